Context: an optimization exercise on an open-source flow, tuned for small area, a short achievable clock period and few clock cycles per item. The choices shown serve that exercise and are no tape-out recipe. Where RTL was checked, it was by simulation tests only, not by an equivalence proof against the original. Runs are listed by start time; runs that overlapped did not see each other's results, and the first one shown may already differ from the original design. The series may have gaps, and a smaller design here may also do less where the tests do not look. No functional check of the RTL was part of runs 2 and 4.

### flow/constraint.sdc
create_clock -name core_clock -period 34.0 [get_ports {clk}]
set_input_delay 6.8000 -clock core_clock [delete_from_list [all_inputs] [get_ports {clk}]]
set_output_delay 6.8000 -clock core_clock [all_outputs]
set_load 0.01 [all_outputs]
### flow/run.sh
#!/bin/bash
# synth_recipe.tcl (not shown) runs the flow's synth.tcl, then flattens the netlist and writes it again
# the make line also repeats each setting of config.mk as NAME=value (left out here)
make -C /OpenROAD-flow-scripts/flow DESIGN_CONFIG=/design/flow/config.mk WORK_HOME=/design/flow/orfs CLKGATE_MAP_FILE= SYNTH_SCRIPT=/design/flow/synth_recipe.tcl finish
### flow/config.mk
export PLATFORM = sky130hd
export DESIGN_NAME = loop_law
export DESIGN_NICKNAME = loop_law
export VERILOG_FILES = /design/flow/design.v
export SDC_FILE = /design/flow/constraint.sdc
export NUM_CORES = 4
export LEC_CHECK = 0
export CAP_MARGIN = 20
export CORE_MARGIN = 2
export CORE_UTILIZATION = 40
export SLEW_MARGIN = 20
### flow/design.v
module loop_law_round15 #(
    parameter W = 40
) (
    input  signed [W-1:0]  a,
    output signed [W-15:0] q
);
    wire              neg = a[W-1];
    wire signed [W:0] a_ext = {a[W-1], a};
    wire        [W:0] mag = neg ? -a_ext : a_ext;
    wire        [W:0] rnd = (mag + 16384) >> 15;
    assign q = neg ? -$signed(rnd[W-15:0]) : $signed(rnd[W-15:0]);
endmodule
module loop_law_scale (
    input  signed [40:0] acc,    
    input         [3:0]  s,      
    output signed [25:0] q
);
    localparam signed [48:0] ACC_MAX = (49'sd1 <<< 39) - 49'sd1;
    localparam signed [48:0] ACC_MIN = -(49'sd1 <<< 39);
    wire signed [48:0] shifted = $signed({{8{acc[40]}}, acc}) <<< s;
    wire signed [48:0] clamped = (shifted > ACC_MAX) ? ACC_MAX :
                                 (shifted < ACC_MIN) ? ACC_MIN : shifted;
    loop_law_round15 #(.W(40)) u_round (.a(clamped[39:0]), .q(q));
endmodule
module loop_law (
    input                    clk,
    input                    rst,           
    input                    in_valid,
    output                   in_ready,
    input             [3:0]  in_slot,
    input                    in_first,      
    input                    in_ref_ext,    
    input                    in_deriv_on,
    input             [3:0]  in_out_shift,  
    input      signed [15:0] in_r,
    input      signed [15:0] in_y,
    input      signed [15:0] in_u_init,
    input      signed [15:0] in_kp,
    input      signed [15:0] in_ki,
    input      signed [15:0] in_kd,
    input      signed [15:0] in_af,         
    input      signed [15:0] in_ff,
    input      signed [15:0] in_u_min,
    input      signed [15:0] in_u_max,
    input             [14:0] in_i_lim,
    output reg               out_valid,
    output reg        [3:0]  out_slot,
    output reg signed [15:0] out_u,
    output reg signed [15:0] out_e,
    output reg               out_sat        
);
    reg               req_valid;
    reg        [3:0]  req_slot;
    reg               req_first, req_ref_ext, req_deriv_on;
    reg        [3:0]  req_out_shift;
    reg signed [15:0] req_r, req_y, req_u_init;
    reg signed [15:0] req_kp, req_ki, req_kd, req_af, req_ff, req_u_min, req_u_max;
    reg        [14:0] req_i_lim;
    assign in_ready = 1'b1;
    always @(posedge clk) begin
        if (rst)
            req_valid <= 1'b0;
        else
            req_valid <= in_valid;
        if (in_valid) begin
            req_slot      <= in_slot;
            req_first     <= in_first;
            req_ref_ext   <= in_ref_ext;
            req_deriv_on  <= in_deriv_on;
            req_out_shift <= in_out_shift;
            req_r         <= in_r;
            req_y         <= in_y;
            req_u_init    <= in_u_init;
            req_kp        <= in_kp;
            req_ki        <= in_ki;
            req_kd        <= in_kd;
            req_af        <= in_af;
            req_ff        <= in_ff;
            req_u_min     <= in_u_min;
            req_u_max     <= in_u_max;
            req_i_lim     <= in_i_lim;
        end
    end
    reg signed [15:0] st_e_prev [0:15];
    reg signed [15:0] st_d_prev [0:15];
    reg signed [39:0] st_i_prev [0:15];
    wire [3:0] s = (req_out_shift > 4'd8) ? 4'd8 : req_out_shift;
    wire signed [16:0] r_minus_y = req_r - req_y;
    wire signed [15:0] e_diff = (r_minus_y > 17'sd32767)  ? 16'sh7FFF :
                                (r_minus_y < -17'sd32768) ? 16'sh8000 : r_minus_y[15:0];
    wire signed [15:0] e = req_ref_ext ? req_y : e_diff;
    wire signed [39:0] i_lim_acc = $signed({10'd0, req_i_lim, 15'd0});
    wire signed [39:0] u_init_acc = $signed({{9{req_u_init[15]}}, req_u_init, 15'd0}) >>> s;
    wire signed [39:0] ff_acc     = $signed({{9{req_ff[15]}}, req_ff, 15'd0});
    wire signed [39:0] i_init_raw = u_init_acc - ff_acc;
    wire signed [39:0] i_init     = (i_init_raw > i_lim_acc)  ? i_lim_acc :
                                    (i_init_raw < -i_lim_acc) ? -i_lim_acc : i_init_raw;
    wire signed [15:0] e_prev = req_first ? 16'sd0 : st_e_prev[req_slot];
    wire signed [15:0] d_prev = req_first ? 16'sd0 : st_d_prev[req_slot];
    wire signed [39:0] i_prev = req_first ? i_init : st_i_prev[req_slot];
    wire signed [31:0] p_term = req_kp * e;
    wire signed [31:0] d_i    = req_ki * e;
    wire signed [15:0] af_eff  = req_af[15] ? 16'sd0 : req_af;
    wire signed [16:0] e_delta = e - e_prev;
    wire signed [31:0] d_pole  = af_eff * d_prev;
    wire signed [32:0] d_zero  = req_kd * e_delta;
    wire signed [33:0] d_acc   = d_pole + d_zero;
    wire signed [19:0] d_rnd;
    loop_law_round15 #(.W(34)) u_d_round (.a(d_acc), .q(d_rnd));
    wire signed [15:0] d_sat = (d_rnd > 20'sd32767)  ? 16'sh7FFF :
                               (d_rnd < -20'sd32768) ? 16'sh8000 : d_rnd[15:0];
    wire signed [15:0] d_new = req_deriv_on ? d_sat : 16'sd0;
    wire signed [40:0] i_sum = i_prev + d_i;
    wire signed [39:0] i_try = (i_sum > i_lim_acc)  ? i_lim_acc :
                               (i_sum < -i_lim_acc) ? -i_lim_acc : i_sum[39:0];
    wire signed [16:0] d_plus_ff = d_new + req_ff;
    wire signed [40:0] base      = p_term + $signed({d_plus_ff, 15'd0});
    wire signed [40:0] acc_try   = base + i_try;
    wire signed [40:0] acc_hold  = base + i_prev;
    wire signed [25:0] u_try, u_hold;
    loop_law_scale u_scale_try  (.acc(acc_try),  .s(s), .q(u_try));
    loop_law_scale u_scale_hold (.acc(acc_hold), .s(s), .q(u_hold));
    wire windup = ((u_try > req_u_max) && (d_i > 0)) ||
                  ((u_try < req_u_min) && (d_i < 0));
    wire signed [25:0] u_raw = windup ? u_hold : u_try;
    wire signed [39:0] i_new = windup ? i_prev : i_try;
    wire               above = u_raw > req_u_max;
    wire               below = u_raw < req_u_min;
    wire signed [15:0] u     = above ? req_u_max : below ? req_u_min : u_raw[15:0];
    always @(posedge clk) begin
        if (rst)
            out_valid <= 1'b0;
        else
            out_valid <= req_valid;
        if (req_valid) begin
            out_slot <= req_slot;
            out_u    <= u;
            out_e    <= e;
            out_sat  <= above | below;
            st_e_prev[req_slot] <= e;
            st_d_prev[req_slot] <= d_new;
            st_i_prev[req_slot] <= i_new;
        end
    end
endmodule
==> run summary, run 1 <==
- Status: complete, no violations
- Distinct cell type count after synthesis: 124
- Area share of the largest cell type after synthesis: 34.5%
- Core Area: 0.298 sq mm
- Syn_nets: 12900
- Final WL: 402 mm
- Worst EP required: 34.55 ns
- H-Tree Depth: 4
- Clock Tree Root: clkbuf_16
- Tmin final: 32.65 ns
- Skew final: 0.0684 ns
- Fill cells: 27100
- Largest area contributor in the netlist: edfxtp_1
- Final setup vio count: 0
- Drt first pass iters: 9
- Commonest non-fill, non-tap cell in the layout: inv_1
- Layer with the highest usage: met2
- Antenna viol nets, final: 0
- HP Class: flip-flop to flip-flop
- Syn Std Cell Area: 0.120 sq mm
- Crit path buf inv count: 29
- Tcrit/Tclk final: 96.0%
- Vias after detailed routing: 89600
- Routed vias/inst: 5.81
- Register area share after synthesis: 34.6%
- Share of cells above drive strength 1: 13.9%
- Starting Density: 40.3%
- Final Hold Fails: 0
- Num CTS Buffers: 157
- Most frequent cells in the layout: inv_1, edfxtp_1, fa_1
- Initial DRC Count: 9371
- Seq cells post-synth: 1381
- Met1 usage: 36.3%
- First-pass GRT wire length: 595 mm
- Syn. warnings: 1
- GRT met3 Usage: 4.71%
- Pins Over Slew Limit: 0
- Crit end category: flip-flop
- Worst Max-Slew Pin Slew: 1.24 ns
- Final #Nets: 13400
- Synth area leaders: edfxtp_1, fa_1, ha_1, mux4_2, inv_1
- Site Rows: 200
- Final HPWL DP: 300 mm
- Area growth syn-to-layout: 13.5%
- Height of the die: 551 um
- Slew Limit Headroom: 16.4%
- Largest net degree at the start of global routing: 103
- Die area: 0.304 sq mm
- Kind of critical path: flip-flop to flip-flop
- Worst path slowest cell: or4_4
- F_max: 0.0306 GHz
- CTS tree: built
- Top FF cell, synth: edfxtp_1
- Total gr overflow: 0
- # IOs: 228
- CTS Buffer Depth: 4
- Average size of a mapped cell: 11.0 sq um
- DRC: 0
- CTS sink cnt: 1381
- CP Launch Type: flip-flop
- CP max FO: 25
- Chip Width: 551 um
- Worst Path Arrival: 33.19 ns
- GRT Total Usage: 26.3%
- DR WL/cell: 26.1 um
- GP Congestion: 0.988
- Number of flops mapped to enable cells by yosys: 1375
- Grt met2 use: 41.8%
- DP Area: 0.130 sq mm
- CTS clk-pin slew, worst paths: 0.06 ns
- Synth Instances: 10900
- Maxcap violations: 0
- Clk Latency, worst-skew pair: 0.86 ns
- IO Port Bufs: 226
- Initial antenna violation count: 24
- Delay-heaviest family, CP: compound AO/OA/AOI/OAI gates
- Slowest stage delay, CP: 0.56 ns
- Fin area: 0.136 sq mm
- FFs w/ async S/R, synth: 0%
- Vias in the first global route: 91600
-- cell usage after synthesis, types with 66 or more instances --
master	instances
nand2b_1	119
xor2_1	112
nor2_1	519
nand2_1	1038
mux2i_1	111
or3_1	66
a211oi_1	87
a31oi_1	67
o21ai_0	347
ha_1	736
fa_1	1074
and3_1	104
nor2b_1	150
o21a_1	78
nand4_1	99
xnor2_1	263
nor3_1	179
mux4_2	350
clkbuf_1	373
a21o_1	118
inv_1	1444
o211ai_1	69
a21oi_1	418
nand3_1	154
and2_1	357
edfxtp_1	1375
-- final cells by class --
| class | count | area [sq um] | share of cell area (%) |
|---|---|---|---|
| clock buffer | 175 | 4000 | 2.94 |
| multi-input combinational | 7544 | 72200 | 53.1 |
| timing repair buffer | 822 | 6950 | 5.11 |
| tap | 3939 | 4930 | 3.62 |
| antenna | 10 | 25.0 | 0.0184 |
| inverter | 1446 | 5430 | 3.99 |
| clock inverter | 109 | 1060 | 0.778 |
| sequential | 1381 | 41400 | 30.5 |
-- metal layers --
layer,vias to the layer above,share of wire [%]
li1,39100,-
met1,46100,42
met2,3700,46
met3,664,8.2
met4,4,4.0
met5,-,0.0057
-- state kept, by name, indices dropped and copies added (netlist names), 15 cells and up, named ones only --
| name | count |
|---|---|
| req_ff | 16 |
| req_y | 16 |
| out_u | 16 |
| req_kp | 16 |
| st_e_prev | 256 |
| req_i_lim | 15 |
| st_i_prev | 640 |
| req_u_init | 16 |
| st_d_prev | 256 |
| req_u_min | 16 |
| req_kd | 16 |
| req_ki | 16 |
| req_u_max | 16 |
| req_r | 16 |
| req_af | 16 |
| out_e | 16 |
-- worst paths after layout --
path,startpoint,endpoint,cells past startpoint,slack [ns]
max,req_y[0],out_u[6],168,1.35
min,req_u_max[14],out_u[14],2,0.58
max reg2reg,req_y[0],out_u[6],168,1.35
min reg2reg,req_u_max[14],out_u[14],2,0.58
-- worst reg2reg max path, delay by kind of cell, from the launching register on --
family / cells / cell delay (ns)
and+or+nand+nor: 42 / 6.29
DFF: 1 / 0.39
AOI/OAI and AO/OA: 61 / 10.20
xor gates and xnor gates: 10 / 1.80
adders and majority gates: 26 / 9.94
buffers and inverters: 29 / 3.76
-- cells by family (layout without fill, tap and decap cells) --
group | Yosys count | in the layout | synth area share, %
adder cells (fa/ha/maj) | 1820 | 1820 | 25.7
other | 1 | 11 | 0.00313
multiplexers | 523 | 523 | 8.09
flip-flops | 1381 | 1381 | 34.6
AND/OR/NAND/NOR | 3033 | 3033 | 12.5
buffers and inverters | 1945 | 2552 | 6.27
AO/OA/AOI/OAI | 1790 | 1790 | 10.1
XOR/XNOR | 377 | 377 | 2.77
-- timing repair --
action	CTS	global route
resized for setup	2	189
setup buffers	0	36
setup endpoints to repair	17	657
endpoints found under the hold margin	0	0
cloned	0	3
hold buffers	0	0
pin swaps	0	70
-- metrics by stage --
step	util, %	setup TNS [ns]	std cells	setup slack, ns	hold WS [ns]
finish	45.7	0	15400	1.35	0.580
global placement	43.6	0	15100	0.400	0.568
global route	45.7	-4.52	15400	-0.318	0.632
floorplan	-	0	10900	0.0803	0.496
CTS	45.3	0	15400	0.0635	0.588
detailed placement	43.6	-0.0789	15100	-0.0697	0.572
Testbench counts, summed over its fixed seeds: cycles 80,008, items 80,000.
Power of run 1 is left out: the tool's default activity adds up to more than one toggle a clock period on the data nets, which glitch-free logic cannot reach.
==> inputs of run 2 (changes only) <==
==> flow/design.v (replaced) <==
module loop_law_bmul #(
    parameter NA = 16
) (
    input  signed [NA-1:0]  a,
    input         [15:0]    b,
    input         [NA+15:0] c,
    output        [NA+15:0] p
);
    localparam W = NA + 16;
    wire [16:0] bx = {b, 1'b0};
    reg  [W-1:0] acc, k;
    reg          neg, one, two;
    reg  [NA:0]  sel, pp;
    integer j;
    always @(*) begin
        k = {W{1'b0}};
        for (j = 0; j < 8; j = j + 1)
            k = k - ({{(W-1){1'b0}}, 1'b1} << (NA + 2*j));
        acc = c + k;
        for (j = 0; j < 8; j = j + 1) begin
            neg = bx[2*j+2] & ~(bx[2*j+1] & bx[2*j]);
            one = bx[2*j+1] ^ bx[2*j];
            two = (bx[2*j+2] & ~bx[2*j+1] & ~bx[2*j]) | (~bx[2*j+2] & bx[2*j+1] & bx[2*j]);
            sel = two ? {a, 1'b0} : one ? {a[NA-1], a} : {(NA+1){1'b0}};
            pp  = sel ^ {(NA+1){neg}};
            acc = acc + ({{(W-NA-1){1'b0}}, ~pp[NA], pp[NA-1:0]} << (2*j))
                      + ({{(W-1){1'b0}}, neg} << (2*j));
        end
    end
    assign p = acc;
endmodule
module loop_law (
    input                    clk,
    input                    rst,           
    input                    in_valid,
    output                   in_ready,
    input             [3:0]  in_slot,
    input                    in_first,
    input                    in_ref_ext,
    input                    in_deriv_on,
    input             [3:0]  in_out_shift,
    input      signed [15:0] in_r,
    input      signed [15:0] in_y,
    input      signed [15:0] in_u_init,
    input      signed [15:0] in_kp,
    input      signed [15:0] in_ki,
    input      signed [15:0] in_kd,
    input      signed [15:0] in_af,
    input      signed [15:0] in_ff,
    input      signed [15:0] in_u_min,
    input      signed [15:0] in_u_max,
    input             [14:0] in_i_lim,
    output reg               out_valid,
    output reg        [3:0]  out_slot,
    output reg signed [15:0] out_u,
    output reg signed [15:0] out_e,
    output reg               out_sat
);
    assign in_ready = 1'b1;
    reg signed [15:0] st_e [0:15];
    reg signed [15:0] st_d [0:15];
    reg signed [30:0] st_i [0:15];
    reg               v0, v1, v2, v3, v4;
    reg        [3:0]  slot0, slot1, slot2, slot3, slot4;
    reg               first0, first1, first2;
    reg               rx0, don0, don1, don2;
    reg        [3:0]  sh0, s1, s2, s3, s4;
    reg signed [15:0] r0, y0, ui0, kp0, ki0, kd0, af0, ff0, umin0, umax0;
    reg        [14:0] lim0, lim1, lim2, lim3;
    reg signed [15:0] e1, e2, e3, e4;
    reg signed [16:0] de1;
    reg signed [15:0] kp1, ki1, kd1, ff1, ui1, umin1, umax1, umin2, umax2, umin3, umax3;
    reg        [14:0] af1, af2;
    reg signed [32:0] z2;
    reg signed [31:0] p2, di2, di3;
    reg signed [15:0] ff2, ui2;
    reg signed [15:0] drd2;
    reg               same2;
    reg signed [15:0] d3;
    reg signed [32:0] bn3;
    reg signed [33:0] ka3, kb3;
    reg signed [30:0] ird3;
    reg               same3;
    reg signed [33:0] base4;
    reg signed [30:0] inew4;
    reg               clamp4;
    reg signed [15:0] ub4;
    always @(posedge clk) begin
        v0     <= rst ? 1'b0 : in_valid;
        slot0  <= in_slot;
        first0 <= in_first;
        rx0    <= in_ref_ext;
        don0   <= in_deriv_on;
        sh0    <= in_out_shift;
        r0     <= in_r;
        y0     <= in_y;
        ui0    <= in_u_init;
        kp0    <= in_kp;
        ki0    <= in_ki;
        kd0    <= in_kd;
        af0    <= in_af;
        ff0    <= in_ff;
        umin0  <= in_u_min;
        umax0  <= in_u_max;
        lim0   <= in_i_lim;
    end
    wire signed [16:0] rmy_1  = r0 - y0;
    wire signed [15:0] esat_1 = (rmy_1[16] != rmy_1[15]) ? {rmy_1[16], {15{~rmy_1[16]}}} : rmy_1[15:0];
    wire signed [15:0] e_1    = rx0 ? y0 : esat_1;
    wire signed [15:0] ep_1   = first0 ? 16'sd0 : st_e[slot0];
    always @(posedge clk) begin
        if (v0) st_e[slot0] <= e_1;
        v1     <= rst ? 1'b0 : v0;
        slot1  <= slot0;
        s1     <= (sh0 > 4'd8) ? 4'd8 : sh0;
        first1 <= first0;
        don1   <= don0;
        e1     <= e_1;
        de1    <= e_1 - ep_1;
        kp1    <= kp0;
        ki1    <= ki0;
        kd1    <= kd0;
        af1    <= af0[15] ? 15'd0 : af0[14:0];
        ff1    <= ff0;
        ui1    <= ui0;
        umin1  <= umin0;
        umax1  <= umax0;
        lim1   <= lim0;
    end
    wire [32:0] z_2;
    wire [31:0] p_2, di_2;
    loop_law_bmul #(.NA(17)) u_zmul (.a(de1), .b(kd1), .c(33'd0), .p(z_2));
    loop_law_bmul #(.NA(16)) u_pmul (.a(e1),  .b(kp1), .c(32'd0), .p(p_2));
    loop_law_bmul #(.NA(16)) u_imul (.a(e1),  .b(ki1), .c(32'd0), .p(di_2));
    always @(posedge clk) begin
        v2     <= rst ? 1'b0 : v1;
        slot2  <= slot1;
        s2     <= s1;
        first2 <= first1;
        don2   <= don1;
        e2     <= e1;
        z2     <= z_2;
        p2     <= p_2;
        di2    <= di_2;
        af2    <= af1;
        ff2    <= ff1;
        ui2    <= ui1;
        umin2  <= umin1;
        umax2  <= umax1;
        lim2   <= lim1;
        drd2   <= first1 ? 16'sd0 : st_d[slot1];
        same2  <= v2 && (slot2 == slot1) && !first1;
    end
    wire signed [15:0] dp_3 = same2 ? d3 : drd2;
    wire        [33:0] s0_3;
    loop_law_bmul #(.NA(18)) u_dmul (.a({dp_3[15], dp_3[15], dp_3}), .b({1'b0, af2}),
                                     .c({z2[32], z2} + 34'h3FFF), .p(s0_3));
    wire               dcy_3  = ~s0_3[33] & (&s0_3[14:0]);
    wire               dpo_3  = ~s0_3[33] & ((|s0_3[32:30]) | (&s0_3[29:0]));
    wire               dno_3  = s0_3[33] & ~(&s0_3[32:30]);
    wire        [15:0] dl_3   = s0_3[30:15] + {15'd0, dcy_3};
    wire signed [15:0] d_3    = ~don2 ? 16'sd0 : dpo_3 ? 16'sh7FFF : dno_3 ? 16'sh8000 : dl_3;
    wire signed [32:0] bn_3 = p2 + $signed({ff2, 15'd0});
    wire signed [16:0] va_3 = umax2 + 17'sd1;
    wire signed [17:0] ma_3 = {va_3, 1'b0} - 18'sd1;
    wire signed [17:0] mb_3 = {umin2[15], umin2, 1'b0} - 18'sd1;
    wire signed [32:0] ta_3 = ($signed({ma_3, 14'd0}) >>> s2) + $signed({1'b0, va_3[16] | (va_3 == 17'sd0)});
    wire signed [32:0] tb_3 = ($signed({mb_3, 14'd0}) >>> s2) + $signed({1'b0, umin2[15] | (umin2 == 16'sd0)});
    wire signed [31:0] lim_3  = $signed({2'b00, lim2, 15'd0});
    wire signed [31:0] iir_3  = ($signed({ui2, 15'd0}) >>> s2) - $signed({ff2, 15'd0});
    wire signed [30:0] ii_3   = (iir_3 > lim_3)  ? lim_3[30:0] :
                                (iir_3 < -lim_3) ? -lim_3[30:0] : iir_3[30:0];
    always @(posedge clk) begin
        if (v2) st_d[slot2] <= d_3;
        v3     <= rst ? 1'b0 : v2;
        slot3  <= slot2;
        s3     <= s2;
        e3     <= e2;
        d3     <= d_3;
        di3    <= di2;
        bn3    <= bn_3;
        ka3    <= bn_3 - ta_3;
        kb3    <= bn_3 - tb_3;
        lim3   <= lim2;
        umin3  <= umin2;
        umax3  <= umax2;
        ird3   <= first2 ? ii_3 : st_i[slot2];
        same3  <= v3 && (slot3 == slot2) && !first2;
    end
    wire signed [30:0] ip_4  = same3 ? inew4 : ird3;
    wire signed [34:0] d15_4 = $signed({d3, 15'd0});
    wire signed [34:0] lv_4  = $signed({5'd0, lim3, 15'd0});
    wire signed [34:0] sum_4 = ip_4 + di3;
    wire signed [34:0] hs_4  = ip_4 + di3 + ~lv_4;           
    wire signed [34:0] ls_4  = ip_4 + di3 + lv_4;            
    wire signed [34:0] as_4  = ip_4 + di3 + ka3 + d15_4;     
    wire signed [34:0] bs_4  = ip_4 + di3 + kb3 + d15_4;     
    wire signed [34:0] ah_s  = ip_4 + ka3 + d15_4;
    wire signed [34:0] bh_s  = ip_4 + kb3 + d15_4;
    wire signed [34:0] al_s  = lv_4 + ka3 + d15_4;
    wire signed [34:0] an_s  = ka3 + d15_4 - lv_4;
    wire signed [34:0] bl_s  = lv_4 + kb3 + d15_4;
    wire signed [34:0] bn_s  = kb3 + d15_4 - lv_4;
    wire               hi_4  = ~hs_4[34];
    wire               lo_4  = ls_4[34];
    wire               at_4  = hi_4 ? ~al_s[34] : lo_4 ? ~an_s[34] : ~as_4[34];
    wire               bt_4  = hi_4 ?  bl_s[34] : lo_4 ?  bn_s[34] :  bs_4[34];
    wire               dpos_4 = ~di3[31] & (|di3[30:0]);
    wire               dneg_4 = di3[31];
    wire               wind_4 = (at_4 & dpos_4) | (bt_4 & dneg_4);
    wire signed [30:0] inew_4 = wind_4 ? ip_4 : hi_4 ? lv_4[30:0] : lo_4 ? -lv_4[30:0] : sum_4[30:0];
    wire               above_4 = wind_4 ? ~ah_s[34] : at_4;
    wire               below_4 = wind_4 ?  bh_s[34] : bt_4;
    wire signed [34:0] base_4 = bn3 + d15_4;
    always @(posedge clk) begin
        if (v3) st_i[slot3] <= inew_4;
        v4     <= rst ? 1'b0 : v3;
        slot4  <= slot3;
        s4     <= s3;
        e4     <= e3;
        base4  <= base_4[33:0];
        inew4  <= inew_4;
        clamp4 <= above_4 | below_4;
        ub4    <= above_4 ? umax3 : umin3;
    end
    wire signed [34:0] x_5  = base4 + inew4;
    wire signed [34:0] rc_5 = $signed({20'd0, 15'h4000 >> s4}) - $signed({1'b0, x_5[34]});
    wire signed [34:0] m_5  = x_5 + rc_5;
    wire signed [34:0] q_5  = m_5 >>> (4'd15 - s4);
    wire signed [15:0] u_5  = clamp4 ? ub4 : q_5[15:0];
    always @(posedge clk) begin
        out_valid <= rst ? 1'b0 : v4;
        out_slot  <= slot4;
        out_u     <= u_5;
        out_e     <= e4;
        out_sat   <= clamp4;
    end
endmodule
--- a/flow/config.mk
+++ b/flow/config.mk
@@ -9,3 +9,3 @@
 export CORE_MARGIN = 2
-export CORE_UTILIZATION = 40
+export CORE_UTILIZATION = 55
 export SLEW_MARGIN = 20
==> run summary, run 2 <==
- Status: complete, no violations
- Share of cells above drive strength 1: 9.96% (-3.9 points)
- Final WL: 362 mm (-9.9%)
- Tmin final: 10.20 ns (-22.45 ns)
- Site Rows: 172 (-14%)
- CTS clk-pin slew, worst paths: 0.07 ns (about the same)
- Final HPWL DP: 269 mm (-10%)
- Most frequent cells in the layout: ha_1, edfxtp_1, dfxtp_1
- Number of post-CTS setup repair buffers: 0 (unchanged)
- CP max FO: 31 (+24%)
- Area growth syn-to-layout: 10.4%
- Height of the die: 473 um (-14%)
- FFs w/ async S/R, synth: 0% (unchanged)
- DRT met1 WL: 157 mm (-7.3%)
- Tcrit/Tclk final: 30.0% (-66 points)
- Vias in the first global route: 82800 (-9.6%)
- Core Area: 0.219 sq mm (-26%)
- Number of flops mapped to enable cells by yosys: 1008 (-27%)
- Initial DRC Count: 8196 (-13%)
- Crit end category: flip-flop
- CTS Hold Bufs: 0 (unchanged)
- Average size of a mapped cell: 11.3 sq um (+2.6%)
- Post-synthesis xor/xnor area fraction: 6.34% (+3.6 points)
- Routed vias/inst: 6.09 (+4.8%)
- Syn. warnings: 4 (+3)
- Unrepaired setup endpoints after global routing: false
- Total gr overflow: 0 (unchanged)
- Num CTS Buffers: 195 (+24%)
- Largest area contributor in the netlist: edfxtp_1
- CP Launch Type: flip-flop
- Starting Density: 55.2% (+15 points)
- CTS Buffer Depth: 3 (-1)
- Distinct cell type count after synthesis: 100 (-19%)
- Main combinational cell family by area after synthesis: adder cells
- Register area share after synthesis: 41.6% (+7.1 points)
- Maxcap violations: 0 (unchanged)
- Synth cell count leaders: ha_1, edfxtp_1, dfxtp_1, inv_1, a21oi_1
- Top flop regs: st_i: 496 flops, st_d: 256 flops, st_e: 256 flops
- Kind of critical path: flip-flop to flip-flop
- Seq cells post-synth: 2014 (+46%)
- Resized cells post-CTS: 0 (-2)
- Reg2Reg Capture Point: st_i[3][23]
- Worst Max-Slew Pin Slew: 1.29 ns (+0.0479 ns)
- Worst hold endpoint: ui1[4]
- Initial antenna violation count: 26 (+8.3%)
- Top reg by flops: st_i
- Simple-Gate Fraction of Synth Area: 9.20% (-3.4 points)
- Drt first pass iters: 6 (-3)
- Clock Tree Root: clkbuf_16
- DR WL/cell: 26.1 um (about the same)
- CTS tree: built
- Synth Instances: 10700 (-1.5%)
- Vias after detailed routing: 84600 (-5.6%)
- Area share of the largest cell type after synthesis: 25.0% (-9.5 points)
- Worst path slowest cell: mux2i_2
- # IOs: 228 (unchanged)
- Mux contribution to synthesized area: 8.56% (+0.47 points)
- GP Congestion: 1.04 (+4.9%)
- Synth area leaders: edfxtp_1, dfxtp_1, ha_1, fa_1, mux4_2
- Most numerous cell in the Yosys netlist: ha_1
- Reg2Reg Depth: 26 (-85%)
- Worst min-delay path startpoint: ui0[4]
- Reg-to-reg slack, setup: 23.80 ns (+22.45 ns)
- Slew Limit Headroom: 12.9% (-3.5 points)
- F_max: 0.0981 GHz (+220%)
- Pins Over Slew Limit: 0 (unchanged)
- Final setup vio count: 0 (unchanged)
- Fin Setup TNS: 0 ns (unchanged)
- Chip Width: 473 um (-14%)
- IO Port Bufs: 226 (unchanged)
- Largest register FFs: 496 (-23%)
- DR top layer: met5
- Clk Latency, worst-skew pair: 0.91 ns (+0.05 ns)
- HP Class: flip-flop to flip-flop
- Fill cells: 17700 (-35%)
- Hold depth: 0 (-2)
- Skew final: 0.102 ns (+0.0336 ns)
- CTS sink cnt: 2014 (+46%)
- Final Hold Fails: 0 (unchanged)
- Worst EP required: 34.53 ns (-0.02 ns)
- GRT Total Usage: 32.1% (+5.8 points)
- Syn_nets: 12400 (-3.3%)
- Compound-cell area share of the yosys netlist: 10.6% (+0.53 points)
- First-pass GRT wire length: 537 mm (-9.8%)
- Final #Nets: 12600 (-5.7%)
- Die area: 0.224 sq mm (-26%)
- H-Tree Depth: 4 (unchanged)
- Metal3 WL: 29.2 mm (-11%)
- Adder-Cell Fraction of Synth Area: 19.4% (-6.3 points)
- DRC: 0 (unchanged)
- Slowest stage delay, CP: 0.78 ns (+0.22 ns)
- Critical path depth in cells: 26 (-85%)
- Top FF cell, synth: edfxtp_1
- Delay-heaviest family, CP: compound AO/OA/AOI/OAI gates
- Commonest non-fill, non-tap cell in the layout: ha_1
- Fin Hold WS: 0.265 ns (-0.315 ns)
- Met2 wire len: 164 mm (-10%)
- Worst Path Arrival: 10.73 ns (-22.46 ns)
- Crit path buf inv count: 3 (-90%)
- Syn Std Cell Area: 0.121 sq mm (+1.0%)
- Antenna viol nets, final: 0 (unchanged)
- Largest net degree at the start of global routing: 91 (-12%)
- Reg2reg start: same3
run 2: cell count changes in the layout (fill, tap and decap cells not counted), sizes merged, moves of 299 or more:
cell,delta
buf,-402
and2,-299
inv,-554
dfxtp,+1000
edfxtp,-367
xnor2,+380
nand2,-537
fa,-546
run 2: layout make-up:
class / instances / area (sq um) / area share (%)
diodes: 9 / 22.5 / 0.0168
clock buffers: 253 / 5310 / 3.97
clock inverters: 118 / 1450 / 1.09
inverters: 890 / 3340 / 2.50
multi-input cells: 7327 / 65800 / 49.2
flip-flops and latches: 2014 / 50400 / 37.7
well taps: 2871 / 3590 / 2.69
repair buffers: 420 / 3750 / 2.81
run 2: kinds of logic (layout without fill, tap and decap cells):
kind of cell,Yosys count,in the layout
and+or+nand+nor,2216,2216
AOI/OAI and AO/OA,2076,2076
DFF,2014,2014
adders and majority gates,1560,1560
buffers and inverters,1365,1681
xor gates and xnor gates,877,877
muxes,597,597
other,1,10
run 2: per-layer routing:
metal  vias up  GRT usage [%]
met1     41900           45.8
met4        10           9.84
li1      38500              -
met5         -              0
met2      3621           50.3
met3       532           5.62
run 2: worst max-delay path by stage:
| stage | from | end | slack (ns) |
|---|---|---|---|
| 3_5_place_dp | same3 | st_i[4][23] | 23.84 |
| 6_report | same3 | st_i[3][23] | 23.80 |
| 4_1_cts | same3 | st_i[3][23] | 23.74 |
| 5_1_grt | same3 | st_i[3][23] | 23.56 |
| 3_3_place_gp | same3 | st_i[4][23] | 24.22 |
| 2_1_floorplan | base4[0] | out_u[15] | 25.20 |
run 2: stage by stage:
step | area [sq um] | cells | util [%] | setup WS [ns]
2_1_floorplan | 121000 | 10700 | - | 25.20
3_3_place_gp | 127000 | 13500 | 57.8 | 24.22
3_5_place_dp | 127000 | 13500 | 57.8 | 23.84
4_1_cts | 134000 | 13900 | 60.9 | 23.74
5_1_grt | 134000 | 13900 | 61.0 | 23.56
6_report | 134000 | 13900 | 61.0 | 23.80
Power of run 2 is left out for the same reason.
==> inputs of run 3 (changes only) <==
--- a/flow/design.v
+++ b/flow/design.v
@@ -30,2 +30,41 @@
     assign p = acc;
+endmodule
+module loop_law_drows (
+    input  signed [15:0] a,
+    input         [14:0] b,
+    input         [32:0] c,
+    output        [32:0] p
+);
+    wire [16:0] bx = {1'b0, b, 1'b0};
+    reg  [32:0] acc;
+    reg         neg, one, two;
+    reg  [16:0] sel, pp;
+    integer j;
+    always @(*) begin
+        acc = c;
+        for (j = 0; j < 8; j = j + 1) begin
+            neg = bx[2*j+2] & ~(bx[2*j+1] & bx[2*j]);
+            one = bx[2*j+1] ^ bx[2*j];
+            two = (bx[2*j+2] & ~bx[2*j+1] & ~bx[2*j]) | (~bx[2*j+2] & bx[2*j+1] & bx[2*j]);
+            sel = two ? {a, 1'b0} : one ? {a[15], a} : 17'd0;
+            pp  = sel ^ {17{neg}};
+            acc = acc + ({16'd0, ~pp[16], pp[15:0]} << (2*j));
+        end
+    end
+    assign p = acc;
+endmodule
+module loop_law_dcorr (
+    input  [14:0] b,
+    output [32:0] k
+);
+    wire [16:0] bx = {1'b0, b, 1'b0};
+    reg  [32:0] acc;
+    integer j;
+    always @(*) begin
+        acc = 33'd0;
+        for (j = 0; j < 8; j = j + 1)
+            acc = acc + ({32'd0, bx[2*j+2] & ~(bx[2*j+1] & bx[2*j])} << (2*j))
+                      - (33'd1 << (16 + 2*j));
+    end
+    assign k = acc;
 endmodule
@@ -73,5 +112,7 @@
     reg        [14:0] af1, af2;
-    reg signed [32:0] z2;
+    reg        [32:0] z2;
     reg signed [31:0] p2, di2, di3;
-    reg signed [15:0] ff2, ui2;
+    reg signed [15:0] ff2;
+    reg signed [30:0] ii2;
+    reg               dpos2;
     reg signed [15:0] drd2;
@@ -80,3 +121,4 @@
     reg signed [32:0] bn3;
-    reg signed [33:0] ka3, kb3;
+    reg signed [33:0] k3;
+    reg               dpos3;
     reg signed [30:0] ird3;
@@ -85,4 +127,3 @@
     reg signed [30:0] inew4;
-    reg               clamp4;
-    reg signed [15:0] ub4;
+    reg signed [15:0] umin4, umax4;
     always @(posedge clk) begin
@@ -129,7 +170,12 @@
     end
-    wire [32:0] z_2;
+    wire [32:0] z_2, zk_2;
     wire [31:0] p_2, di_2;
-    loop_law_bmul #(.NA(17)) u_zmul (.a(de1), .b(kd1), .c(33'd0), .p(z_2));
+    loop_law_dcorr u_dcorr (.b(af1), .k(zk_2));
+    loop_law_bmul #(.NA(17)) u_zmul (.a(de1), .b(kd1), .c(zk_2 + 33'h3FFF), .p(z_2));
     loop_law_bmul #(.NA(16)) u_pmul (.a(e1),  .b(kp1), .c(32'd0), .p(p_2));
     loop_law_bmul #(.NA(16)) u_imul (.a(e1),  .b(ki1), .c(32'd0), .p(di_2));
+    wire signed [31:0] lim_2  = $signed({2'b00, lim1, 15'd0});
+    wire signed [31:0] iir_2  = ($signed({ui1, 15'd0}) >>> s1) - $signed({ff1, 15'd0});
+    wire signed [30:0] ii_2   = (iir_2 > lim_2)  ? lim_2[30:0] :
+                                (iir_2 < -lim_2) ? -lim_2[30:0] : iir_2[30:0];
     always @(posedge clk) begin
@@ -146,3 +192,3 @@
         ff2    <= ff1;
-        ui2    <= ui1;
+        ii2    <= ii_2;
         umin2  <= umin1;
@@ -151,2 +197,3 @@
         drd2   <= first1 ? 16'sd0 : st_d[slot1];
+        dpos2  <= ~di_2[31] & (|di_2[30:0]);
         same2  <= v2 && (slot2 == slot1) && !first1;
@@ -154,8 +201,7 @@
     wire signed [15:0] dp_3 = same2 ? d3 : drd2;
-    wire        [33:0] s0_3;
-    loop_law_bmul #(.NA(18)) u_dmul (.a({dp_3[15], dp_3[15], dp_3}), .b({1'b0, af2}),
-                                     .c({z2[32], z2} + 34'h3FFF), .p(s0_3));
-    wire               dcy_3  = ~s0_3[33] & (&s0_3[14:0]);
-    wire               dpo_3  = ~s0_3[33] & ((|s0_3[32:30]) | (&s0_3[29:0]));
-    wire               dno_3  = s0_3[33] & ~(&s0_3[32:30]);
+    wire        [32:0] s0_3;
+    loop_law_drows u_dmul (.a(dp_3), .b(af2), .c(z2), .p(s0_3));
+    wire               dcy_3  = ~s0_3[32] & (&s0_3[14:0]);
+    wire               dpo_3  = ~s0_3[32] & ((|s0_3[31:30]) | (&s0_3[29:0]));
+    wire               dno_3  = s0_3[32] & ~(&s0_3[31:30]);
     wire        [15:0] dl_3   = s0_3[30:15] + {15'd0, dcy_3};
@@ -163,11 +209,5 @@
     wire signed [32:0] bn_3 = p2 + $signed({ff2, 15'd0});
-    wire signed [16:0] va_3 = umax2 + 17'sd1;
-    wire signed [17:0] ma_3 = {va_3, 1'b0} - 18'sd1;
-    wire signed [17:0] mb_3 = {umin2[15], umin2, 1'b0} - 18'sd1;
-    wire signed [32:0] ta_3 = ($signed({ma_3, 14'd0}) >>> s2) + $signed({1'b0, va_3[16] | (va_3 == 17'sd0)});
-    wire signed [32:0] tb_3 = ($signed({mb_3, 14'd0}) >>> s2) + $signed({1'b0, umin2[15] | (umin2 == 16'sd0)});
-    wire signed [31:0] lim_3  = $signed({2'b00, lim2, 15'd0});
-    wire signed [31:0] iir_3  = ($signed({ui2, 15'd0}) >>> s2) - $signed({ff2, 15'd0});
-    wire signed [30:0] ii_3   = (iir_3 > lim_3)  ? lim_3[30:0] :
-                                (iir_3 < -lim_3) ? -lim_3[30:0] : iir_3[30:0];
+    wire signed [16:0] vw_3 = dpos2 ? umax2 + 17'sd1 : $signed({umin2[15], umin2});
+    wire signed [17:0] mw_3 = {vw_3, 1'b0} - 18'sd1;
+    wire signed [32:0] tw_3 = ($signed({mw_3, 14'd0}) >>> s2) + $signed({1'b0, vw_3[16] | (vw_3 == 17'sd0)});
     always @(posedge clk) begin
@@ -181,4 +221,4 @@
         bn3    <= bn_3;
-        ka3    <= bn_3 - ta_3;
-        kb3    <= bn_3 - tb_3;
+        k3     <= bn_3 - tw_3;
+        dpos3  <= dpos2;
         lim3   <= lim2;
@@ -186,3 +226,3 @@
         umax3  <= umax2;
-        ird3   <= first2 ? ii_3 : st_i[slot2];
+        ird3   <= first2 ? ii2 : st_i[slot2];
         same3  <= v3 && (slot3 == slot2) && !first2;
@@ -195,20 +235,11 @@
     wire signed [34:0] ls_4  = ip_4 + di3 + lv_4;            
-    wire signed [34:0] as_4  = ip_4 + di3 + ka3 + d15_4;     
-    wire signed [34:0] bs_4  = ip_4 + di3 + kb3 + d15_4;     
-    wire signed [34:0] ah_s  = ip_4 + ka3 + d15_4;
-    wire signed [34:0] bh_s  = ip_4 + kb3 + d15_4;
-    wire signed [34:0] al_s  = lv_4 + ka3 + d15_4;
-    wire signed [34:0] an_s  = ka3 + d15_4 - lv_4;
-    wire signed [34:0] bl_s  = lv_4 + kb3 + d15_4;
-    wire signed [34:0] bn_s  = kb3 + d15_4 - lv_4;
+    wire signed [34:0] ws_4  = ip_4 + di3 + k3 + d15_4;      
+    wire signed [34:0] wl_4  = lv_4 + k3 + d15_4;            
+    wire signed [34:0] wn_4  = k3 + d15_4 - lv_4;            
     wire               hi_4  = ~hs_4[34];
     wire               lo_4  = ls_4[34];
-    wire               at_4  = hi_4 ? ~al_s[34] : lo_4 ? ~an_s[34] : ~as_4[34];
-    wire               bt_4  = hi_4 ?  bl_s[34] : lo_4 ?  bn_s[34] :  bs_4[34];
-    wire               dpos_4 = ~di3[31] & (|di3[30:0]);
+    wire               w_4   = hi_4 ? wl_4[34] : lo_4 ? wn_4[34] : ws_4[34];
     wire               dneg_4 = di3[31];
-    wire               wind_4 = (at_4 & dpos_4) | (bt_4 & dneg_4);
+    wire               wind_4 = dpos3 ? ~w_4 : (dneg_4 & w_4);
     wire signed [30:0] inew_4 = wind_4 ? ip_4 : hi_4 ? lv_4[30:0] : lo_4 ? -lv_4[30:0] : sum_4[30:0];
-    wire               above_4 = wind_4 ? ~ah_s[34] : at_4;
-    wire               below_4 = wind_4 ?  bh_s[34] : bt_4;
     wire signed [34:0] base_4 = bn3 + d15_4;
@@ -222,4 +253,4 @@
         inew4  <= inew_4;
-        clamp4 <= above_4 | below_4;
-        ub4    <= above_4 ? umax3 : umin3;
+        umin4  <= umin3;
+        umax4  <= umax3;
     end
@@ -229,3 +260,12 @@
     wire signed [34:0] q_5  = m_5 >>> (4'd15 - s4);
-    wire signed [15:0] u_5  = clamp4 ? ub4 : q_5[15:0];
+    wire signed [16:0] va_5 = umax4 + 17'sd1;
+    wire signed [17:0] ma_5 = {va_5, 1'b0} - 18'sd1;
+    wire signed [17:0] mb_5 = {umin4[15], umin4, 1'b0} - 18'sd1;
+    wire signed [32:0] ta_5 = ($signed({ma_5, 14'd0}) >>> s4) + $signed({1'b0, va_5[16] | (va_5 == 17'sd0)});
+    wire signed [32:0] tb_5 = ($signed({mb_5, 14'd0}) >>> s4) + $signed({1'b0, umin4[15] | (umin4 == 16'sd0)});
+    wire signed [35:0] xa_5 = base4 + inew4 - ta_5;
+    wire signed [35:0] xb_5 = base4 + inew4 - tb_5;
+    wire               above_5 = ~xa_5[35];
+    wire               below_5 = xb_5[35];
+    wire signed [15:0] u_5  = above_5 ? umax4 : below_5 ? umin4 : q_5[15:0];
     always @(posedge clk) begin
@@ -235,4 +275,4 @@
         out_e     <= e4;
-        out_sat   <= clamp4;
-    end
-endmodule
+        out_sat   <= above_5 | below_5;
+    end
+endmodule
--- a/flow/config.mk
+++ b/flow/config.mk
@@ -7,5 +7,5 @@
 export LEC_CHECK = 0
-export CAP_MARGIN = 20
+export CAP_MARGIN = 60
 export CORE_MARGIN = 2
 export CORE_UTILIZATION = 55
-export SLEW_MARGIN = 20
+export SLEW_MARGIN = 70
==> run summary, run 3 <==
- Most frequent CP cell: fa_1
- Drt first pass iters: 8 (+2)
- GRT Total Usage: 31.4% (-0.71 points)
- Final HPWL DP: 252 mm (-6.3%)
- Maxcap violations: 0 (unchanged)
- Syn Std Cell Area: 0.118 sq mm (-2.9%)
- Kind of critical path: flip-flop to flip-flop
- Worst Path Arrival: 9.50 ns (-1.23 ns)
- Initial DRC Count: 9094 (+11%)
- Share of cells above drive strength 1: 14.1% (+4.2 points)
- Number of flops mapped to enable cells by yosys: 1008 (unchanged)
- Clk Latency, worst-skew pair: 0.88 ns (-0.03 ns)
- Commonest non-fill, non-tap cell in the layout: edfxtp_1
- Top FF cell, synth: edfxtp_1
- Largest area contributor in the netlist: edfxtp_1
- Skew final: 0.0510 ns (-0.0510 ns)
- Total gr overflow: 0 (unchanged)
- Top flop regs: st_i: 496 flops, st_d: 256 flops, st_e: 256 flops
- Antenna viol nets, final: 0 (unchanged)
- Tmin final: 8.88 ns (-1.31 ns)
- DRC: 0 (unchanged)
- Resized cells post-CTS: 0 (unchanged)
- Initial antenna violation count: 27 (+3.8%)
- Syn. warnings: 5 (+1)
- CTS clk-pin slew, worst paths: 0.06 ns (about the same)
- CTS Buffer Depth: 3 (unchanged)
- Pre-CTS setup slack: 25.11 ns (+1.27 ns)
- # IOs: 228 (unchanged)
- Worst path slowest cell: fa_1
- Average size of a mapped cell: 11.1 sq um (-1.6%)
- Multi-input logic area: 0.0645 sq mm (-2.0%)
- Final #Nets: 12300 (-2.6%)
- Starting Density: 55.4% (+0.17 points)
- Reg2reg start: same2
- Delay-heaviest family, CP: adder cells
- FFs w/ async S/R, synth: 0% (unchanged)
- Fin Setup TNS: 0 ns (unchanged)
- CP Launch Type: flip-flop
- First-pass GRT wire length: 517 mm (-3.8%)
- Vias in the first global route: 82000 (-0.93%)
- Worst hold endpoint: umin2[7]
- Reg2Reg Depth: 32 (+23%)
- Synth area leaders: edfxtp_1, dfxtp_1, ha_1, fa_1, mux4_2
- Core Area: 0.212 sq mm (-3.2%)
- Pins Over Slew Limit: 0 (unchanged)
- Top reg by flops: st_i
- Synth cell count leaders: edfxtp_1, dfxtp_1, ha_1, inv_1, a21oi_1
- Most numerous cell in the Yosys netlist: edfxtp_1
- Tcrit/Tclk final: 26.1% (-3.9 points)
- Area growth syn-to-layout: 13.8%
- Syn_nets: 12000 (-3.3%)
- Distinct cell type count after synthesis: 106 (+6.0%)
- CP max FO: 32 (+3.2%)
- Final WL: 345 mm (-4.8%)
- Setup ws final: 25.12 ns (+1.31 ns)
- Largest register FFs: 496 (unchanged)
- Crit end category: flip-flop
- Worst EP required: 34.61 ns (+0.08 ns)
- Clock Tree Root: clkbuf_16
- Unrepaired setup endpoints after global routing: false
- Reg-to-reg slack, setup: 25.12 ns (+1.31 ns)
- Hold depth: 0 (unchanged)
- Slowest stage delay, CP: 0.63 ns (-0.15 ns)
- Vias after detailed routing: 83700 (-1.1%)
- Status: complete, no violations
- Register area share after synthesis: 42.8% (+1.2 points)
- Largest net degree at the start of global routing: 55 (-40%)
- Final Hold Fails: 0 (unchanged)
- CTS tree: built
- Synth Instances: 10600 (-1.3%)
- GP Congestion: 0.977 (-5.6%)
- Die area: 0.217 sq mm (-2.9%)
- Number of post-CTS setup repair buffers: 0 (unchanged)
- H-Tree Depth: 4 (unchanged)
- Crit path buf inv count: 5 (+2)
- IO Port Bufs: 226 (unchanged)
- Height of the die: 466 um (-1.4%)
- Register area: 0.0505 sq mm (about the same)
- CTS Hold Bufs: 0 (unchanged)
- Worst min-delay path startpoint: umin1[7]
- DR WL/cell: 25.0 um (-4.1%)
- Routed vias/inst: 6.07 (-0.34%)
- Seq cells post-synth: 2012 (-0.099%)
- HP Class: flip-flop to flip-flop
- Fill cells: 16800 (-5.3%)
- Site Rows: 169 (-1.7%)
- Most frequent cells in the layout: edfxtp_1, dfxtp_1, ha_1
- F_max: 0.113 GHz (+15%)
- CTS sink cnt: 2012 (-0.099%)
- Final setup vio count: 0 (unchanged)
- Chip Width: 466 um (-1.4%)
- Area share of the largest cell type after synthesis: 25.7% (+0.75 points)
- Num CTS Buffers: 199 (+2.1%)
- Reg2Reg Capture Point: st_d[10][12]
run 3: area by class of cell:
cell class                 count  area share [%]
clock buffer                 279            4.21
timing repair buffer         530            3.99
sequential                  2012            37.7
multi-input combinational   7266            48.2
clock inverter                99           0.994
tap                         2821            2.64
antenna                        8          0.0150
inverter                     785            2.21
run 3: metal layers:
layer  GRT usage (%)  share of wire, %
met4            9.72               3.2
met1            45.5                44
met2            47.5                44
met5               0             0.034
met3            6.60               9.3
run 3: metrics by stage:
step | area [sq um] | std cells | utilization [%] | hold slack (ns)
floorplan | 118000 | 10600 | - | 0.310
global placement | 123000 | 13300 | 58.1 | 0.310
detailed placement | 126000 | 13400 | 59.4 | 0.312
CTS | 133000 | 13800 | 62.7 | 0.295
global route | 134000 | 13800 | 63.0 | 0.313
finish | 134000 | 13800 | 63.0 | 0.288
run 3: kinds of logic (layout without fill, tap and decap cells):
kind of cell               Yosys count  in the layout  synth area share, %
DFF                               2012           2012                 42.8
muxes                              587            587                 8.65
buffers and inverters             1290           1693                 4.17
other                                1              9              0.00319
xor gates and xnor gates           875            875                 6.55
adders and majority gates         1285           1285                 16.4
AOI/OAI and AO/OA                 2086           2086                 10.9
and+or+nand+nor                   2432           2432                 10.4
run 3: how the worst max path moves through the flow:
stage / start / endpoint / depth (start not counted)
after CTS: same2 / st_d[10][12] / 31
after global placement: af2[0] / st_d[0][12] / 28
after detailed placement: same2 / st_d[10][12] / 31
after floorplan: same2 / st_d[0][12] / 31
final: same2 / st_d[10][12] / 32
after global routing: same2 / st_d[11][12] / 32
Testbench counts for the RTL of run 3, summed over its fixed seeds: cycles 80,040, items 80,000.
Power of run 3 is left out for the same reason.
==> inputs of run 4 (changes only) <==
--- a/flow/design.v
+++ b/flow/design.v
@@ -114,3 +114,2 @@
     reg signed [31:0] p2, di2, di3;
-    reg signed [15:0] ff2;
     reg signed [30:0] ii2;
@@ -119,4 +118,4 @@
     reg               same2;
-    reg signed [15:0] d3;
-    reg signed [32:0] bn3;
+    reg signed [15:0] d3, dw3;
+    reg signed [31:0] bn3;
     reg signed [33:0] k3;
@@ -126,3 +125,3 @@
     reg signed [33:0] base4;
-    reg signed [30:0] inew4;
+    reg signed [30:0] inew4, iw4;
     reg signed [15:0] umin4, umax4;
@@ -174,3 +173,3 @@
     loop_law_bmul #(.NA(17)) u_zmul (.a(de1), .b(kd1), .c(zk_2 + 33'h3FFF), .p(z_2));
-    loop_law_bmul #(.NA(16)) u_pmul (.a(e1),  .b(kp1), .c(32'd0), .p(p_2));
+    loop_law_bmul #(.NA(16)) u_pmul (.a(e1),  .b(kp1), .c({ff1[15], ff1, 15'd0}), .p(p_2));
     loop_law_bmul #(.NA(16)) u_imul (.a(e1),  .b(ki1), .c(32'd0), .p(di_2));
@@ -191,3 +190,2 @@
         af2    <= af1;
-        ff2    <= ff1;
         ii2    <= ii_2;
@@ -196,3 +194,3 @@
         lim2   <= lim1;
-        drd2   <= first1 ? 16'sd0 : st_d[slot1];
+        drd2   <= first1 ? 16'sd0 : (v3 && slot3 == slot1) ? dw3 : st_d[slot1];
         dpos2  <= ~di_2[31] & (|di_2[30:0]);
@@ -206,5 +204,15 @@
     wire               dno_3  = s0_3[32] & ~(&s0_3[31:30]);
-    wire        [15:0] dl_3   = s0_3[30:15] + {15'd0, dcy_3};
+    wire        [15:0] dl_3;
+    genvar gi;
+    generate
+        for (gi = 0; gi < 16; gi = gi + 1) begin : g_dinc
+            if (gi == 0) begin : g0
+                assign dl_3[gi] = s0_3[15] ^ dcy_3;
+            end else begin : gn
+                assign dl_3[gi] = s0_3[15+gi] ^ (dcy_3 & (&s0_3[15+gi-1:15]));
+            end
+        end
+    endgenerate
     wire signed [15:0] d_3    = ~don2 ? 16'sd0 : dpo_3 ? 16'sh7FFF : dno_3 ? 16'sh8000 : dl_3;
-    wire signed [32:0] bn_3 = p2 + $signed({ff2, 15'd0});
+    wire signed [31:0] bn_3 = p2;
     wire signed [16:0] vw_3 = dpos2 ? umax2 + 17'sd1 : $signed({umin2[15], umin2});
@@ -213,3 +221,3 @@
     always @(posedge clk) begin
-        if (v2) st_d[slot2] <= d_3;
+        if (v2) dw3 <= d_3;
         v3     <= rst ? 1'b0 : v2;
@@ -221,3 +229,3 @@
         bn3    <= bn_3;
-        k3     <= bn_3 - tw_3;
+        k3     <= bn_3 - tw_3 + di2;
         dpos3  <= dpos2;
@@ -226,3 +234,3 @@
         umax3  <= umax2;
-        ird3   <= first2 ? ii2 : st_i[slot2];
+        ird3   <= first2 ? ii2 : (v4 && slot4 == slot2) ? iw4 : st_i[slot2];
         same3  <= v3 && (slot3 == slot2) && !first2;
@@ -235,5 +243,5 @@
     wire signed [34:0] ls_4  = ip_4 + di3 + lv_4;            
-    wire signed [34:0] ws_4  = ip_4 + di3 + k3 + d15_4;      
-    wire signed [34:0] wl_4  = lv_4 + k3 + d15_4;            
-    wire signed [34:0] wn_4  = k3 + d15_4 - lv_4;            
+    wire signed [34:0] ws_4  = ip_4 + k3 + d15_4;            
+    wire signed [34:0] wl_4  = k3 - di3 + lv_4 + d15_4;      
+    wire signed [34:0] wn_4  = k3 - di3 - lv_4 + d15_4;      
     wire               hi_4  = ~hs_4[34];
@@ -246,3 +254,4 @@
     always @(posedge clk) begin
-        if (v3) st_i[slot3] <= inew_4;
+        if (v3) iw4 <= inew_4;
+        if (v3) st_d[slot3] <= dw3;
         v4     <= rst ? 1'b0 : v3;
@@ -271,2 +280,3 @@
     always @(posedge clk) begin
+        if (v4) st_i[slot4] <= iw4;
         out_valid <= rst ? 1'b0 : v4;
--- a/flow/config.mk
+++ b/flow/config.mk
@@ -7,5 +7,6 @@
 export LEC_CHECK = 0
-export CAP_MARGIN = 60
+export ABC_AREA = 1
+export CAP_MARGIN = 20
 export CORE_MARGIN = 2
 export CORE_UTILIZATION = 55
-export SLEW_MARGIN = 70
+export SLEW_MARGIN = 20
==> run summary, run 4 <==
- Initial DRC Count: 10100 (+11%)
- GRT Total Usage: 32.6% (+1.2 points)
- Starting Density: 55.3% (-0.097 points)
- Routed vias/inst: 5.87 (-3.3%)
- Crit path buf inv count: 1 (-4)
- Synth Instances: 13200 (+25%)
- Setup ws final: 25.39 ns (+0.270 ns)
- Number of flops mapped to enable cells by yosys: 1055 (+4.7%)
- Cell chain of the critical path: clkdlybuf4s50_1
- F_max: 0.116 GHz (+3.1%)
- Num CTS Buffers: 202 (+1.5%)
- Top flop regs: st_i: 496 flops, st_d: 256 flops, st_e: 256 flops
- # IOs: 228 (unchanged)
- Reg-to-reg slack, setup: 26.15 ns (+1.03 ns)
- Final WL: 373 mm (+8.1%)
- Clk Latency, worst-skew pair: 0.91 ns (+0.03 ns)
- Pre-CTS setup slack: 26.08 ns (+0.972 ns)
- Core Area: 0.220 sq mm (+3.4%)
- Commonest non-fill, non-tap cell in the layout: nand2_1
- Register area: 0.0514 sq mm (+1.9%)
- CTS clk-pin slew, worst paths: 0.07 ns (about the same)
- Most numerous cell in the Yosys netlist: nand2_1
- Vias after detailed routing: 95700 (+14%)
- Placed insts: 15900 (+19%)
- Final #Nets: 14800 (+21%)
- Tmin final: 8.61 ns (-0.270 ns)
- Final Hold Fails: 0 (unchanged)
- Final setup vio count: 0 (unchanged)
- Multi-input logic area: 0.0627 sq mm (-2.7%)
- Maxcap violations: 0 (unchanged)
- Worst path slowest cell: clkdlybuf4s50_1
- GP Congestion: 1.01 (+3.4%)
- Top FF cell, synth: edfxtp_1
- Area share of the largest cell type after synthesis: 26.1% (+0.36 points)
- Largest net degree at the start of global routing: 199 (+260%)
- Total gr overflow: 0 (unchanged)
- Kind of critical path: flip-flop to output pin
- Fin Hold WS: 0.296 ns (+0.00802 ns)
- Largest register FFs: 496 (unchanged)
- Drt first pass iters: 7 (-1)
- Distinct cell type count after synthesis: 74 (-30%)
- Slew Limit Headroom: 25.3%
- Worst EP required: 27.20 ns (-7.41 ns)
- Average size of a mapped cell: 9.20 sq um (-17%)
- Number of post-CTS setup repair buffers: 0 (unchanged)
- DRC: 0 (unchanged)
- Reg2Reg Depth: 24 (-25%)
- Unrepaired setup endpoints after global routing: false
- Hold depth: 0 (unchanged)
- H-Tree Depth: 4 (unchanged)
- Fill cells: 18600 (+11%)
- CTS sink cnt: 2041 (+1.4%)
- Worst Path Arrival: 1.81 ns (-7.69 ns)
- Syn_nets: 14700 (+22%)
- HP Class: flip-flop to flip-flop
- Status: complete, no violations
- Share of cells above drive strength 1: 6.04% (-8.1 points)
- Slowest stage delay, CP: 0.55 ns (-0.08 ns)
- Clock Tree Root: clkbuf_16
- Final HPWL DP: 276 mm (+9.7%)
- CP max FO: 1 (-97%)
- Tcrit/Tclk final: 25.3% (-0.79 points)
- Synth area leaders: edfxtp_1, dfxtp_1, ha_1, fa_1, nand2_1
- Synth cell count leaders: nand2_1, inv_1, o21ai_0, nor2_1, edfxtp_1
- Pins Over Slew Limit: 0 (unchanged)
- CTS Hold Bufs: 0 (unchanged)
- Delay-heaviest family, CP: buffers and inverters
- FFs w/ async S/R, synth: 0% (unchanged)
- CTS tree: built
- IO Port Bufs: 226 (unchanged)
- Register area share after synthesis: 42.4% (-0.47 points)
- Syn Std Cell Area: 0.121 sq mm (+3.2%)
- Post-route non-filler standard cell count: 16300 (+18%)
- CP Launch Type: flip-flop
- Site Rows: 172 (+1.8%)
- Top reg by flops: st_i
- Chip Width: 474 um (+1.6%)
- Critical path depth in cells: 1 (-97%)
- DR WL/cell: 22.9 um (-8.5%)
- Fin Setup TNS: 0 ns (unchanged)
- Syn. warnings: 5 (unchanged)
- Die area: 0.224 sq mm (+3.2%)
- CTS Buffer Depth: 3 (unchanged)
- Largest area contributor in the netlist: edfxtp_1
- Skew final: 0.0909 ns (+0.0399 ns)
- Antenna viol nets, final: 0 (unchanged)
- Crit end category: output pin
- Most frequent cells in the layout: nand2_1, inv_1, o21ai_0
- Worst Max-Slew Pin Slew: 1.12 ns
- Height of the die: 474 um (+1.6%)
- Area growth syn-to-layout: 10.2%
- First-pass GRT wire length: 558 mm (+8.1%)
- Seq cells post-synth: 2041 (+1.4%)
- Vias in the first global route: 92000 (+12%)
- Initial antenna violation count: 13 (-52%)
- Resized cells post-CTS: 0 (unchanged)
[run 4: cell types whose count changed in the layout (fill, tap and decap cells not counted), sizes merged, moves of 192 or more]
cell,previous run,this run
nand2,610,1956
nor2,478,1181
o21ai,519,1163
inv,792,1399
xnor2,664,121
nand3,256,775
xor2,209,718
o22ai,24,458
and3,372,2
mux4,332,0
a22oi,25,217
[run 4: final timing paths]
path / endpoint / from
setup / recovery: out_valid / out_valid
hold reg to reg: umax4[3] / umax3[3]
hold / removal: umax4[3] / umax3[3]
setup reg to reg: dw3[11] / d3[15]
[run 4: layout make-up]
cell class	instances	area share, %
inverter	1409	3.96
tap	2871	2.69
antenna	2	0.00374
timing repair buffer	386	2.61
clock buffer	257	4.23
clock inverter	119	1.12
sequential	2041	38.5
multi-input combinational	9225	46.9
[run 4: cell families (layout without fill, tap and decap cells)]
logic type | after synthesis | after routing | synth area share (%)
other cells | 1 | 3 | 0.00309
xor+xnor | 839 | 839 | 6.08
simple gates | 4197 | 4197 | 14.9
buf+inv | 1916 | 2171 | 6.05
flops | 2041 | 2041 | 42.4
compound gates | 2786 | 2786 | 13.2
mux | 34 | 34 | 0.311
fa+ha+maj | 1368 | 1368 | 17.0
[run 4: metal layers]
layer	GRT usage [%]	up-vias	wire length (um)	share of wire [%]
met1	46.8	45800	166000	44
met5	0	-	13	0.0035
met3	5.04	587	30500	8.2
met2	50.4	4124	164000	44
li1	-	45100	-	-
met4	10.8	2	13100	3.5
[run 4: through the flow]
step,util [%],cell area (sq um)
final,60.9,134000
after global routing,60.9,134000
after CTS,60.9,134000
after detailed placement,57.6,127000
after global placement,57.6,127000
after floorplan,-,121000
Power of run 4 is left out for the same reason.
==> inputs of run 5 (changes only) <==
--- a/flow/design.v
+++ b/flow/design.v
@@ -265,16 +265,11 @@
     end
-    wire signed [34:0] x_5  = base4 + inew4;
-    wire signed [34:0] rc_5 = $signed({20'd0, 15'h4000 >> s4}) - $signed({1'b0, x_5[34]});
-    wire signed [34:0] m_5  = x_5 + rc_5;
-    wire signed [34:0] q_5  = m_5 >>> (4'd15 - s4);
-    wire signed [16:0] va_5 = umax4 + 17'sd1;
-    wire signed [17:0] ma_5 = {va_5, 1'b0} - 18'sd1;
-    wire signed [17:0] mb_5 = {umin4[15], umin4, 1'b0} - 18'sd1;
-    wire signed [32:0] ta_5 = ($signed({ma_5, 14'd0}) >>> s4) + $signed({1'b0, va_5[16] | (va_5 == 17'sd0)});
-    wire signed [32:0] tb_5 = ($signed({mb_5, 14'd0}) >>> s4) + $signed({1'b0, umin4[15] | (umin4 == 16'sd0)});
-    wire signed [35:0] xa_5 = base4 + inew4 - ta_5;
-    wire signed [35:0] xb_5 = base4 + inew4 - tb_5;
-    wire               above_5 = ~xa_5[35];
-    wire               below_5 = xb_5[35];
-    wire signed [15:0] u_5  = above_5 ? umax4 : below_5 ? umin4 : q_5[15:0];
+    wire signed [34:0] x_5   = base4 + inew4;
+    wire signed [34:0] xs_5  = x_5 >>> (4'd15 - s4);
+    wire               hb_5  = |(x_5[14:0] & (15'h4000 >> s4));
+    wire               rb_5  = |(x_5[14:0] & (15'h3FFF >> s4));
+    wire               inc_5 = hb_5 & (~x_5[34] | rb_5);
+    wire signed [27:0] q_5   = xs_5[27:0] + $signed({27'd0, inc_5});
+    wire               above_5 = q_5 > umax4;
+    wire               below_5 = q_5 < umin4;
+    wire signed [15:0] u_5   = above_5 ? umax4 : below_5 ? umin4 : q_5[15:0];
     always @(posedge clk) begin
==> flow/flow/run.sh (new file) <==
#!/bin/bash
# Layout flow: the standard layout (standard.sh, unchanged synthesis,
# floorplan, power grid, placement, CTS and routing), with one change: the
# buffers that buffer_ports puts on every input and output port are
# sky130_fd_sc_hd__buf_2 cells instead of the resizer's default pick
# (clkdlybuf4s50_1, a delay cell).
set -euo pipefail
cd "$(dirname "$0")/.."
export BUFFER_PORTS_ARGS="-buffer_cell sky130_fd_sc_hd__buf_2"
bash standard.sh finish > standard_flow.log 2>&1
==> flow/standard.sh (new file) <==
#!/bin/bash
# synth_recipe.tcl (not shown) runs the flow's synth.tcl, then flattens the netlist and writes it again
# the make line also repeats each setting of config.mk as NAME=value (left out here)
make -C /OpenROAD-flow-scripts/flow DESIGN_CONFIG=/design/flow/config.mk WORK_HOME=/design/flow/orfs CLKGATE_MAP_FILE= SYNTH_SCRIPT=/design/flow/synth_recipe.tcl "${@:-finish}"
--- a/flow/config.mk
+++ b/flow/config.mk
@@ -8,5 +8,5 @@
 export ABC_AREA = 1
-export CAP_MARGIN = 20
+export CAP_MARGIN = 60
 export CORE_MARGIN = 2
 export CORE_UTILIZATION = 55
-export SLEW_MARGIN = 20
+export SLEW_MARGIN = 70
removed: flow/run.sh
==> run summary, run 5 <==
- Final setup vio count: 0 (unchanged)
- GRT Total Usage: 32.3% (-0.33 points)
- Met1 usage: 45.5% (-1.3 points)
- Synth Instances: 12400 (-5.6%)
- Height of the die: 467 um (-1.3%)
- DRC: 0 (unchanged)
- Grt met2 use: 51.1% (+0.71 points)
- F_max: 0.122 GHz (+4.7%)
- Syn_nets: 14000 (-5.3%)
- Most frequent cells in the layout: nand2_1, inv_1, edfxtp_1
- Commonest non-fill, non-tap cell in the layout: nand2_1
- IO Port Bufs: 226 (unchanged)
- Slowest stage delay, CP: 0.37 ns (-0.18 ns)
- Initial DRC Count: 8398 (-17%)
- # IOs: 228 (unchanged)
- Kind of critical path: flip-flop to output pin
- Layer with the highest usage: met2
- Unrepaired setup endpoints after global routing: false
- Largest area contributor in the netlist: edfxtp_1
- Fin Setup TNS: 0 ns (unchanged)
- Placed insts: 15300 (-3.8%)
- Maxcap violations: 0 (unchanged)
- Top FF cell, synth: edfxtp_1
- Top flop regs: st_i: 496 flops, st_d: 256 flops, st_e: 256 flops
- Initial antenna violation count: 22 (+9)
- Post-route non-filler standard cell count: 15700 (-3.7%)
- Worst path slowest cell: dfxtp_1
- Tmin final: 8.22 ns (-0.390 ns)
- Synth cell count leaders: nand2_1, inv_1, edfxtp_1, dfxtp_1, o21ai_0
- Tcrit/Tclk final: 24.2% (-1.1 points)
- CTS clk-pin slew, worst paths: 0.07 ns (about the same)
- Largest register FFs: 496 (unchanged)
- CTS Hold Bufs: 0 (unchanged)
- Chip Width: 467 um (-1.3%)
- FFs w/ async S/R, synth: 0% (unchanged)
- Drt first pass iters: 8 (+1)
- Crit path buf inv count: 1 (unchanged)
- CTS Buffer Depth: 3 (unchanged)
- Worst EP required: 27.20 ns (about the same)
- Most numerous cell in the Yosys netlist: nand2_1
- Seq cells post-synth: 2041 (unchanged)
- Final WL: 358 mm (-4.1%)
- Pins Over Slew Limit: 0 (unchanged)
- Post-synthesis xor/xnor area fraction: 5.76% (-0.32 points)
- Crit end category: output pin
- H-Tree Depth: 4 (unchanged)
- Total gr overflow: 0 (unchanged)
- DR WL/cell: 22.8 um (-0.46%)
- Final HPWL DP: 271 mm (-2.1%)
- CTS sink cnt: 2041 (unchanged)
- Syn Std Cell Area: 0.118 sq mm (-2.7%)
- Number of flops mapped to enable cells by yosys: 1055 (unchanged)
- Vias in the first global route: 88000 (-4.3%)
- Final #Nets: 14200 (-4.2%)
- Cell chain of the critical path: buf_2
- Die area: 0.218 sq mm (-2.7%)
- Fill cells: 18100 (-2.9%)
- Status: complete, no violations
- Num CTS Buffers: 205 (+1.5%)
- Simple-Gate Fraction of Synth Area: 13.0% (-1.9 points)
- Share of cells above drive strength 1: 11.1% (+5.1 points)
- Worst Path Arrival: 1.42 ns (-0.39 ns)
- Starting Density: 55.2% (-0.099 points)
- Hold depth: 0 (unchanged)
- CP Launch Type: flip-flop
- Clk Latency, worst-skew pair: 0.91 ns (about the same)
- Area share of the largest cell type after synthesis: 26.8% (+0.72 points)
- GP Congestion: 1.00 (-0.80%)
- Number of post-CTS setup repair buffers: 0 (unchanged)
- First-pass GRT wire length: 536 mm (-4.0%)
- Skew final: 0.0750 ns (-0.0159 ns)
- GRT met3 Usage: 4.37% (-0.68 points)
- Compound-cell area share of the yosys netlist: 12.7% (-0.54 points)
- CTS tree: built
- Critical path depth in cells: 1 (unchanged)
- Clock Tree Root: clkbuf_16
- Main combinational cell family by area after synthesis: adder cells
- Syn. warnings: 5 (unchanged)
- Site Rows: 170 (-1.2%)
- Synth area leaders: edfxtp_1, dfxtp_1, ha_1, fa_1, nand2_1
- HP Class: flip-flop to flip-flop
- Average size of a mapped cell: 9.49 sq um (+3.1%)
- Register area share after synthesis: 43.6% (+1.2 points)
- Core Area: 0.214 sq mm (-2.5%)
- Top reg by flops: st_i
- Final Hold Fails: 0 (unchanged)
- Delay-heaviest family, CP: flip-flops
- Adder-Cell Fraction of Synth Area: 17.0% (about the same)
- Resized cells post-CTS: 0 (unchanged)
- Mux contribution to synthesized area: 1.35% (+1.0 points)
- Antenna viol nets, final: 0 (unchanged)
- Distinct cell type count after synthesis: 77 (+4.1%)
- Area growth syn-to-layout: 11.6%
- Vias after detailed routing: 90500 (-5.4%)
- Reg2Reg Depth: 29 (+21%)
- Routed vias/inst: 5.76 (-1.8%)
- Largest net degree at the start of global routing: 68 (-66%)
- CP max FO: 1 (unchanged)
## run 5: cell count changes after synthesis, sizes merged, moves of 37 or more
cell / change
o211ai: +80
nor2: -387
a21oi: +80
o22ai: -150
xor2: -37
nand2: -156
ha: -46
inv: +165
nand3: -73
o21ai: -216
mux2i: +122
## run 5: per-stage QoR
step           cell area (sq um)  utilization (%)  hold slack (ns)  setup WS [ns]
6_report                  132000             61.6            0.322          25.78
2_1_floorplan             118000                -            0.310          26.87
4_1_cts                   131000             61.4            0.322          25.75
3_3_place_gp              122000             57.1            0.310          26.10
5_1_grt                   132000             61.6            0.329          25.75
3_5_place_dp              125000             58.2            0.312          26.71
## run 5: final timing paths
path	from	slack (ns)	endpoint
worst max register to register	ki1[3]	26.89	dpos2
worst min-delay path	s3[1]	0.32	s4[1]
worst max-delay path	out_valid	25.78	out_valid
worst min register to register	s3[1]	0.32	s4[1]
## run 5: final cells by class
class | instances | area [sq um] | area share [%]
timing repair buffer | 523 | 3860 | 2.93
tap | 2838 | 3550 | 2.70
inverter | 1568 | 5950 | 4.52
clock buffer | 280 | 5860 | 4.45
multi-input combinational | 8355 | 59900 | 45.5
sequential | 2041 | 51500 | 39.1
antenna | 5 | 12.5 | 0.00950
clock inverter | 101 | 1090 | 0.825
## run 5: cells by family (layout without fill, tap and decap cells)
group	count (synthesis)	count (layout)
and+or+nand+nor	3522	3522
muxes	156	156
other	1	6
xor gates and xnor gates	777	777
AOI/OAI and AO/OA	2577	2577
adders and majority gates	1322	1322
DFF	2041	2041
buffers and inverters	2051	2472
## run 5: layer usage
metal | part of all wire (%) | up-vias
met5 | 0.015 | -
met4 | 3.6 | 8
met3 | 7.3 | 550
met2 | 45 | 3541
met1 | 44 | 43600
li1 | - | 42800
Testbench counts for the RTL of run 5, summed over its fixed seeds: cycles 80,040, items 80,000.
Power of run 5 is left out for the same reason.
==> inputs of run 6 (changes only) <==
--- a/flow/design.v
+++ b/flow/design.v
@@ -229,3 +229,3 @@
         bn3    <= bn_3;
-        k3     <= bn_3 - tw_3 + di2;
+        k3     <= bn_3 - tw_3;
         dpos3  <= dpos2;
@@ -243,11 +243,13 @@
     wire signed [34:0] ls_4  = ip_4 + di3 + lv_4;            
-    wire signed [34:0] ws_4  = ip_4 + k3 + d15_4;            
-    wire signed [34:0] wl_4  = k3 - di3 + lv_4 + d15_4;      
-    wire signed [34:0] wn_4  = k3 - di3 - lv_4 + d15_4;      
     wire               hi_4  = ~hs_4[34];
     wire               lo_4  = ls_4[34];
-    wire               w_4   = hi_4 ? wl_4[34] : lo_4 ? wn_4[34] : ws_4[34];
+    wire signed [30:0] itry_4 = hi_4 ? lv_4[30:0] : lo_4 ? -lv_4[30:0] : sum_4[30:0];
+    wire signed [34:0] kd_4  = k3 + d15_4;
+    wire               ws_4  = (sum_4 + kd_4) < 35'sd0;
+    wire               wl_4  = (lv_4 + kd_4) < 35'sd0;
+    wire               wn_4  = kd_4 < lv_4;
+    wire               w_4   = hi_4 ? wl_4 : lo_4 ? wn_4 : ws_4;
     wire               dneg_4 = di3[31];
     wire               wind_4 = dpos3 ? ~w_4 : (dneg_4 & w_4);
-    wire signed [30:0] inew_4 = wind_4 ? ip_4 : hi_4 ? lv_4[30:0] : lo_4 ? -lv_4[30:0] : sum_4[30:0];
+    wire signed [30:0] inew_4 = wind_4 ? ip_4 : itry_4;
     wire signed [34:0] base_4 = bn3 + d15_4;
--- a/flow/config.mk
+++ b/flow/config.mk
@@ -8,5 +8,5 @@
 export ABC_AREA = 1
-export CAP_MARGIN = 60
+export CAP_MARGIN = 20
 export CORE_MARGIN = 2
 export CORE_UTILIZATION = 55
-export SLEW_MARGIN = 70
+export SLEW_MARGIN = 20
==> run summary, run 6 <==
- Area share of the largest cell type after synthesis: 27.7% (+0.83 points)
- CTS clk-pin slew, worst paths: 0.06 ns (about the same)
- Status: complete, no violations
- Number of post-CTS setup repair buffers: 0 (unchanged)
- CP Launch Type: flip-flop
- Most frequent cells in the layout: nand2_1, inv_1, edfxtp_1
- Top reg by flops: st_i
- # IOs: 228 (unchanged)
- Antenna viol nets, final: 0 (unchanged)
- Final HPWL DP: 255 mm (-5.8%)
- Reg2reg start: same2
- Num CTS Buffers: 200 (-2.4%)
- Commonest non-fill, non-tap cell in the layout: nand2_1
- Starting Density: 55.3% (+0.12 points)
- Crit end category: output pin
- Die area: 0.212 sq mm (-3.0%)
- Core Area: 0.207 sq mm (-3.2%)
- Top flop regs: st_i: 496 flops, st_d: 256 flops, st_e: 256 flops
- Worst min-delay path startpoint: ff0[11]
- Initial DRC Count: 8791 (+4.7%)
- Skew final: 0.0995 ns (+0.0245 ns)
- DRC: 0 (unchanged)
- Syn. warnings: 5 (unchanged)
- Clock Tree Root: clkbuf_16
- DR WL/cell: 22.8 um (+0.11%)
- Routed vias/inst: 5.79 (+0.55%)
- Worst Max-Slew Pin Slew: 1.14 ns
- Final Hold Fails: 0 (unchanged)
- Average size of a mapped cell: 9.30 sq um (-2.0%)
- Height of the die: 460 um (-1.5%)
- CTS Buffer Depth: 3 (unchanged)
- Maxcap violations: 0 (unchanged)
- Top FF cell, synth: edfxtp_1
- CTS sink cnt: 2041 (unchanged)
- Drt first pass iters: 6 (-2)
- Resized cells post-CTS: 0 (unchanged)
- Vias in the first global route: 85100 (-3.4%)
- Tcrit/Tclk final: 23.9% (-0.27 points)
- H-Tree Depth: 4 (unchanged)
- Register area share after synthesis: 44.9% (+1.4 points)
- Area growth syn-to-layout: 9.47%
- Seq cells post-synth: 2041 (unchanged)
- Worst Path Arrival: 1.33 ns (-0.09 ns)
- Syn_nets: 13700 (-1.9%)
- Final setup vio count: 0 (unchanged)
- Kind of critical path: flip-flop to output pin
- CP max FO: 1 (unchanged)
- First-pass GRT wire length: 523 mm (-2.4%)
- Largest register FFs: 496 (unchanged)
- Chip Width: 460 um (-1.5%)
- Setup ws final: 25.87 ns (+0.0915 ns)
- GRT Total Usage: 32.5% (+0.25 points)
- Share of cells above drive strength 1: 7.49% (-3.6 points)
- Cell chain of the critical path: buf_2
- Site Rows: 167 (-1.8%)
- Crit path buf inv count: 1 (unchanged)
- Worst EP required: 27.20 ns (about the same)
- IO Port Bufs: 226 (unchanged)
- CTS tree: built
- Largest area contributor in the netlist: edfxtp_1
- Final #Nets: 13800 (-3.0%)
- Slowest stage delay, CP: 0.32 ns (-0.05 ns)
- Slew Limit Headroom: 23.4%
- Distinct cell type count after synthesis: 73 (-5.2%)
- Vias after detailed routing: 89000 (-1.7%)
- Largest net degree at the start of global routing: 106 (+56%)
- Clk Latency, worst-skew pair: 0.89 ns (-0.02 ns)
- HP Class: flip-flop to flip-flop
- Final Util: 60.5% (-1.0 points)
- Fill cells: 17600 (-2.5%)
- Syn Std Cell Area: 0.115 sq mm (-3.0%)
- GP Congestion: 0.985 (-1.7%)
- Initial antenna violation count: 18 (-18%)
- F_max: 0.123 GHz (+1.1%)
- CTS Hold Bufs: 0 (unchanged)
- FFs w/ async S/R, synth: 0% (unchanged)
- Synth cell count leaders: nand2_1, inv_1, edfxtp_1, o21ai_0, nor2_1
- Worst path slowest cell: dfxtp_1
- Most numerous cell in the Yosys netlist: nand2_1
- Total gr overflow: 0 (unchanged)
- Number of flops mapped to enable cells by yosys: 1055 (unchanged)
- Final WL: 350 mm (-2.1%)
- Synth Instances: 12300 (-1.1%)
- Crit path from: out_slot[1]
- Synth area leaders: edfxtp_1, dfxtp_1, ha_1, fa_1, nand2_1
- Fin Setup TNS: 0 ns (unchanged)
- Delay-heaviest family, CP: flip-flops
- Unrepaired setup endpoints after global routing: false
- Pre-CTS setup slack: 26.18 ns (-0.534 ns)
- Tmin final: 8.13 ns (-0.0915 ns)
- Pins Over Slew Limit: 0 (unchanged)
run 6: changes by cell type after synthesis, sizes merged, moves of 58 or more:
cell,before,now
o21ai,947,1081
inv,1544,1347
a21oi,679,515
fa,474,393
nor2,794,1088
o211ai,146,52
nand2,1800,1858
mux2i,126,1
o22ai,308,409
run 6: per-layer routing:
layer	part of all wire, %	GRT usage [%]
met5	0.023	0
met4	4.2	12.8
met3	7.6	5.38
met2	44	49.8
met1	44	46.1
run 6: area by class of cell:
| class | count | area (sq um) | share of cell area [%] |
|---|---|---|---|
| Multi-Input combinational cell | 8394 | 56100 | 44.8 |
| Clock buffer | 266 | 5650 | 4.51 |
| Inverter | 1385 | 5210 | 4.15 |
| Clock inverter | 103 | 1160 | 0.925 |
| Sequential cell | 2041 | 51400 | 41.0 |
| Timing Repair Buffer | 379 | 2290 | 1.83 |
| Antenna cell | 4 | 10.0 | 0.00799 |
| Tap cell | 2788 | 3490 | 2.78 |
run 6: stage by stage:
step	hold slack, ns	std cells	cell area [sq um]
after detailed placement	0.312	15000	119000
after CTS	0.266	15400	125000
after floorplan	0.310	12300	115000
after global placement	0.309	15000	118000
after global routing	0.280	15400	125000
final	0.261	15400	125000
run 6: kinds of logic (layout without fill, tap and decap cells):
family          count (synthesis)  count (layout)  synth area share, %
xor+xnor                      744             744                 5.69
mux                            32              32                0.314
flops                        2041            2041                 44.9
simple gates                 3879            3879                 14.4
other cells                     1               5              0.00328
fa+ha+maj                    1185            1185                 15.5
buf+inv                      1880            2133                 6.23
compound gates               2553            2553                 12.9
run 6: worst paths after layout:
| kind | end | slack [ns] | depth (start not counted) |
|---|---|---|---|
| min | ff1[11] | 0.26 | 0 |
| max reg2reg | dw3[10] | 26.05 | 24 |
| min reg2reg | ff1[11] | 0.26 | 0 |
| max | out_slot[1] | 25.87 | 1 |
Testbench counts for the RTL of run 6, summed over its fixed seeds: cycles 80,040, items 80,000.
Power of run 6 is left out for the same reason.
==> inputs of run 7 (changes only) <==
--- a/flow/config.mk
+++ b/flow/config.mk
@@ -10,3 +10,5 @@
 export CORE_MARGIN = 2
-export CORE_UTILIZATION = 55
+export CORE_UTILIZATION = 62
+export CTS_CLUSTER_DIAMETER = 100
+export CTS_CLUSTER_SIZE = 25
 export SLEW_MARGIN = 20
==> run summary, run 7 <==
- Routed vias/inst: 6.05 (+4.4%)
- Syn_nets: 13700 (unchanged)
- Worst EP required: 34.69 ns (+7.49 ns)
- Kind of critical path: flip-flop to flip-flop
- Status: complete, no violations
- # IOs: 228 (unchanged)
- Average size of a mapped cell: 9.30 sq um (unchanged)
- Clk Latency, worst-skew pair: 0.82 ns (-0.07 ns)
- Slowest stage delay, CP: 1.06 ns (+0.74 ns)
- Worst path slowest cell: dfxtp_1
- IO Port Bufs: 226 (unchanged)
- GRT met3 Usage: 6.02% (+0.64 points)
- Seq cells post-synth: 2041 (unchanged)
- Grt met2 use: 54.1% (+4.3 points)
- Largest area contributor in the netlist: edfxtp_1
- Most frequent cells in the layout: nand2_1, inv_1, edfxtp_1
- FFs w/ async S/R, synth: 0% (unchanged)
- Height of the die: 434 um (-5.8%)
- Worst min-delay path startpoint: ki0[3]
- Synth cell count leaders: nand2_1, inv_1, edfxtp_1, o21ai_0, nor2_1
- Final HPWL DP: 246 mm (-3.5%)
- Vias in the first global route: 84900 (-0.23%)
- Total gr overflow: 0 (unchanged)
- Syn. warnings: 5 (unchanged)
- Initial antenna violation count: 14 (-4)
- Setup ws final: 25.89 ns (+0.0241 ns)
- Pins Over Slew Limit: 0 (unchanged)
- Tcrit/Tclk final: 23.8% (-0.071 points)
- Reg2reg start: kp1[1]
- Top reg by flops: st_i
- Skew final: 0.0602 ns (-0.0393 ns)
- Most frequent CP cell: inv_1
- Most numerous cell in the Yosys netlist: nand2_1
- Final #Nets: 13700 (-0.81%)
- Site Rows: 157 (-6.0%)
- Distinct cell type count after synthesis: 73 (unchanged)
- Top flop regs: st_i: 496 flops, st_d: 256 flops, st_e: 256 flops
- DRC: 0 (unchanged)
- Resized cells post-CTS: 0 (unchanged)
- Final Hold Fails: 0 (unchanged)
- Synth area leaders: edfxtp_1, dfxtp_1, ha_1, fa_1, nand2_1
- CTS clk-pin slew, worst paths: 0.10 ns (+0.04 ns)
- Final WL: 338 mm (-3.6%)
- Area share of the largest cell type after synthesis: 27.7% (unchanged)
- Met1 usage: 49.2% (+3.1 points)
- CP Launch Type: flip-flop
- Fin Setup TNS: 0 ns (unchanged)
- Largest net degree at the start of global routing: 104 (-1.9%)
- Synth Instances: 12300 (unchanged)
- Fin area: 0.121 sq mm (-3.4%)
- CTS Buffer Depth: 3 (unchanged)
- Tmin final: 8.11 ns (-0.0241 ns)
- Clock Tree Root: clkbuf_16
- Unrepaired setup endpoints after global routing: false
- Vias after detailed routing: 89700 (+0.77%)
- Crit path buf inv count: 6 (+5)
- Area growth syn-to-layout: 5.72%
- CTS Hold Bufs: 0 (unchanged)
- Largest register FFs: 496 (unchanged)
- Worst Max-Slew Pin Slew: 1.12 ns (-0.0294 ns)
- Commonest non-fill, non-tap cell in the layout: nand2_1
- Syn Std Cell Area: 0.115 sq mm (unchanged)
- GRT Total Usage: 35.2% (+2.7 points)
- DR WL/cell: 22.8 um (-0.11%)
- Die area: 0.188 sq mm (-11%)
- GP Congestion: 1.04 (+5.9%)
- Antenna viol nets, final: 0 (unchanged)
- Number of flops mapped to enable cells by yosys: 1055 (unchanged)
- Layer with the highest usage: met2
- CP max FO: 31 (+30)
- Num CTS Buffers: 97 (-52%)
- H-Tree Depth: 3 (-1)
- Delay-heaviest family, CP: adder cells
- First-pass GRT wire length: 506 mm (-3.3%)
- Initial DRC Count: 9884 (+12%)
- Worst Path Arrival: 8.80 ns (+7.47 ns)
- DP Area: 0.118 sq mm (-0.41%)
- Number of post-CTS setup repair buffers: 0 (unchanged)
- Register area share after synthesis: 44.9% (unchanged)
- Chip Width: 434 um (-5.8%)
- CTS tree: built
- F_max: 0.123 GHz (+0.30%)
- Starting Density: 62.5% (+7.2 points)
- Crit end category: flip-flop
- Share of cells above drive strength 1: 5.96% (-1.5 points)
- Pre-CTS setup slack: 26.25 ns (+0.0701 ns)
- Final setup vio count: 0 (unchanged)
- CTS sink cnt: 2041 (unchanged)
- Crit path from: kp1[1]
- HP Class: flip-flop to flip-flop
- Maxcap violations: 0 (unchanged)
- Drt first pass iters: 8 (+2)
- Top FF cell, synth: edfxtp_1
- Core Area: 0.183 sq mm (-11%)
- Slew Limit Headroom: 23.7% (+0.32 points)
run 7: worst register-to-register path: cells and delay by family (launching register included):
kind                     cells  cell delay (ns)
AND/OR/NAND/NOR              4             0.77
adder cells (fa/ha/maj)      6             2.66
buffers and inverters        6             1.11
flip-flops                   1             1.06
XOR/XNOR                     2             0.33
AO/OA/AOI/OAI                7             2.09
run 7: final timing paths:
| check | to | slack [ns] | depth (start not counted) |
|---|---|---|---|
| setup / recovery | p2[29] | 25.89 | 25 |
| hold / removal | ki1[3] | 0.32 | 0 |
| setup reg to reg | p2[29] | 25.89 | 25 |
| hold reg to reg | ki1[3] | 0.32 | 0 |
run 7: per-stage QoR:
stage,hold WS (ns),util (%),std cells
after detailed placement,0.312,64.4,14700
after floorplan,0.310,-,12300
after global placement,0.310,64.4,14700
final,0.321,66.0,14800
after CTS,0.329,66.0,14800
after global routing,0.332,66.0,14800
run 7: logic make-up after synthesis:
logic type / count (synthesis) / share of synthesized area, %
muxes: 32 / 0.314
adders and majority gates: 1185 / 15.5
buffers and inverters: 1880 / 6.23
DFF: 2041 / 44.9
xor gates and xnor gates: 744 / 5.69
and+or+nand+nor: 3879 / 14.4
AOI/OAI and AO/OA: 2553 / 12.9
other: 1 / 0.00328
run 7: layout make-up:
class,count,area (sq um)
inverters,1385,5210
repair buffers,371,2220
multi-input cells,8394,56100
fillers,15000,62200
diodes,3,7.51
well taps,2464,3080
flip-flops and latches,2041,51400
clock buffers,147,2640
clock inverters,21,368
run 7: layer usage:
metal | wire length (um) | vias up
met5 | 99 | -
met4 | 16700 | 14
met3 | 31800 | 781
met1 | 140000 | 42700
li1 | - | 41700
met2 | 149000 | 4493
Power of run 7 is left out for the same reason.
==> inputs of run 8 (changes only) <==
--- a/flow/config.mk
+++ b/flow/config.mk
@@ -8,3 +8,3 @@
 export ABC_AREA = 1
-export CAP_MARGIN = 20
+export CAP_MARGIN = 60
 export CORE_MARGIN = 2
@@ -13,2 +13,2 @@
 export CTS_CLUSTER_SIZE = 25
-export SLEW_MARGIN = 20
+export SLEW_MARGIN = 70
==> run summary, run 8 <==
- Vias in the first global route: 86300 (+1.7%)
- Fill cells: 14700 (-1.9%)
- Slowest stage delay, CP: 0.33 ns (-0.73 ns)
- Initial DRC Count: 10300 (+4.2%)
- Synth Instances: 12300 (unchanged)
- Tcrit/Tclk final: 23.7% (-0.17 points)
- Commonest non-fill, non-tap cell in the layout: nand2_1
- DRC: 0 (unchanged)
- CTS clk-pin slew, worst paths: 0.10 ns (about the same)
- Die area: 0.188 sq mm (unchanged)
- Syn. warnings: 5 (unchanged)
- Top FF cell, synth: edfxtp_1
- Pins Over Slew Limit: 0 (unchanged)
- Worst EP required: 27.20 ns (-7.49 ns)
- Drt first pass iters: 8 (unchanged)
- Worst Path Arrival: 1.25 ns (-7.55 ns)
- CTS sink cnt: 2041 (unchanged)
- Largest register FFs: 496 (unchanged)
- Number of post-CTS setup repair buffers: 0 (unchanged)
- Status: complete, no violations
- Largest net degree at the start of global routing: 73 (-30%)
- Maxcap violations: 0 (unchanged)
- Cell chain of the critical path: buf_2
- First-pass GRT wire length: 512 mm (+1.2%)
- Routed vias/inst: 6.04 (-0.21%)
- Kind of critical path: flip-flop to output pin
- Slew Limit Headroom: 66.0% (+42 points)
- Most frequent cells in the layout: nand2_1, inv_1, edfxtp_1
- Clock Tree Root: clkbuf_16
- Worst Max-Slew Pin Slew: 0.510 ns (-0.605 ns)
- CP max FO: 1 (-97%)
- Register area share after synthesis: 44.9% (unchanged)
- Number of flops mapped to enable cells by yosys: 1055 (unchanged)
- # IOs: 228 (unchanged)
- Crit path buf inv count: 1 (-5)
- Syn Std Cell Area: 0.115 sq mm (unchanged)
- Worst min-delay path startpoint: lim2[13]
- Hold depth: 0 (unchanged)
- CTS tree: built
- CP Launch Type: flip-flop
- Top reg by flops: st_i
- Distinct cell type count after synthesis: 73 (unchanged)
- CTS Buffer Depth: 3 (unchanged)
- Fin Setup TNS: 0 ns (unchanged)
- Chip Width: 434 um (unchanged)
- DR WL/cell: 22.7 um (-0.15%)
- Setup ws final: 25.95 ns (+0.0580 ns)
- H-Tree Depth: 3 (unchanged)
- Resized cells post-CTS: 0 (unchanged)
- Reg-to-reg slack, setup: 26.91 ns (+1.02 ns)
- Reg2reg start: kp1[1]
- Site Rows: 157 (unchanged)
- Reg2Reg Capture Point: p2[29]
- GRT Total Usage: 35.6% (+0.36 points)
- Clk Latency, worst-skew pair: 0.81 ns (about the same)
- Worst path slowest cell: dfxtp_1
- Core Area: 0.183 sq mm (unchanged)
- Synth area leaders: edfxtp_1, dfxtp_1, ha_1, fa_1, nand2_1
- FFs w/ async S/R, synth: 0% (unchanged)
- Skew final: 0.0543 ns (-0.00594 ns)
- Initial antenna violation count: 10 (-4)
- Synth cell count leaders: nand2_1, inv_1, edfxtp_1, o21ai_0, nor2_1
- Final HPWL DP: 252 mm (+2.3%)
- Area growth syn-to-layout: 7.93%
- GP Congestion: 1.04 (unchanged)
- Total gr overflow: 0 (unchanged)
- Tmin final: 8.05 ns (-0.0580 ns)
- Worst hold endpoint: lim3[13]
- Final setup vio count: 0 (unchanged)
- Height of the die: 434 um (unchanged)
- Num CTS Buffers: 98 (+1.0%)
- Reg2Reg Depth: 27 (+8.0%)
- Top flop regs: st_i: 496 flops, st_d: 256 flops, st_e: 256 flops
- Seq cells post-synth: 2041 (unchanged)
- Syn_nets: 13700 (unchanged)
- Most numerous cell in the Yosys netlist: nand2_1
- Final #Nets: 13800 (+0.93%)
- Average size of a mapped cell: 9.30 sq um (unchanged)
- Crit end category: output pin
- HP Class: flip-flop to flip-flop
- IO Port Bufs: 226 (unchanged)
- Antenna viol nets, final: 0 (unchanged)
- Unrepaired setup endpoints after global routing: false
- Pre-CTS setup slack: 26.77 ns (+0.523 ns)
- Vias after detailed routing: 90300 (+0.68%)
- Share of cells above drive strength 1: 9.01% (+3.0 points)
- CTS Hold Bufs: 0 (unchanged)
- F_max: 0.124 GHz (+0.72%)
- Final WL: 340 mm (+0.74%)
- Starting Density: 62.5% (unchanged)
- Final Hold Fails: 0 (unchanged)
- Largest area contributor in the netlist: edfxtp_1
- Area share of the largest cell type after synthesis: 27.7% (unchanged)
- Delay-heaviest family, CP: flip-flops
## run 8: layout make-up
cell class | instances | area (sq um) | share of cell area, %
Sequential cell | 2041 | 51500 | 41.7
Multi-Input combinational cell | 8394 | 56900 | 46.0
Timing Repair Buffer | 497 | 3730 | 3.02
Inverter | 1385 | 5290 | 4.28
Tap cell | 2464 | 3080 | 2.49
Clock buffer | 150 | 2660 | 2.15
Clock inverter | 22 | 397 | 0.321
Antenna cell | 5 | 12.5 | 0.0101
## run 8: per-layer routing
layer | up-vias | part of all wire (%) | global-route usage [%]
met5 | - | 0.0079 | 0
met4 | 4 | 5.0 | 15.9
met3 | 754 | 9.7 | 6.38
met2 | 4576 | 44 | 54.9
met1 | 43000 | 41 | 49.1
li1 | 42000 | - | -
## run 8: how the worst max path moves through the flow
stage,from,to,slack (ns),cells past startpoint
finish,out_valid,out_valid,25.95,1
global route,out_valid,out_valid,25.89,1
CTS,out_slot[3],out_slot[3],25.89,1
detailed placement,out_u[2],out_u[2],26.77,1
global placement,same2,dw3[13],26.24,25
floorplan,out_e[0],out_e[0],26.87,0
## run 8: through the flow
stage          instance area (sq um)  utilization [%]  instances  hold WS, ns
3_3_place_gp                  118000             64.4      14700        0.310
2_1_floorplan                 115000                -      12300        0.310
6_report                      124000             67.4      15000        0.316
3_5_place_dp                  120000             65.5      14800        0.312
4_1_cts                       123000             67.2      14900        0.301
5_1_grt                       124000             67.4      15000        0.316
## run 8: cells by family after synthesis
kind of cell / after synthesis / share of synthesized area, %
AOI/OAI and AO/OA: 2553 / 12.9
xor gates and xnor gates: 744 / 5.69
adders and majority gates: 1185 / 15.5
buffers and inverters: 1880 / 6.23
DFF: 2041 / 44.9
muxes: 32 / 0.314
other: 1 / 0.00328
and+or+nand+nor: 3879 / 14.4
Power of run 8 is left out for the same reason.
==> inputs of run 9 (changes only) <==
--- a/flow/config.mk
+++ b/flow/config.mk
@@ -8,3 +8,3 @@
 export ABC_AREA = 1
-export CAP_MARGIN = 60
+export CAP_MARGIN = 35
 export CORE_MARGIN = 2
@@ -13,2 +13,2 @@
 export CTS_CLUSTER_SIZE = 25
-export SLEW_MARGIN = 70
+export SLEW_MARGIN = 45
==> run summary, run 9 <==
- Tcrit/Tclk final: 23.7% (about the same)
- CTS tree: built
- GRT Total Usage: 35.2% (-0.35 points)
- Seq cells post-synth: 2041 (unchanged)
- Share of cells above drive strength 1: 6.36% (-2.6 points)
- Routed vias/inst: 6.05 (+0.19%)
- Hold depth: 0 (unchanged)
- Reg2Reg Capture Point: p2[28]
- Final Hold Fails: 0 (unchanged)
- F_max: 0.124 GHz (about the same)
- Top reg by flops: st_i
- Total gr overflow: 0 (unchanged)
- CTS Buffer Depth: 3 (unchanged)
- Worst EP required: 27.20 ns (about the same)
- Largest area contributor in the netlist: edfxtp_1
- Most frequent cells in the layout: nand2_1, inv_1, edfxtp_1
- Tmin final: 8.05 ns (+0.00580 ns)
- Syn Std Cell Area: 0.115 sq mm (unchanged)
- Worst path slowest cell: dfxtp_1
- Unrepaired setup endpoints after global routing: false
- Delay-heaviest family, CP: flip-flops
- Area share of the largest cell type after synthesis: 27.7% (unchanged)
- Num CTS Buffers: 98 (unchanged)
- Vias in the first global route: 84800 (-1.7%)
- Slew Limit Headroom: 41.0% (-25 points)
- Cell chain of the critical path: buf_2
- Average size of a mapped cell: 9.30 sq um (unchanged)
- Starting Density: 62.5% (unchanged)
- # IOs: 228 (unchanged)
- Kind of critical path: flip-flop to output pin
- Crit end category: output pin
- Final setup vio count: 0 (unchanged)
- Site Rows: 157 (unchanged)
- CP Launch Type: flip-flop
- Height of the die: 434 um (unchanged)
- Number of flops mapped to enable cells by yosys: 1055 (unchanged)
- Skew final: 0.0659 ns (+0.0117 ns)
- Resized cells post-CTS: 0 (unchanged)
- Largest net degree at the start of global routing: 104 (+42%)
- CP endpoint: out_e[15]
- CTS Hold Bufs: 0 (unchanged)
- Worst Path Arrival: 1.25 ns (about the same)
- CTS clk-pin slew, worst paths: 0.10 ns (about the same)
- Pins Over Slew Limit: 0 (unchanged)
- Top flop regs: st_i: 496 flops, st_d: 256 flops, st_e: 256 flops
- GP Congestion: 1.04 (unchanged)
- CP max FO: 1 (unchanged)
- Most numerous cell in the Yosys netlist: nand2_1
- Reg2reg start: kp1[1]
- Crit path buf inv count: 1 (unchanged)
- Largest register FFs: 496 (unchanged)
- IO Port Bufs: 226 (unchanged)
- Synth Instances: 12300 (unchanged)
- Number of post-CTS setup repair buffers: 0 (unchanged)
- Clock Tree Root: clkbuf_16
- Area growth syn-to-layout: 5.98%
- Fill cells: 14900 (+1.6%)
- Drt first pass iters: 7 (-1)
- Die area: 0.188 sq mm (unchanged)
- DRC: 0 (unchanged)
- H-Tree Depth: 3 (unchanged)
- Vias after detailed routing: 89800 (-0.58%)
- Initial DRC Count: 10200 (-0.70%)
- Final #Nets: 13700 (-0.83%)
- Critical path depth in cells: 1 (unchanged)
- Fin Hold WS: 0.312 ns (-0.00397 ns)
- Maxcap violations: 0 (unchanged)
- HP Class: flip-flop to flip-flop
- DR WL/cell: 22.8 um (+0.17%)
- Synth cell count leaders: nand2_1, inv_1, edfxtp_1, o21ai_0, nor2_1
- First-pass GRT wire length: 506 mm (-1.2%)
- Fin Setup TNS: 0 ns (unchanged)
- Register area share after synthesis: 44.9% (unchanged)
- Top FF cell, synth: edfxtp_1
- Initial antenna violation count: 6 (-4)
- Crit path from: out_e[15]
- Antenna viol nets, final: 0 (unchanged)
- CTS sink cnt: 2041 (unchanged)
- Syn. warnings: 5 (unchanged)
- Reg2Reg Depth: 24 (-11%)
- Syn_nets: 13700 (unchanged)
- Slowest stage delay, CP: 0.34 ns (about the same)
- Clk Latency, worst-skew pair: 0.81 ns (about the same)
- Worst Max-Slew Pin Slew: 0.880 ns (+0.370 ns)
- Distinct cell type count after synthesis: 73 (unchanged)
- Final HPWL DP: 247 mm (-2.0%)
- Chip Width: 434 um (unchanged)
- Status: complete, no violations
- Commonest non-fill, non-tap cell in the layout: nand2_1
- Core Area: 0.183 sq mm (unchanged)
- Final WL: 338 mm (-0.60%)
- Synth area leaders: edfxtp_1, dfxtp_1, ha_1, fa_1, nand2_1
- Reg-to-reg slack, setup: 26.37 ns (-0.54 ns)
- FFs w/ async S/R, synth: 0% (unchanged)
-- run 9: cell count changes in the layout (fill, tap and decap cells not counted), sizes merged --
cell    delta
inv        +8
buf      -106
bufinv     -1
clkinv     -7
clkbuf     -9
-- run 9: cell families after synthesis --
group	after synthesis	share of synthesized area [%]
and+or+nand+nor	3879	14.4
AOI/OAI and AO/OA	2553	12.9
DFF	2041	44.9
buffers and inverters	1880	6.23
adders and majority gates	1185	15.5
xor gates and xnor gates	744	5.69
muxes	32	0.314
other	1	0.00328
-- run 9: through the flow --
step | cells | setup WS (ns) | instance area (sq um) | util [%]
2_1_floorplan | 12300 | 26.87 | 115000 | -
3_3_place_gp | 14700 | 26.24 | 118000 | 64.4
3_5_place_dp | 14700 | 26.64 | 118000 | 64.4
4_1_cts | 14800 | 25.86 | 121000 | 66.1
5_1_grt | 14800 | 25.89 | 121000 | 66.2
6_report | 14800 | 25.95 | 121000 | 66.2
-- run 9: area by class of cell --
| class | count | area, sq um | area share (%) |
|---|---|---|---|
| flip-flops and latches | 2041 | 51400 | 42.4 |
| repair buffers | 383 | 2420 | 1.99 |
| inverters | 1385 | 5210 | 4.29 |
| clock inverters | 22 | 367 | 0.302 |
| clock buffers | 149 | 2690 | 2.21 |
| multi-input cells | 8394 | 56100 | 46.3 |
| diodes | 5 | 12.5 | 0.0103 |
| well taps | 2464 | 3080 | 2.54 |
-- run 9: worst min-delay path by stage --
| stage | from | to | slack [ns] |
|---|---|---|---|
| 2_1_floorplan | af1[0] | af2[0] | 0.31 |
| 3_3_place_gp | e2[12] | e3[12] | 0.31 |
| 3_5_place_dp | ui0[3] | ui1[3] | 0.31 |
| 4_1_cts | bn3[2] | base4[2] | 0.32 |
| 5_1_grt | di2[11] | di3[11] | 0.32 |
| 6_report | bn3[2] | base4[2] | 0.31 |
-- run 9: metal layers --
layer	vias up	wire length [um]	track usage, %
met3	713	32400	5.89
li1	41800	-	-
met2	4505	149000	54.2
met4	0	16000	15.1
met5	-	0	0
met1	42800	140000	49.3
Power of run 9 is left out for the same reason.
==> inputs of run 10 (changes only) <==
--- a/flow/design.v
+++ b/flow/design.v
@@ -1 +1,15 @@
+module loop_law_benc (
+    input  [15:0] b,
+    output [23:0] d          
+);
+    wire [16:0] bx = {b, 1'b0};
+    genvar j;
+    generate
+        for (j = 0; j < 8; j = j + 1) begin : g_dig
+            assign d[3*j+2] = bx[2*j+2] & ~(bx[2*j+1] & bx[2*j]);
+            assign d[3*j+1] = (bx[2*j+2] & ~bx[2*j+1] & ~bx[2*j]) | (~bx[2*j+2] & bx[2*j+1] & bx[2*j]);
+            assign d[3*j]   = bx[2*j+1] ^ bx[2*j];
+        end
+    endgenerate
+endmodule
 module loop_law_bmul #(
@@ -4,3 +18,3 @@
     input  signed [NA-1:0]  a,
-    input         [15:0]    b,
+    input         [23:0]    bd,
     input         [NA+15:0] c,
@@ -9,3 +23,2 @@
     localparam W = NA + 16;
-    wire [16:0] bx = {b, 1'b0};
     reg  [W-1:0] acc, k;
@@ -20,5 +33,5 @@
         for (j = 0; j < 8; j = j + 1) begin
-            neg = bx[2*j+2] & ~(bx[2*j+1] & bx[2*j]);
-            one = bx[2*j+1] ^ bx[2*j];
-            two = (bx[2*j+2] & ~bx[2*j+1] & ~bx[2*j]) | (~bx[2*j+2] & bx[2*j+1] & bx[2*j]);
+            neg = bd[3*j+2];
+            two = bd[3*j+1];
+            one = bd[3*j];
             sel = two ? {a, 1'b0} : one ? {a[NA-1], a} : {(NA+1){1'b0}};
@@ -33,3 +46,3 @@
     input  signed [15:0] a,
-    input         [14:0] b,
+    input         [23:0] bd,        
     input         [32:0] c,
@@ -37,3 +50,2 @@
 );
-    wire [16:0] bx = {1'b0, b, 1'b0};
     reg  [32:0] acc;
@@ -45,5 +57,5 @@
         for (j = 0; j < 8; j = j + 1) begin
-            neg = bx[2*j+2] & ~(bx[2*j+1] & bx[2*j]);
-            one = bx[2*j+1] ^ bx[2*j];
-            two = (bx[2*j+2] & ~bx[2*j+1] & ~bx[2*j]) | (~bx[2*j+2] & bx[2*j+1] & bx[2*j]);
+            neg = bd[3*j+2];
+            two = bd[3*j+1];
+            one = bd[3*j];
             sel = two ? {a, 1'b0} : one ? {a[15], a} : 17'd0;
@@ -110,4 +122,6 @@
     reg signed [16:0] de1;
-    reg signed [15:0] kp1, ki1, kd1, ff1, ui1, umin1, umax1, umin2, umax2, umin3, umax3;
-    reg        [14:0] af1, af2;
+    reg        [23:0] kpd1, kid1, kdd1;
+    reg signed [15:0] ff1, ui1, umin1, umax1, umin2, umax2, umin3, umax3;
+    reg        [14:0] af1;
+    reg        [23:0] afd2;
     reg        [32:0] z2;
@@ -150,2 +164,6 @@
     wire signed [15:0] ep_1   = first0 ? 16'sd0 : st_e[slot0];
+    wire [23:0] kpd_1, kid_1, kdd_1;
+    loop_law_benc u_kpenc (.b(kp0), .d(kpd_1));
+    loop_law_benc u_kienc (.b(ki0), .d(kid_1));
+    loop_law_benc u_kdenc (.b(kd0), .d(kdd_1));
     always @(posedge clk) begin
@@ -159,5 +177,5 @@
         de1    <= e_1 - ep_1;
-        kp1    <= kp0;
-        ki1    <= ki0;
-        kd1    <= kd0;
+        kpd1   <= kpd_1;
+        kid1   <= kid_1;
+        kdd1   <= kdd_1;
         af1    <= af0[15] ? 15'd0 : af0[14:0];
@@ -172,5 +190,7 @@
     loop_law_dcorr u_dcorr (.b(af1), .k(zk_2));
-    loop_law_bmul #(.NA(17)) u_zmul (.a(de1), .b(kd1), .c(zk_2 + 33'h3FFF), .p(z_2));
-    loop_law_bmul #(.NA(16)) u_pmul (.a(e1),  .b(kp1), .c({ff1[15], ff1, 15'd0}), .p(p_2));
-    loop_law_bmul #(.NA(16)) u_imul (.a(e1),  .b(ki1), .c(32'd0), .p(di_2));
+    wire [23:0] afd_2;
+    loop_law_benc u_afenc (.b({1'b0, af1}), .d(afd_2));
+    loop_law_bmul #(.NA(17)) u_zmul (.a(de1), .bd(kdd1), .c(zk_2 + 33'h3FFF), .p(z_2));
+    loop_law_bmul #(.NA(16)) u_pmul (.a(e1),  .bd(kpd1), .c({ff1[15], ff1, 15'd0}), .p(p_2));
+    loop_law_bmul #(.NA(16)) u_imul (.a(e1),  .bd(kid1), .c(32'd0), .p(di_2));
     wire signed [31:0] lim_2  = $signed({2'b00, lim1, 15'd0});
@@ -189,3 +209,3 @@
         di2    <= di_2;
-        af2    <= af1;
+        afd2   <= afd_2;
         ii2    <= ii_2;
@@ -200,3 +220,3 @@
     wire        [32:0] s0_3;
-    loop_law_drows u_dmul (.a(dp_3), .b(af2), .c(z2), .p(s0_3));
+    loop_law_drows u_dmul (.a(dp_3), .bd(afd2), .c(z2), .p(s0_3));
     wire               dcy_3  = ~s0_3[32] & (&s0_3[14:0]);
--- a/flow/config.mk
+++ b/flow/config.mk
@@ -8,3 +8,3 @@
 export ABC_AREA = 1
-export CAP_MARGIN = 35
+export CAP_MARGIN = 20
 export CORE_MARGIN = 2
@@ -13,2 +13,2 @@
 export CTS_CLUSTER_SIZE = 25
-export SLEW_MARGIN = 45
+export SLEW_MARGIN = 20
==> run summary, run 10 <==
- Largest net degree at the start of global routing: 200 (+92%)
- Average size of a mapped cell: 9.36 sq um (+0.71%)
- H-Tree Depth: 3 (unchanged)
- Routed vias/inst: 6.02 (-0.45%)
- Die area: 0.189 sq mm (+0.63%)
- Final setup vio count: 0 (unchanged)
- Seq cells post-synth: 2073 (+1.6%)
- Clk Latency, worst-skew pair: 0.81 ns (about the same)
- Reg2Reg Depth: 29 (+21%)
- Top flop regs: st_i: 496 flops, st_d: 256 flops, st_e: 256 flops
- Vias in the first global route: 85600 (+0.94%)
- Fin Setup TNS: 0 ns (unchanged)
- CTS sink cnt: 2073 (+1.6%)
- Area share of the largest cell type after synthesis: 27.5% (-0.17 points)
- GP Congestion: 1.03 (-0.88%)
- Initial antenna violation count: 9 (+3)
- CP Launch Type: flip-flop
- Share of cells above drive strength 1: 5.82% (-0.54 points)
- Register area share after synthesis: 45.2% (+0.27 points)
- Distinct cell type count after synthesis: 71 (-2.7%)
- Hold depth: 0 (unchanged)
- DRC: 0 (unchanged)
- Cell chain of the critical path: buf_2
- Worst Max-Slew Pin Slew: 1.13 ns (+0.248 ns)
- Number of flops mapped to enable cells by yosys: 1055 (unchanged)
- Clock Tree Root: clkbuf_16
- Crit end category: output pin
- Final WL: 336 mm (-0.54%)
- CTS clk-pin slew, worst paths: 0.10 ns (about the same)
- F_max: 0.124 GHz (-0.18%)
- Syn Std Cell Area: 0.115 sq mm (+0.63%)
- Drt first pass iters: 6 (-1)
- Site Rows: 158 (+0.64%)
- Worst path slowest cell: dfxtp_1
- Height of the die: 435 um (+0.31%)
- CTS Hold Bufs: 0 (unchanged)
- Slowest stage delay, CP: 0.34 ns (about the same)
- Final #Nets: 13600 (-0.33%)
- Resized cells post-CTS: 0 (unchanged)
- Top FF cell, synth: edfxtp_1
- Core Area: 0.185 sq mm (+0.96%)
- Initial DRC Count: 9764 (-4.5%)
- Most frequent cells in the layout: nand2_1, inv_1, nor2_1
- Syn. warnings: 5 (unchanged)
- Antenna viol nets, final: 0 (unchanged)
- Worst EP required: 27.20 ns (about the same)
- Commonest non-fill, non-tap cell in the layout: nand2_1
- Area growth syn-to-layout: 5.64%
- Chip Width: 435 um (+0.31%)
- HP Class: flip-flop to flip-flop
- FFs w/ async S/R, synth: 0% (unchanged)
- Largest area contributor in the netlist: edfxtp_1
- Synth Instances: 12300 (-0.081%)
- Maxcap violations: 0 (unchanged)
- Number of post-CTS setup repair buffers: 0 (unchanged)
- Final Hold Fails: 0 (unchanged)
- Top reg by flops: st_i
- Critical path depth in cells: 1 (unchanged)
- # IOs: 228 (unchanged)
- GRT Total Usage: 34.9% (-0.36 points)
- CTS tree: built
- Worst Path Arrival: 1.27 ns (+0.02 ns)
- Status: complete, no violations
- Unrepaired setup endpoints after global routing: false
- CTS Buffer Depth: 3 (unchanged)
- Num CTS Buffers: 99 (+1.0%)
- Crit path buf inv count: 1 (unchanged)
- Starting Density: 62.3% (-0.20 points)
- Delay-heaviest family, CP: flip-flops
- Kind of critical path: flip-flop to output pin
- Tmin final: 8.07 ns (+0.0142 ns)
- IO Port Bufs: 226 (unchanged)
- Tcrit/Tclk final: 23.7% (+0.042 points)
- Most numerous cell in the Yosys netlist: nand2_1
- Vias after detailed routing: 89200 (-0.63%)
- Syn_nets: 13700 (-0.088%)
- DR WL/cell: 22.7 um (-0.37%)
- Slew Limit Headroom: 24.3% (-17 points)
- Total gr overflow: 0 (unchanged)
- Skew final: 0.0590 ns (-0.00693 ns)
- CP max FO: 1 (unchanged)
- Pins Over Slew Limit: 0 (unchanged)
- Synth area leaders: edfxtp_1, dfxtp_1, ha_1, fa_1, nand2_1
- First-pass GRT wire length: 510 mm (+0.87%)
- Synth cell count leaders: nand2_1, inv_1, nor2_1, edfxtp_1, dfxtp_1
- Final HPWL DP: 246 mm (-0.12%)
- Largest register FFs: 496 (unchanged)
==> run 10: cell types whose count changed after synthesis, moves of 20 or more <==
cell	change
inv_1	+22
nand3_1	+41
a21oi_1	-28
o32ai_1	+68
nor2_1	+84
dfxtp_1	+32
o211ai_1	-29
clkbuf_1	-20
o22ai_1	+159
xnor2_1	+25
a22oi_1	-137
nand2_1	-89
o21ai_0	-180
xor2_1	+45
==> run 10: per-layer routing <==
metal | GRT usage [%] | vias to the layer above | wire [um]
li1 | - | 41600 | -
met1 | 47.6 | 42600 | 136000
met2 | 54.8 | 4229 | 152000
met3 | 5.46 | 725 | 30800
met4 | 16.1 | 2 | 17900
met5 | 0 | - | 20
==> run 10: area by class of cell <==
type	count	area, sq um
Sequential cell	2073	52100
Clock inverter	20	328
Fill cell	15100	63300
Timing Repair Buffer	356	2160
Multi-Input combinational cell	8332	56100
Clock buffer	153	2690
Tap cell	2480	3100
Antenna cell	5	12.5
Inverter	1398	5260
==> run 10: final timing paths <==
kind	to	slack (ns)	from
hold / removal	ff1[7]	0.31	ff0[7]
setup / recovery	out_valid	25.93	out_valid
hold reg to reg	ff1[7]	0.31	ff0[7]
setup reg to reg	dw3[5]	26.40	same2
==> run 10: logic make-up after synthesis <==
| family | Yosys count | synth area share (%) |
|---|---|---|
| xor gates and xnor gates | 815 | 6.20 |
| adders and majority gates | 1183 | 15.4 |
| AOI/OAI and AO/OA | 2394 | 12.1 |
| other | 1 | 0.00325 |
| DFF | 2073 | 45.2 |
| and+or+nand+nor | 3893 | 14.4 |
| muxes | 46 | 0.433 |
| buffers and inverters | 1900 | 6.28 |
==> run 10: worst reg2reg max path, delay by kind of cell (launching register included) <==
family	cells	cell delay [ns]
adders and majority gates	5	2.46
AOI/OAI and AO/OA	2	0.46
xor gates and xnor gates	2	0.44
DFF	1	0.91
and+or+nand+nor	15	2.42
buffers and inverters	5	0.72
==> run 10: per-stage QoR <==
stage / std cells / setup WS (ns) / cell area, sq um / utilization, % / hold WS [ns]
2_1_floorplan: 12300 / 26.87 / 115000 / - / 0.310
3_3_place_gp: 14600 / 26.68 / 119000 / 64.1 / 0.310
3_5_place_dp: 14600 / 26.53 / 119000 / 64.1 / 0.312
4_1_cts: 14800 / 25.89 / 122000 / 65.8 / 0.316
5_1_grt: 14800 / 25.86 / 122000 / 65.8 / 0.322
6_report: 14800 / 25.93 / 122000 / 65.8 / 0.305
Testbench counts for the RTL of run 10, summed over its fixed seeds: cycles 80,040, items 80,000.
Power of run 10 is left out for the same reason.
==> inputs of run 11 (changes only) <==
==> flow/design.v: back to that of run 6 <==
--- a/flow/config.mk
+++ b/flow/config.mk
@@ -8,7 +8,7 @@
 export ABC_AREA = 1
-export CAP_MARGIN = 20
+export CAP_MARGIN = 35
 export CORE_MARGIN = 2
-export CORE_UTILIZATION = 62
+export CORE_UTILIZATION = 67
 export CTS_CLUSTER_DIAMETER = 100
 export CTS_CLUSTER_SIZE = 25
-export SLEW_MARGIN = 20
+export SLEW_MARGIN = 45
==> run summary, run 11 <==
- Slew Limit Headroom: 38.2% (+14 points)
- Most frequent cells in the layout: nand2_1, inv_1, edfxtp_1
- Pins Over Slew Limit: 0 (unchanged)
- Kind of critical path: flip-flop to output pin
- GP Congestion: 1.03 (-0.84%)
- Area growth syn-to-layout: 5.57% (about the same)
- CTS clk-pin slew, worst paths: 0.10 ns (about the same)
- Syn. warnings: 5 (unchanged)
- Worst min-delay path startpoint: umin1[11]
- Drt first pass iters: 7 (+1)
- Number of post-CTS setup repair buffers: 0 (unchanged)
- Height of the die: 417 um (-4.1%)
- F_max: 0.124 GHz (-0.18%)
- HP Class: flip-flop to flip-flop
- Syn_nets: 13700 (+0.088%)
- # IOs: 228 (unchanged)
- Synth Instances: 12300 (+0.081%)
- CTS sink cnt: 2041 (-1.5%)
- Commonest non-fill, non-tap cell in the layout: nand2_1
- Top flop regs: st_i: 496 flops, st_d: 256 flops, st_e: 256 flops
- CP max FO: 1 (unchanged)
- Seq cells post-synth: 2041 (-1.5%)
- FFs w/ async S/R, synth: 0% (unchanged)
- Syn Std Cell Area: 0.115 sq mm (-0.63%)
- Unrepaired setup endpoints after global routing: false
- Die area: 0.174 sq mm (-8.0%)
- Most numerous cell in the Yosys netlist: nand2_1
- Num CTS Buffers: 96 (-3.0%)
- Reg-to-reg slack, setup: 26.27 ns (-0.13 ns)
- Final WL: 346 mm (+2.9%)
- Largest register FFs: 496 (unchanged)
- Worst path slowest cell: dfxtp_1
- Reg2Reg Depth: 25 (-14%)
- Synth area leaders: edfxtp_1, dfxtp_1, ha_1, fa_1, nand2_1
- Top FF cell, synth: edfxtp_1
- Final Hold Fails: 0 (unchanged)
- Antenna viol nets, final: 0 (unchanged)
- Largest net degree at the start of global routing: 117 (-42%)
- Top reg by flops: st_i
- GRT Total Usage: 38.8% (+3.9 points)
- Final #Nets: 13700 (+0.28%)
- DP Area: 0.118 sq mm (-0.70%)
- Tmin final: 8.08 ns (+0.0143 ns)
- Worst EP required: 27.20 ns (about the same)
- Fin area: 0.121 sq mm (-0.70%)
- Worst hold endpoint: umin2[11]
- Clock Tree Root: clkbuf_16
- Tcrit/Tclk final: 23.8% (+0.042 points)
- Area share of the largest cell type after synthesis: 27.7% (+0.17 points)
- Skew final: 0.0446 ns (-0.0144 ns)
- Status: complete, no violations
- Routed vias/inst: 6.30 (+4.7%)
- Number of flops mapped to enable cells by yosys: 1055 (unchanged)
- Share of cells above drive strength 1: 6.30% (+0.48 points)
- Maxcap violations: 0 (unchanged)
- Post-route non-filler standard cell count: 14600 (-1.5%)
- Vias after detailed routing: 92000 (+3.1%)
- Crit end category: output pin
- Placed insts: 14400 (-1.5%)
- Synth cell count leaders: nand2_1, inv_1, edfxtp_1, o21ai_0, nor2_1
- CP Launch Type: flip-flop
- First-pass GRT wire length: 517 mm (+1.4%)
- Resized cells post-CTS: 0 (unchanged)
- DR WL/cell: 23.7 um (+4.5%)
- Initial antenna violation count: 26 (+17)
- Register area share after synthesis: 44.9% (-0.27 points)
- Reg2Reg Capture Point: z2[29]
- Cell chain of the critical path: buf_2
- Distinct cell type count after synthesis: 73 (+2.8%)
- DRC: 0 (unchanged)
- Total gr overflow: 0 (unchanged)
- CTS tree: built
- Worst Max-Slew Pin Slew: 0.917 ns (-0.211 ns)
- Initial DRC Count: 11700 (+20%)
- CTS Hold Bufs: 0 (unchanged)
- Chip Width: 417 um (-4.1%)
- Starting Density: 67.5% (+5.2 points)
- Delay-heaviest family, CP: flip-flops
- IO Port Bufs: 226 (unchanged)
- Largest area contributor in the netlist: edfxtp_1
- Worst Path Arrival: 1.28 ns (about the same)
- H-Tree Depth: 3 (unchanged)
- Fin Setup TNS: 0 ns (unchanged)
- CTS Buffer Depth: 3 (unchanged)
- Clk Latency, worst-skew pair: 0.80 ns (about the same)
- Vias in the first global route: 88200 (+3.1%)
- Site Rows: 151 (-4.4%)
- Hold depth: 0 (unchanged)
- Average size of a mapped cell: 9.30 sq um (-0.71%)
- Final setup vio count: 0 (unchanged)
- Crit path buf inv count: 1 (unchanged)
- Final HPWL DP: 253 mm (+2.8%)
- Reg2reg start: kd1[1]
- Core Area: 0.170 sq mm (-8.3%)
- Slowest stage delay, CP: 0.35 ns (about the same)
run 11: cell count changes after synthesis, moves of 25 or more:
cell | previous run | this run
o21ai_0 | 874 | 1054
o22ai_1 | 568 | 409
a22oi_1 | 130 | 267
nand2_1 | 1726 | 1815
nor2_1 | 1129 | 1045
o32ai_1 | 83 | 15
xor2_1 | 710 | 665
nand3_1 | 687 | 646
dfxtp_1 | 1018 | 986
o211ai_1 | 23 | 52
a21oi_1 | 485 | 513
xnor2_1 | 104 | 79
run 11: layout make-up:
type / instances / area, sq um
antenna: 10 / 25.0
clock buffer: 149 / 2600
clock inverter: 18 / 335
fill: 12400 / 48800
inverter: 1385 / 5210
multi-input combinational: 8394 / 56200
sequential: 2041 / 51400
tap: 2218 / 2780
timing repair buffer: 378 / 2330
run 11: worst max-delay path by stage:
| stage | cells after the start | from | end | slack, ns |
|---|---|---|---|---|
| floorplan | 0 | out_e[0] | out_e[0] | 26.87 |
| global placement | 32 | same2 | dw3[13] | 26.32 |
| detailed placement | 25 | kd1[1] | z2[29] | 26.37 |
| CTS | 1 | out_e[4] | out_e[4] | 25.88 |
| global route | 1 | out_e[4] | out_e[4] | 25.90 |
| finish | 1 | out_e[4] | out_e[4] | 25.92 |
run 11: cell families after synthesis:
| family | count (synthesis) | share of synthesized area (%) |
|---|---|---|
| adder cells (fa/ha/maj) | 1185 | 15.5 |
| XOR/XNOR | 744 | 5.69 |
| buffers and inverters | 1880 | 6.23 |
| AO/OA/AOI/OAI | 2553 | 12.9 |
| flip-flops | 2041 | 44.9 |
| multiplexers | 32 | 0.314 |
| AND/OR/NAND/NOR | 3879 | 14.4 |
| other | 1 | 0.00328 |
run 11: per-stage QoR:
| stage | util (%) | hold WS, ns | worst slack, ns |
|---|---|---|---|
| after floorplan | - | 0.310 | 26.87 |
| after detailed placement | 69.4 | 0.312 | 26.37 |
| after CTS | 71.2 | 0.325 | 25.88 |
| after global routing | 71.2 | 0.324 | 25.90 |
| after global placement | 69.4 | 0.310 | 26.32 |
| final | 71.2 | 0.325 | 25.92 |
run 11: layer usage:
metal / part of all wire (%) / global-route usage (%) / vias up
met5: 0.030 / 0 / -
met4: 5.5 / 19.1 / 16
met3: 11 / 7.52 / 973
met2: 44 / 60.5 / 5755
met1: 39 / 52.2 / 43500
li1: - / - / 41700
Testbench counts for the RTL of run 11, summed over its fixed seeds: cycles 80,040, items 80,000.
Power of run 11 is left out for the same reason.
==> inputs of run 12 (changes only) <==
==> flow/design.v: back to that of run 10 <==
--- a/flow/config.mk
+++ b/flow/config.mk
@@ -8,3 +8,3 @@
 export ABC_AREA = 1
-export CAP_MARGIN = 35
+export CAP_MARGIN = 25
 export CORE_MARGIN = 2
@@ -13,2 +13,2 @@
 export CTS_CLUSTER_SIZE = 25
-export SLEW_MARGIN = 45
+export SLEW_MARGIN = 30
==> run summary, run 12 <==
- GRT Total Usage: 37.8% (-0.96 points)
- Crit end category: output pin
- Status: complete, no violations
- Met1 usage: 50.4% (-1.8 points)
- Register area: 0.0521 sq mm (+1.2%)
- Final setup vio count: 0 (unchanged)
- Area share of the largest cell type after synthesis: 27.5% (-0.17 points)
- Multi-input logic area: 0.0561 sq mm (-0.14%)
- Clk Latency, worst-skew pair: 0.82 ns (+0.02 ns)
- Top FF cell, synth: edfxtp_1
- Height of the die: 419 um (+0.31%)
- Top flop regs: st_i: 496 flops, st_d: 256 flops, st_e: 256 flops
- Unrepaired setup endpoints after global routing: false
- Largest register FFs: 496 (unchanged)
- CP max FO: 1 (unchanged)
- Most frequent cells in the layout: nand2_1, inv_1, nor2_1
- Slew Limit Headroom: 28.8% (-9.5 points)
- Chip Width: 419 um (+0.31%)
- Crit path buf inv count: 1 (unchanged)
- Maxcap violations: 0 (unchanged)
- Register area share after synthesis: 45.2% (+0.27 points)
- H-Tree Depth: 3 (unchanged)
- Vias after detailed routing: 90700 (-1.3%)
- CP Launch Type: flip-flop
- Number of flops mapped to enable cells by yosys: 1055 (unchanged)
- Largest net degree at the start of global routing: 199 (+70%)
- Worst Max-Slew Pin Slew: 1.06 ns (+0.145 ns)
- Delay-heaviest family, CP: flip-flops
- Grt met2 use: 60.1% (-0.37 points)
- F_max: 0.124 GHz (+0.29%)
- Worst Path Arrival: 1.26 ns (-0.02 ns)
- Synth area leaders: edfxtp_1, dfxtp_1, ha_1, fa_1, nand2_1
- Fill cells: 12800 (+3.0%)
- CTS clk-pin slew, worst paths: 0.10 ns (about the same)
- Routed vias/inst: 6.23 (-1.2%)
- Distinct cell type count after synthesis: 71 (-2.7%)
- Worst EP required: 27.20 ns (about the same)
- Pins Over Slew Limit: 0 (unchanged)
- Final Util: 70.9% (-0.35 points)
- Slowest stage delay, CP: 0.35 ns (about the same)
- Tmin final: 8.06 ns (-0.0234 ns)
- FFs w/ async S/R, synth: 0% (unchanged)
- Clock Tree Root: clkbuf_16
- Initial DRC Count: 11400 (-2.6%)
- Layer with the highest usage: met2
- Top reg by flops: st_i
- Core Area: 0.171 sq mm (+0.89%)
- Area growth syn-to-layout: 5.32%
- Number of post-CTS setup repair buffers: 0 (unchanged)
- Drt first pass iters: 8 (+1)
- Final #Nets: 13600 (-0.29%)
- CTS Hold Bufs: 0 (unchanged)
- DRC: 0 (unchanged)
- Total gr overflow: 0 (unchanged)
- HP Class: flip-flop to flip-flop
- Commonest non-fill, non-tap cell in the layout: nand2_1
- Kind of critical path: flip-flop to output pin
- Skew final: 0.0517 ns (+0.00707 ns)
- Fin Setup TNS: 0 ns (unchanged)
- CTS Buffer Depth: 3 (unchanged)
- Synth Instances: 12300 (-0.081%)
- Synth cell count leaders: nand2_1, inv_1, nor2_1, edfxtp_1, dfxtp_1
- Resized cells post-CTS: 0 (unchanged)
- CTS sink cnt: 2073 (+1.6%)
- Average size of a mapped cell: 9.36 sq um (+0.71%)
- Final HPWL DP: 249 mm (-1.8%)
- Tcrit/Tclk final: 23.7% (-0.069 points)
- Initial antenna violation count: 17 (-35%)
- GRT met3 Usage: 7.12% (-0.39 points)
- Site Rows: 152 (+0.66%)
- DR WL/cell: 23.3 um (-1.8%)
- Syn. warnings: 5 (unchanged)
- Share of cells above drive strength 1: 5.87% (-0.43 points)
- Num CTS Buffers: 98 (+2.1%)
- Die area: 0.175 sq mm (+0.63%)
- IO Port Bufs: 226 (unchanged)
- Largest area contributor in the netlist: edfxtp_1
- Starting Density: 67.3% (-0.17 points)
- Post-route non-filler standard cell count: 14600 (-0.14%)
- Placed insts: 14400 (-0.15%)
- Final WL: 339 mm (-1.9%)
- Cell chain of the critical path: buf_2
- CTS tree: built
- Final Hold Fails: 0 (unchanged)
- Worst path slowest cell: dfxtp_1
- Syn Std Cell Area: 0.115 sq mm (+0.63%)
- Antenna viol nets, final: 0 (unchanged)
- Syn_nets: 13700 (-0.088%)
- Seq cells post-synth: 2073 (+1.6%)
- First-pass GRT wire length: 507 mm (-2.0%)
- GP Congestion: 1.04 (+1.4%)
- # IOs: 228 (unchanged)
- Most numerous cell in the Yosys netlist: nand2_1
- Vias in the first global route: 86600 (-1.9%)
run 12: stage by stage:
step           instance area [sq um]  setup WS [ns]  hold WS, ns
5_1_grt                       121000          25.79        0.323
6_report                      121000          25.94        0.310
3_3_place_gp                  118000          26.40        0.310
3_5_place_dp                  118000          26.31        0.312
2_1_floorplan                 115000          26.87        0.310
4_1_cts                       121000          25.88        0.309
run 12: worst paths after layout:
check | startpoint | end | slack [ns] | cells after the start
setup / recovery | out_u[12] | out_u[12] | 25.94 | 1
hold / removal | bn3[5] | base4[5] | 0.31 | 0
setup reg to reg | same3 | iw4[24] | 26.32 | 31
hold reg to reg | bn3[5] | base4[5] | 0.31 | 0
run 12: kinds of logic after synthesis:
logic type	after synthesis	share of synthesized area, %
multiplexers	46	0.433
adder cells (fa/ha/maj)	1183	15.4
AO/OA/AOI/OAI	2394	12.1
buffers and inverters	1900	6.28
AND/OR/NAND/NOR	3893	14.4
XOR/XNOR	815	6.20
other	1	0.00325
flip-flops	2073	45.2
run 12: area by class of cell:
cell class | count | area share (%)
diodes | 5 | 0.0103
clock buffers | 154 | 2.20
clock inverters | 22 | 0.275
inverters | 1398 | 4.33
multi-input cells | 8332 | 46.2
flip-flops and latches | 2073 | 42.9
well taps | 2233 | 2.30
repair buffers | 356 | 1.75
run 12: routing by layer:
layer,wire length (um),up-vias,part of all wire (%)
li1,-,41600,-
met2,153000,5273,45
met4,18500,10,5.5
met3,35300,927,10
met1,132000,42900,39
met5,68,-,0.020
Testbench counts for the RTL of run 12, summed over its fixed seeds: cycles 80,040, items 80,000.
Power of run 12 is left out for the same reason.

## separate check: timing with driven ports
No port has a modelled driver above. Below, the same layouts with a new extraction and two added sets of constraints. Step 1, drivers: a clkbuf_16 drives clk and a buf_2 each remaining input, both assumed. Step 2 moves the port delays by t, midway between the first and last clock arrival at a register: inputs arrive t later, outputs are due t later. That takes back most of the time a late clock gives input paths. Three values: no drivers, after step 1, after step 2; two values: the first two.
| run | shift t [ns] | setup slack, ns | worst slew at a driven data input, ns |
|---|---|---|---|
| run 1 | 0.930 | 1.354 / 1.354 / 1.354 | 0.18 |
| run 2 | 0.952 | 23.804 / 23.804 / 23.804 | 0.12 |
| run 3 | 0.955 | 25.118 / 25.118 / 25.118 | 0.11 |
| run 4 | 0.964 | 25.388 / 25.285 / 26.105 | 0.06 |
| run 5 | 0.950 | 25.779 / 25.700 / 26.650 | 0.08 |
| run 6 | 0.939 | 25.870 / 25.780 / 26.050 | 0.09 |
| run 7 | 0.881 | 25.894 / 25.859 / 25.894 | 0.15 |
| run 8 | 0.877 | 25.952 / 25.862 / 26.740 | 0.14 |
| run 9 | 0.873 | 25.946 / 25.852 / 26.374 | 0.15 |
| run 10 | 0.875 | 25.932 / 25.837 / 26.403 | 0.04 |
| run 11 | 0.875 | 25.918 / 25.822 / 26.266 | 0.05 |
| run 12 | 0.883 | 25.941 / 25.850 / 26.324 | 0.05 |
After both steps setup and hold are still met in every run listed.
